Background: an optimization exercise with open tools, aiming at small area, a short achievable clock period and few clock cycles. Do not read the settings as production practice.
Only simulation tests tie the RTL to the original design; equivalence was not proved.
Order is by start time. A run may have started before the one above it ended, and the first run may already hold edits.
Some runs may be left out. An edit can pass the tests and still lose a function that they never use.
Power figures rest on the tool's default switching activity, not on a simulated workload.

$ cat flow/design.v
module cdc_enc (
    input  wire        clk,
    input  wire        rst,
    input  wire        in_valid,
    output wire        in_ready,
    input  wire [63:0] in_data,
    input  wire        in_last,
    output wire        out_valid,
    input  wire        out_ready,
    output wire [63:0] out_data,
    output wire        out_last
);
    localparam [3:0] S_P1    = 4'd0,   
                     S_WID   = 4'd1,   
                     S_LEN   = 4'd2,   
                     S_CALC  = 4'd3,   
                     S_HDR0  = 4'd4,   
                     S_HDR1  = 4'd5,   
                     S_P2    = 4'd6,   
                     S_FLUSH = 4'd7,   
                     S_DRAIN = 4'd8;   
    reg [3:0] state;
    function [6:0] bitlen;
        input [63:0] v;
        integer k;
        begin
            bitlen = 7'd0;
            for (k = 0; k < 64; k = k + 1)
                if (v[k]) bitlen = k[6:0] + 7'd1;
        end
    endfunction
    function [63:0] zz;
        input [63:0] d;
        begin
            zz = {d[62:0], 1'b0} ^ {64{d[63]}};
        end
    endfunction
    reg [9:0]  cnt;         
    reg [63:0] x0;          
    reg [63:0] prev;        
    reg [63:0] mn, mx;      
    reg [63:0] or_d, or_x;  
    reg [63:0] prd, prx;    
    reg [9:0]  runs_n, runs_d, runs_x;
    wire in_fire = in_valid && in_ready;
    wire [63:0] diff = in_data - prev;
    wire [63:0] rd   = zz(diff);
    wire [63:0] rx   = in_data ^ prev;
    always @(posedge clk) begin
        if (state == S_P1 && in_fire) begin
            prev <= in_data;
            if (cnt == 10'd0) begin
                x0     <= in_data;
                mn     <= in_data;
                mx     <= in_data;
                or_d   <= 64'd0;
                or_x   <= 64'd0;
                runs_n <= 10'd1;
                runs_d <= 10'd0;
                runs_x <= 10'd0;
            end else begin
                if (in_data < mn) mn <= in_data;
                if (in_data > mx) mx <= in_data;
                or_d <= or_d | rd;
                or_x <= or_x | rx;
                prd  <= rd;
                prx  <= rx;
                if (in_data != prev)                 runs_n <= runs_n + 10'd1;
                if (cnt == 10'd1 || rd != prd)       runs_d <= runs_d + 10'd1;
                if (cnt == 10'd1 || rx != prx)       runs_x <= runs_x + 10'd1;
            end
        end else if (state == S_P2 && in_fire) begin
            prev <= in_data;
        end
    end
    reg  [6:0]  w_n, w_d, w_x;
    wire [9:0]  m_dx = cnt - 10'd1;
    always @(posedge clk) begin
        if (state == S_WID) begin
            w_n <= bitlen(mx - mn);
            w_d <= bitlen(or_d);
            w_x <= bitlen(or_x);
        end
    end
    wire [16:0] b_np = cnt    * w_n;
    wire [16:0] b_nr = runs_n * (w_n + 7'd9);
    wire [16:0] b_dp = m_dx   * w_d;
    wire [16:0] b_dr = runs_d * (w_d + 7'd9);
    wire [16:0] b_xp = m_dx   * w_x;
    wire [16:0] b_xr = runs_x * (w_x + 7'd9);
    reg  [10:0] q_np, q_nr, q_dp, q_dr, q_xp, q_xr;
    always @(posedge clk) begin
        if (state == S_LEN) begin
            q_np <= (b_np + 17'd63) >> 6;
            q_nr <= (b_nr + 17'd63) >> 6;
            q_dp <= (b_dp + 17'd63) >> 6;
            q_dr <= (b_dr + 17'd63) >> 6;
            q_xp <= (b_xp + 17'd63) >> 6;
            q_xr <= (b_xr + 17'd63) >> 6;
        end
    end
    reg [10:0] best_q;
    reg [1:0]  best_tr;
    reg        best_rle;
    reg [6:0]  best_w;
    always @* begin
        best_q = q_np; best_tr = 2'd0; best_rle = 1'b0; best_w = w_n;
        if (q_nr < best_q) begin best_q = q_nr; best_tr = 2'd0; best_rle = 1'b1; best_w = w_n; end
        if (q_dp < best_q) begin best_q = q_dp; best_tr = 2'd1; best_rle = 1'b0; best_w = w_d; end
        if (q_dr < best_q) begin best_q = q_dr; best_tr = 2'd1; best_rle = 1'b1; best_w = w_d; end
        if (q_xp < best_q) begin best_q = q_xp; best_tr = 2'd2; best_rle = 1'b0; best_w = w_x; end
        if (q_xr < best_q) begin best_q = q_xr; best_tr = 2'd2; best_rle = 1'b1; best_w = w_x; end
    end
    wire best_raw = (best_q + 11'd2) >= {1'b0, cnt};
    reg        raw;
    reg [1:0]  tr;
    reg        rle;
    reg [6:0]  width;
    reg [9:0]  words;      
    reg [63:0] base;
    reg [9:0]  count;
    always @(posedge clk) begin
        if (state == S_CALC) begin
            count <= cnt;
            raw   <= best_raw;
            if (best_raw) begin
                tr    <= 2'd0;
                rle   <= 1'b0;
                width <= 7'd0;
                words <= cnt;
                base  <= 64'd0;
            end else begin
                tr    <= best_tr;
                rle   <= best_rle;
                width <= best_w;
                words <= best_q[9:0];
                base  <= (best_tr == 2'd0) ? mn : x0;
            end
        end
    end
    wire [7:0]  flags    = raw ? 8'h01 : {4'd0, rle, tr, 1'b0};
    wire [15:0] body_len = {3'd0, words, 3'd0};
    wire [63:0] hdr0     = {body_len, 8'h00, 1'b0, width, 6'd0, count, flags, 8'hB5};
    reg [9:0]   cnt2;       
    reg [136:0] acc;        
    reg [7:0]   acc_n;      
    reg [9:0]   ob;         
    reg [63:0]  run_v;      
    reg [9:0]   run_l;      
    wire [63:0] res = (tr == 2'd0) ? (in_data - base) :
                      (tr == 2'd1) ? zz(diff) : rx;
    wire        has_res = (tr == 2'd0) || (cnt2 != 10'd0);
    wire body_valid = ((state == S_P2 || state == S_FLUSH) && acc_n >= 8'd64) ||
                      (state == S_DRAIN && acc_n != 8'd0);
    assign out_valid = (state == S_HDR0) || (state == S_HDR1) || body_valid;
    assign out_data  = (state == S_HDR0) ? hdr0 :
                       (state == S_HDR1) ? base : acc[63:0];
    assign out_last  = (state == S_HDR1) ? (words == 10'd0) :
                       (body_valid && ob == words - 10'd1);
    wire out_fire  = out_valid && out_ready;
    wire body_fire = body_valid && out_ready;
    wire [136:0] acc_sh = body_fire ? (acc >> 64) : acc;
    wire [7:0]   n_sh   = body_fire ? ((acc_n > 8'd64) ? acc_n - 8'd64 : 8'd0) : acc_n;
    assign in_ready = (state == S_P1) || (state == S_P2 && n_sh < 8'd64);
    reg        add;
    reg [72:0] fld;
    reg [6:0]  fw;
    always @* begin
        add = 1'b0;
        fld = 73'd0;
        fw  = 7'd0;
        if (state == S_P2 && in_fire) begin
            if (raw) begin
                add = 1'b1; fld = {9'd0, in_data}; fw = 7'd64;
            end else if (has_res && !rle) begin
                add = 1'b1; fld = {9'd0, res}; fw = width;
            end else if (has_res && rle && run_l != 10'd0 && res != run_v) begin
                add = 1'b1; fld = {run_v, 9'd0} | {64'd0, run_l[8:0] - 9'd1}; fw = width + 7'd9;
            end
        end else if (state == S_FLUSH && n_sh < 8'd64 && run_l != 10'd0) begin
            add = 1'b1; fld = {run_v, 9'd0} | {64'd0, run_l[8:0] - 9'd1}; fw = width + 7'd9;
        end
    end
    wire [136:0] acc_add = acc_sh | ({64'd0, fld} << n_sh);
    always @(posedge clk) begin
        if (rst) begin
            state <= S_P1;
            cnt   <= 10'd0;
        end else begin
            case (state)
            S_P1: if (in_fire) begin
                cnt <= cnt + 10'd1;
                if (in_last || cnt == 10'd511) state <= S_WID;
            end
            S_WID:  state <= S_LEN;
            S_LEN:  state <= S_CALC;
            S_CALC: state <= S_HDR0;
            S_HDR0: if (out_fire) state <= S_HDR1;
            S_HDR1: if (out_fire) begin
                state <= S_P2;
                cnt2  <= 10'd0;
                acc   <= 137'd0;
                acc_n <= 8'd0;
                ob    <= 10'd0;
                run_l <= 10'd0;
            end
            S_P2, S_FLUSH: begin
                if (add) begin
                    acc   <= acc_add;
                    acc_n <= n_sh + {1'b0, fw};
                end else begin
                    acc   <= acc_sh;
                    acc_n <= n_sh;
                end
                if (body_fire) ob <= ob + 10'd1;
                if (state == S_P2 && in_fire) begin
                    cnt2 <= cnt2 + 10'd1;
                    if (rle && has_res) begin
                        if (run_l == 10'd0 || res != run_v) begin
                            run_v <= res;
                            run_l <= 10'd1;
                        end else begin
                            run_l <= run_l + 10'd1;
                        end
                    end
                    if (cnt2 == count - 10'd1)
                        state <= rle ? S_FLUSH : S_DRAIN;
                end
                if (state == S_FLUSH && n_sh < 8'd64) begin
                    run_l <= 10'd0;
                    state <= S_DRAIN;
                end
            end
            S_DRAIN: begin
                if (acc_n == 8'd0) begin
                    state <= S_P1;
                    cnt   <= 10'd0;
                end else if (body_fire) begin
                    acc   <= acc_sh;
                    acc_n <= n_sh;
                    ob    <= ob + 10'd1;
                end
            end
            default: state <= S_P1;
            endcase
        end
    end
endmodule
$ cat flow/run.sh
#!/bin/bash
# synth_recipe.tcl (not shown) runs the flow's synth.tcl, then flattens the netlist and writes it again
# the make line also repeats each setting of config.mk as NAME=value (left out here)
make -C /OpenROAD-flow-scripts/flow DESIGN_CONFIG=/design/flow/config.mk WORK_HOME=/design/flow/orfs CLKGATE_MAP_FILE= SYNTH_SCRIPT=/design/flow/synth_recipe.tcl finish
$ cat flow/config.mk
export PLATFORM = sky130hd
export DESIGN_NAME = cdc_enc
export DESIGN_NICKNAME = cdc_enc
export VERILOG_FILES = /design/flow/design.v
export SDC_FILE = /design/flow/constraint.sdc
export NUM_CORES = 4
export LEC_CHECK = 0
export CAP_MARGIN = 20
export CORE_MARGIN = 2
export CORE_UTILIZATION = 40
export SLEW_MARGIN = 20
$ cat flow/constraint.sdc
create_clock -name core_clock -period 13.0 [get_ports {clk}]
set_input_delay 2.6000 -clock core_clock [delete_from_list [all_inputs] [get_ports {clk}]]
set_output_delay 2.6000 -clock core_clock [all_outputs]
set_load 0.01 [all_outputs]
==> results of run 1 <==
-- flip-flops by register name, summed over array words and instances (netlist names), 64 cells and up --
signal	flops
prd	64
mx	64
or_d	64
or_x	64
x0	64
acc	137
prx	64
prev	64
base	64
run_v	64
mn	64
-- final timing paths --
check / start / end / depth (start not counted)
worst max-delay path: q_np[1] / words[4] / 69
worst min register to register: acc[116] / acc[116] / 1
worst max register to register: q_np[1] / words[4] / 69
worst min-delay path: acc[116] / acc[116] / 1
-- stage by stage --
stage	cell area, µm²	power [mW]
after detailed placement	93800	29.5
after global routing	98200	37.0
after CTS	97700	33.1
after global placement	93800	29.2
after floorplan	87500	21.0
final	98200	34.2
-- power groups by stage --
stage / clock network, mW / registers (mW) / logic [mW]
4_1_cts: 3.45 / 6.24 / 23.4
6_report: 3.44 / 6.25 / 24.5
3_3_place_gp: 0 / 6.29 / 22.9
3_5_place_dp: 0 / 6.29 / 23.2
2_1_floorplan: 0 / 5.84 / 15.2
5_1_grt: 3.57 / 6.30 / 27.1
-- Yosys cell counts, drive strengths merged (20+ instances only) --
cell and count:
nand2 1011, edfxtp 963, inv 888, nor2 887
a21oi 751, ha 612, o21ai 471, clkbuf 418
xnor2 386, fa 289, nor3 251, and2 230
nand3 220, mux2i 200, xor2 177, nand4 142
a21o 140, o21a 123, o22ai 121, o211ai 115
a211oi 104, nor2b 104, buf 103, a22oi 96
nand2b 93, a31oi 78, nor4 77, o31ai 65
and3 58, o21bai 50, a22o 38, a221oi 37
or3 37, mux2 34, o2111ai 30, a211o 29
a221o 28, or2 26, a2111oi 22, a21boi 20
-- per-layer routing --
metal | global-route usage [%] | wire length [µm] | up-vias
met5 | 0 | 95 | -
met1 | 48.6 | 168000 | 41000
met2 | 56.2 | 183000 | 4967
met4 | 24.7 | 34800 | 14
met3 | 9.44 | 47800 | 1024
li1 | - | - | 35700
-- cell type report --
class                      instances  share of cell area (%)
multi-input combinational       7470                    54.3
timing repair buffer             575                    4.95
antenna                           15                  0.0382
clock buffer                     141                    3.14
tap                             2854                    3.63
clock inverter                    76                   0.796
inverter                         893                    3.42
sequential                       977                    29.7
-- cell usage in the layout, fill, tap and decap left out, types with 123 or more instances in the layout --
cell and instances:
nand2_1 1003, edfxtp_1 963, inv_1 877, nor2_1 872, a21oi_1 704, ha_1 611
o21ai_0 423, buf_4 419, xnor2_1 374, fa_1 289, nor3_1 244, and2_1 226
nand3_1 218, mux2i_1 189, xor2_1 177, nand4_1 142, a21o_1 140, clkdlybuf4s50_1 135
o21a_1 123
-- critical path, delay by kind of cell (launching register included) --
kind / cells / cell delay, ns
AOI/OAI and AO/OA: 34 / 5.88
muxes: 6 / 1.56
buffers and inverters: 11 / 1.51
adders and majority gates: 6 / 1.32
and+or+nand+nor: 12 / 1.20
DFF: 1 / 0.39
-- repair_timing --
action / in CTS / in global routing
setup buffers: 0 / 9
resized for setup: 0 / 75
endpoints found under the setup margin: 0 / 85
-- cells by family after synthesis --
group                      count (synthesis)  share of synthesized area [%]
AOI/OAI and AO/OA                       2543                           19.1
DFF                                      977                           33.4
buffers and inverters                   1414                           6.28
and+or+nand+nor                         3220                           17.2
xor gates and xnor gates                 570                           5.88
muxes                                    236                           2.79
adders and majority gates                901                           15.4
==> impl_metrics.ini, run 1 <==
[synthesis]
yosys_warnings = 1
synth_edf_count = 963
yosysTopAreaCell = edfxtp_1
synth_cell_types = 125
ys_ff_latch = 977
syn_area_um2 = 87500
syn_nets = 10800
syn_avg_cell_area_um2 = 8.87
async_flop_share_pct = 0
synthCells = 9861
yosysSeqAreaShare_pct = 33.4
ys.flop_type = edfxtp_1
yosys.area.top_type_share_pct = 33.1
synth.area.top_cells = edfxtp_1, ha_1, fa_1

[place]
dp_slack_ns = 0.374
gp_congestion = 1.06
detailed_place_hpwl_um = 343000
dp.cells = 12800
io_buffer_count = 135

[die]
start_util_pct = 40.3
die_y_um = 472
design.core.area_um2 = 217000
die_w_um = 472
rows = 171
pin_count = 136
dieArea_um2 = 222000

[detailed_routing]
drc = 0
num_vias = 82700
wl_um = 434000
post_drt_wl_per_cell_um = 33.4
firstDrtPassIters = 9
routed_via_density = 6.36
antenna_left = 0
first_iter_violations = 11500

[finish]
ff_latch_area_um2 = 29200
multi_input_area_um2 = 53300
drive_gt1_share_pct = 8.64
nets = 11000
syn_to_final_growth_pct = 12.3
final_cell_count_no_fill = 13000
num-fill-cells = 21100
postLayoutCoreUtil_pct = 45.2

[critical_path]
ff2ff_setup_slack_ns = 0.84
arrival_ns = 12.71
path_class = register to register
crit_top_cell = a21o_1
cp_slowest_cell = edfxtp_1
start_kind = register
crit_fanout = 8
slowest_delay_ns = 0.39
worstPathRequired_ns = 13.55
critPathCaptureType = register

[clock_network]
hold_buffers = 0
clk_pin_slew_ns = 0.06
cts_buffers = 118
cts-root-buf = clkbuf_16
insertion_delay_ns = 0.82
clockBufferDepth = 3
htreeDepth = 3
tritoncts = done
numClockSinks = 977

[sta]
min_period_ns = 12.16
setup_ws_ns = 0.838
fin_skew_ns = 0.0476
setup-violations-final = 0
whs_ns = 0.560
setup_tns_ns = 0
tightest_slew_ns = 1.30
finalHoldViolCount = 0
relSlewSlack_pct = 13.6
slew_viol_final = 0
fin_crit_sh_pct = 93.6
timing.fmax_mhz = 82.2

[grt]
grt_usage_pct = 37.7
grt_first_pass_wirelength_um = 599000
gr-total-overflow = 0
grt_max_degree = 146
antenna_found_initial = 31
grt_pass1_vias = 77900

[pwr]
p_seq_share_pct = 18.3
power_switching_mw = 17.3
p_clk_share_pct = 10.0
power_density_nw_per_um2 = 348
comb_power_share_pct = 71.7
swShare_pct = 50.6
internal_power_mw = 16.9
power_leakage_nw = 39.9
peakVddDrop_v = 0.000380

[run]
drv_cap = 0

[hold_path]
min_path_type = register to register

[status]
outcome = finished clean
Testbench counts, summed over its fixed seeds: cycles 94,222.
==> run 2: changes to the inputs <==
==> flow/design.v (replaced) <==
module cdc_enc (
    input  wire        clk,
    input  wire        rst,
    input  wire        in_valid,
    output wire        in_ready,
    input  wire [63:0] in_data,
    input  wire        in_last,
    output wire        out_valid,
    input  wire        out_ready,
    output wire [63:0] out_data,
    output wire        out_last
);
    localparam [1:0] PH_CLR = 2'd0, PH_P1 = 2'd1, PH_CALC = 2'd2, PH_P2 = 2'd3;
    localparam [1:0] T_NONE = 2'd0, T_DELTA = 2'd1, T_XOR = 2'd2;
    function [6:0] bitlen;
        input [63:0] v;
        integer k;
        begin
            bitlen = 7'd0;
            for (k = 0; k < 64; k = k + 1)
                if (v[k]) bitlen = k[6:0] + 7'd1;
        end
    endfunction
    function [63:0] zz;
        input [63:0] d;
        begin
            zz = {d[62:0], 1'b0} ^ {64{d[63]}};
        end
    endfunction
    function sum_eq;
        input [63:0] x, y, z;
        reg   [63:0] p, need, cout;
        begin
            p    = x ^ y;
            need = p ^ z;                        
            cout = (p & ~z) | (~p & x);          
            sum_eq = !need[0] && ({cout[62:0]} == need[63:1]);
        end
    endfunction
    reg  [1:0]   ph;
    reg  [3:0]   cs;           
    reg          ir;           
    reg          a_v, a_last;
    reg  [63:0]  A, B, R;
    reg  [9:0]   ac;           
    reg          ge1, ge2;     
    reg  [9:0]   cnt;          
    reg  [63:0]  mn;
    reg  [63:0]  O;            
    reg          o_v, o_last;
    reg  [135:0] acc;          
    reg  [7:0]   n;            
    reg  [9:0]   runs_n, runs_d, runs_x;
    reg  [6:0]   w;
    reg  [9:0]   q;
    reg  [9:0]   best_q;       
    reg  [6:0]   best_w;
    reg  [1:0]   best_tr;
    reg          best_rle;
    reg          raw;
    reg  [8:0]   L;            
    reg          fp, dr;       
    assign in_ready  = ir;
    assign out_valid = o_v;
    assign out_data  = O;
    assign out_last  = o_last;
    wire p1   = (ph == PH_P1);
    wire p2   = (ph == PH_P2);
    wire calc = (ph == PH_CALC);
    wire in_fire  = in_valid && ir;
    wire out_fire = o_v && out_ready;
    wire t_none  = (best_tr == T_NONE);
    wire t_delta = (best_tr == T_DELTA);
    wire t_xor   = (best_tr == T_XOR);
    function step_ok;
        input [1:0] f_ph;
        input       f_ge1, f_ov, f_fp, f_dr;
        input [7:0] f_n;
        begin
            step_ok = (f_ph == PH_P1 && (f_ge1 || !f_ov)) ||
                      (f_ph == PH_P2 && !f_fp && !f_dr && (f_ge1 ? (f_n < 8'd64) : !f_ov));
        end
    endfunction
    wire step  = a_v && step_ok(ph, ge1, o_v, fp, dr, n);
    wire st_p1 = step && p1;
    wire st_p2 = step && p2;
    wire fl    = p2 && fp && (n < 8'd64);
    wire [63:0] sub_m = calc ? O : A;
    wire [63:0] sub_s = (calc || (p2 && t_none)) ? mn : B;
    wire [63:0] sub   = sub_m - sub_s;
    wire eq_ab = (A == B);
    wire eq_ar = (A == R);
    wire chk   = p2 ? sum_eq(B, R, A) : sum_eq(A, R, {B[62:0], 1'b0});
    wire [63:0] v    = t_none ? R : t_delta ? zz(R) : (B ^ R);
    wire        endf = t_none ? !eq_ab : t_delta ? !chk : !eq_ar;
    wire        vld  = t_none || ge2;
    wire        emit_s = st_p2 && ge1 && vld && (!best_rle || endf);
    wire        emit_f = fl && (t_none || (cnt > 10'd1));
    wire        emit   = emit_s || emit_f;
    wire [72:0] f    = best_rle ? {v, L} : {9'd0, v};
    wire [7:0]  fw   = best_rle ? ({1'b0, best_w} + 8'd9) : {1'b0, best_w};
    wire [135:0] shf  = {63'd0, f} << n[5:0];
    wire         st1  = st_p1 && ge1;
    wire [135:0] accp = acc | (emit ? shf : 136'd0) |
                        (st1 ? {8'd0, A ^ B, zz(sub)} : 136'd0);
    wire [7:0]   np   = emit ? (n + fw) : n;
    wire o_free = !o_v || out_ready;
    wire xfer   = p2 && o_free && ((np >= 8'd64) || ((dr || fl) && np != 8'd0));
    wire [63:0] pe_in = (cs == 4'd0) ? sub : acc[63:0];
    wire [6:0]  pe    = bitlen(pe_in);
    reg  [9:0]  m_a;
    always @* begin
        case (cs)
        4'd1:        m_a = cnt;
        4'd2:        m_a = runs_n;
        4'd5:        m_a = runs_d;
        4'd8:        m_a = runs_x;
        default:     m_a = cnt - 10'd1;
        endcase
    end
    wire        m_rle = (cs == 4'd2) || (cs == 4'd5) || (cs == 4'd8);
    wire [6:0]  m_c   = m_rle ? (w + 7'd9) : w;
    wire [16:0] m_p   = m_a * m_c;
    wire [9:0]  m_q   = (m_p + 17'd63) >> 6;
    wire        cmp_now = (cs == 4'd3) || (cs == 4'd5) || (cs == 4'd6) ||
                          (cs == 4'd8) || (cs == 4'd9);
    wire        better  = (q < best_q);
    wire [1:0]  cand_tr = (cs <= 4'd3) ? T_NONE : (cs <= 4'd6) ? T_DELTA : T_XOR;
    wire        cand_rle = (cs == 4'd3) || (cs == 4'd6) || (cs == 4'd9);
    wire [10:0] raw_l = {1'b0, best_q} + 11'd2;
    wire        is_raw = raw_l >= {1'b0, cnt};
    wire [7:0]  flags = raw ? 8'h01 : {4'd0, best_rle, best_tr, 1'b0};
    wire [63:0] hdr0  = {3'd0, best_q, 3'd0, 8'h00, 1'b0, (raw ? 7'd0 : best_w),
                         6'd0, cnt, flags, 8'hB5};
    reg [1:0] ph_n;
    reg       a_v_n, o_v_n, ge1_n, fp_n, dr_n;
    reg [7:0] n_n;
    always @* begin
        ph_n  = ph;
        a_v_n = a_v;
        o_v_n = o_v;
        ge1_n = ge1;
        fp_n  = fp;
        dr_n  = dr;
        n_n   = np;
        if (step) a_v_n = 1'b0;
        if (in_fire) a_v_n = 1'b1;
        if (out_fire) o_v_n = 1'b0;
        if (xfer) begin
            o_v_n = 1'b1;
            n_n   = (np >= 8'd64) ? (np - 8'd64) : 8'd0;
        end
        case (ph)
        PH_CLR:  if (cs == 4'd2) ph_n = PH_P1;
        PH_P1:   if (step) begin
                     ge1_n = !a_last;
                     if (a_last) ph_n = PH_CALC;
                 end
        PH_CALC: if (cs == 4'd11) begin
                     ph_n  = PH_P2;
                     o_v_n = 1'b1;
                 end
        PH_P2: begin
            if (step) begin
                ge1_n = 1'b1;
                if (!ge1) o_v_n = 1'b1;
                if (a_last) fp_n = 1'b1;
            end
            if (fl) begin
                fp_n  = 1'b0;
                dr_n  = 1'b1;
                ge1_n = 1'b0;
            end
            if (dr && best_q == 10'd0) begin
                dr_n = 1'b0;
                ph_n = PH_P1;
            end
        end
        endcase
    end
    wire ir_n = !a_v_n || step_ok(ph_n, ge1_n, o_v_n, fp_n, dr_n, n_n);
    always @(posedge clk) begin
        if (rst) begin
            ph  <= PH_CLR;
            cs  <= 4'd0;
            ir  <= 1'b0;
            a_v <= 1'b0;
            ac  <= 10'd0;
            ge1 <= 1'b0;
            ge2 <= 1'b0;
            o_v <= 1'b0;
            n   <= 8'd0;
            fp  <= 1'b0;
            dr  <= 1'b0;
        end else begin
            ph  <= ph_n;
            ir  <= ir_n;
            a_v <= a_v_n;
            o_v <= o_v_n;
            n   <= n_n;
            fp  <= fp_n;
            dr  <= dr_n;
            ge1 <= ge1_n;
            if (in_fire)
                ac <= (in_last || ac == 10'd511) ? 10'd0 : ac + 10'd1;
            if (step) ge2 <= ge1 && !(p1 && a_last);
            if (fl)   ge2 <= 1'b0;
            if (ph == PH_CLR || ph == PH_CALC)
                cs <= (ph_n != ph) ? 4'd0 : cs + 4'd1;
            else
                cs <= 4'd0;
        end
    end
    always @(posedge clk) begin
        if (in_fire) begin
            A      <= in_data;
            a_last <= in_last || (ac == 10'd511);
        end
        if (step) begin
            B <= A;
            R <= (p2 && !t_xor) ? sub : B;
        end
        if (ph == PH_CLR || (calc && (cs == 4'd3 || cs == 4'd6)))
            acc <= acc >> 64;
        else if (xfer)
            acc <= accp >> 64;
        else
            acc <= accp;
        if (xfer) begin
            O      <= accp[63:0];
            o_last <= (best_q == 10'd1);
            best_q <= best_q - 10'd1;
        end else if (st_p2 && !ge1) begin
            O      <= t_none ? mn : A;
            o_last <= (best_q == 10'd0);
        end else if (calc && cs == 4'd11) begin
            O      <= hdr0;
            o_last <= 1'b0;
        end else if (st_p1 && (!ge1 || A > O)) begin
            O      <= A;
        end
        if (st_p1) begin
            if (!ge1) begin
                mn     <= A;
                cnt    <= 10'd1;
                runs_n <= 10'd1;
                runs_d <= 10'd0;
                runs_x <= 10'd0;
            end else begin
                if (A < mn) mn <= A;
                cnt <= cnt + 10'd1;
                if (!eq_ab) runs_n <= runs_n + 10'd1;
                if (!ge2) begin
                    runs_d <= 10'd1;
                    runs_x <= 10'd1;
                end else begin
                    if (!chk)   runs_d <= runs_d + 10'd1;
                    if (!eq_ar) runs_x <= runs_x + 10'd1;
                end
            end
        end
        if (calc) begin
            case (cs)
            4'd0, 4'd3, 4'd6: w <= pe;
            default: ;
            endcase
            q <= m_q;
            if (cs == 4'd2 || (cmp_now && better)) begin
                best_q   <= q;
                best_tr  <= cand_tr;
                best_rle <= cand_rle;
                best_w   <= w;
            end
            if (cs == 4'd10) begin
                raw <= is_raw;
                if (is_raw) begin
                    best_q   <= cnt;
                    best_tr  <= T_NONE;
                    best_rle <= 1'b0;
                    best_w   <= 7'd64;
                    mn       <= 64'd0;
                end
            end
        end
        if (st_p2 && !ge1) L <= 9'd0;
        else if (st_p2 && vld && best_rle) L <= endf ? 9'd0 : L + 9'd1;
    end
endmodule
==> run 2 against run 1 <==
Against the previous run:
- routed wire length is 39% lower
- still clean on timing, DRC and antenna
- clock power is 39% lower
- combinational power is 76% lower
- sequential cell count is 401 lower
- clock skew is 0.0068 ns lower
- global-route usage is 0.29 points higher
- highest routed layer unchanged
==> impl_metrics.ini, run 2 <==
[status]
outcome = finished clean

[grt]
grt_usage_pct = 38.0
gr-total-overflow = 0
antenna_found_initial = 27
grt_pass1_vias = 46100
grt_max_degree = 75
grt_first_pass_wirelength_um = 367000

[pwr]
swShare_pct = 46.0
p_seq_share_pct = 25.7
internal_power_mw = 5.88
power_leakage_nw = 23.3
peakVddDrop_v = 0.000245
p_clk_share_pct = 19.3
power_mw = 10.9
comb_power_share_pct = 55.1
power_density_nw_per_um2 = 188
power_switching_mw = 5.01

[finish]
layout_common_cells = nor2_1, nand2_1, a21oi_1
syn_to_final_growth_pct = 9.42
nets = 6340
final_cell_count_no_fill = 7777
drive_gt1_share_pct = 9.15
largest_register_ffs = 136
layout_commonest_cell = nor2_1
regMostFlops = acc

[clock_network]
htreeDepth = 3
cts_buffers = 74
numClockSinks = 576
cts-root-buf = clkbuf_16
hold_buffers = 0
cts_setup_buffers = 0
insertion_delay_ns = 0.72
tritoncts = done
clockBufferDepth = 3
cts_resized = 0
clk_pin_slew_ns = 0.06

[critical_path]
critPathCaptureType = register
startpoint = best_tr[1]
start_kind = register
arrival_ns = 8.98
crit_fanout = 69
path_class = register to register
worstPathRequired_ns = 13.55
r2r-start = best_tr[1]

[detailed_routing]
first_iter_violations = 7835
num_vias = 50600
antenna_left = 0
drc = 0
firstDrtPassIters = 9
post_drt_wl_per_cell_um = 34.2
routed_via_density = 6.51
wl_um = 266000

[die]
dieArea_um2 = 135000
die_y_um = 368
die_w_um = 368
design.core.area_um2 = 131000
rows = 133
pin_count = 136
start_util_pct = 40.3

[synthesis]
synth_edf_count = 326
yosys.area.top_type_share_pct = 18.5
synthCells = 6133
syn_nets = 6517
ys.flop_type = edfxtp_1
synth_most_common_cell = nor2_1
synth_common_cells = nor2_1, nand2_1, a21oi_1
synth.area.top_cells = edfxtp_1, dfxtp_1, ha_1
yosysSeqAreaShare_pct = 27.9
yosys_warnings = 1
yosysTopAreaCell = edfxtp_1
async_flop_share_pct = 0
synth_cell_types = 98
ys_ff_latch = 576
syn_avg_cell_area_um2 = 8.63
syn_area_um2 = 52900

[place]
gp_congestion = 1.15
io_buffer_count = 135
detailed_place_hpwl_um = 208000
dp.cells = 7635

[sta]
min_period_ns = 8.43
fin_crit_sh_pct = 64.9
setup-violations-final = 0
timing.fmax_mhz = 119
finalHoldViolCount = 0
relSlewSlack_pct = 7.46
tightest_slew_ns = 1.37
rsz0062_at_grt = false
setup_tns_ns = 0
slew_viol_final = 0
fin_skew_ns = 0.0408

[hold_path]
min_from = acc[98]
min_path_type = register to register

[run]
drv_cap = 0
run 2: layout make-up:
class / count / area (µm²)
Antenna cell: 9 / 22.5
Clock buffer: 103 / 2090
Clock inverter: 30 / 289
Fill cell: 13000 / 73500
Inverter: 336 / 1270
Multi-Input combinational cell: 4720 / 35100
Sequential cell: 576 / 14800
Tap cell: 1755 / 2200
Timing Repair Buffer: 248 / 2210
run 2: metrics by stage:
| step | instance area, µm² | hold slack, ns | util [%] | worst slack (ns) |
|---|---|---|---|---|
| floorplan | 52900 | 0.416 | - | 6.38 |
| global placement | 55500 | 0.426 | 42.2 | 4.17 |
| detailed placement | 55500 | 0.428 | 42.2 | 4.82 |
| CTS | 57900 | 0.436 | 44.0 | 4.79 |
| global route | 57900 | 0.460 | 44.1 | 4.47 |
| finish | 57900 | 0.436 | 44.1 | 4.57 |
run 2: path summary, 6_finish.rpt:
kind,endpoint,slack [ns],cells after the start
worst min-delay path,acc[34],0.44,2
worst max register to register,w[4],4.57,23
worst min register to register,acc[34],0.44,2
worst max-delay path,w[4],4.57,23
run 2: cells by family (layout without fill, tap and decap cells):
group / Yosys count / in the layout / synth area share, %
and+or+nand+nor: 1683 / 1683 / 15.1
AOI/OAI and AO/OA: 1607 / 1607 / 20.2
buffers and inverters: 837 / 717 / 6.25
xor gates and xnor gates: 600 / 600 / 10.9
DFF: 576 / 576 / 27.9
muxes: 457 / 457 / 10.4
adders and majority gates: 373 / 373 / 9.18
other: 0 / 9 / 0
run 2: per-layer routing:
layer  share of wire [%]  vias up  global-route usage (%)
met2                  41     3236                    54.8
met3                  11      617                    10.0
met5               0.063        -                  0.0712
met4                 6.9       26                    21.9
met1                  41    24900                    51.1
li1                    -    21800                       -
run 2: power by group through the flow:
stage	Combinational (mW)	Clock, mW	Sequential (mW)
5_1_grt	6.50	2.18	2.82
6_report	6.00	2.10	2.79
3_3_place_gp	5.73	0	2.81
3_5_place_dp	5.84	0	2.82
4_1_cts	5.88	2.11	2.78
2_1_floorplan	4.13	0	2.56
run 2: worst max-delay path, stage by stage, from the launching register on:
cell,delay (ns)
edfxtp_1,0.37
buf_4,0.33
or2_2,0.41
a21boi_4,0.18
buf_12,0.50
mux2_2,0.41
ha_1,0.20
inv_1,0.08
fa_1,0.23
a211oi_1,0.10
o21a_1,0.24
a221o_1,0.47
a211oi_1,0.54
nor2_1,0.26
o221ai_1,0.23
buf_4,0.25
o21ai_1,0.16
a211oi_1,0.29
a211oi_1,0.20
o31ai_1,0.74
o21ai_0,0.58
nor3_2,0.71
o211ai_1,0.46
a31oi_1,0.28
Testbench counts for the RTL of run 2, summed over its fixed seeds: cycles 94,973.
==> run 3: changes to the inputs <==
==> flow/design.v (replaced) <==
module cdc_enc (
    input  wire        clk,
    input  wire        rst,
    input  wire        in_valid,
    output wire        in_ready,
    input  wire [63:0] in_data,
    input  wire        in_last,
    output wire        out_valid,
    input  wire        out_ready,
    output wire [63:0] out_data,
    output wire        out_last
);
    function [6:0] bitlen;
        input [63:0] v;
        integer k;
        begin
            bitlen = 7'd0;
            for (k = 0; k < 64; k = k + 1)
                if (v[k]) bitlen = k[6:0] + 7'd1;
        end
    endfunction
    function [63:0] zz;
        input [63:0] d;
        begin
            zz = {d[62:0], 1'b0} ^ {64{d[63]}};
        end
    endfunction
    function [63:0] bk_sub;
        input [63:0] a, b;
        reg   [63:0] g0, p0, G, P;
        integer i, k;
        begin
            p0 = a ^ ~b;
            g0 = a & ~b;
            G = g0;
            P = p0;
            G[0] = g0[0] | p0[0];                
            for (k = 1; k < 64; k = k * 2)
                for (i = 2 * k - 1; i < 64; i = i + 2 * k) begin
                    G[i] = G[i] | (P[i] & G[i - k]);
                    P[i] = P[i] & P[i - k];
                end
            for (k = 16; k >= 1; k = k / 2)
                for (i = 3 * k - 1; i < 64; i = i + 2 * k) begin
                    G[i] = G[i] | (P[i] & G[i - k]);
                    P[i] = P[i] & P[i - k];
                end
            bk_sub = p0 ^ {G[62:0], 1'b1};
        end
    endfunction
    function sum_eq;
        input [63:0] x, y, z;
        reg   [63:0] p, need, cout;
        begin
            p    = x ^ y;
            need = p ^ z;                        
            cout = (p & ~z) | (~p & x);          
            sum_eq = !need[0] && (cout[62:0] == need[63:1]);
        end
    endfunction
    reg          f_clr, f_p1, f_calc, f_p2;    
    reg  [3:0]   cs;           
    reg          ir;           
    reg          a_v, a_last;
    reg  [63:0]  A, B, R;
    reg  [9:0]   ac;           
    reg          ge1, ge2;     
    reg  [9:0]   cnt;          
    reg  [63:0]  mn;
    reg  [63:0]  O;            
    reg          o_v, o_last;
    reg  [135:0] acc;          
    reg  [7:0]   n;            
    reg  [7:0]   fw;           
    reg  [9:0]   runs_n, runs_d, runs_x;
    reg  [6:0]   w;
    reg  [6:0]   c;            
    reg  [9:0]   ma;           
    reg  [16:0]  pr;           
    reg  [9:0]   best_q;       
    reg  [6:0]   best_w;
    reg          tn, td, tx;   
    reg          best_rle;
    reg          raw;
    reg          sel_mn;       
    reg          r_sub;        
    reg  [8:0]   L;            
    reg          fp, dr;       
    assign in_ready  = ir;
    assign out_valid = o_v;
    assign out_data  = O;
    assign out_last  = o_last;
    wire in_fire  = in_valid && ir;
    wire out_fire = o_v && out_ready;
    wire o_free   = !o_v || out_ready;
    wire ok_p1 = f_p1 && (ge1 || !o_v);
    wire ok_p2 = f_p2 && !fp && !dr && (ge1 ? !n[7] && !n[6] : !o_v);
    wire step  = a_v && (ok_p1 || ok_p2);
    wire st_p1 = a_v && ok_p1;
    wire st_p2 = a_v && ok_p2;
    wire fl    = f_p2 && fp && !n[7] && !n[6];
    wire st1   = st_p1 && ge1;
    wire [63:0] sub_m = f_calc ? O : A;
    wire [63:0] sub_s = sel_mn ? mn : B;
    wire [63:0] sub   = bk_sub(sub_m, sub_s);
    wire eq_ab = (A == B);
    wire eq_ar = (A == R);
    wire chk   = f_p2 ? sum_eq(B, R, A) : sum_eq(A, R, {B[62:0], 1'b0});
    wire [63:0] v    = ({64{tn}} & R) | ({64{td}} & zz(R)) | ({64{tx}} & (B ^ R));
    wire        endf = (tn && !eq_ab) || (td && !chk) || (tx && !eq_ar);
    wire        vld  = tn || ge2;
    wire        emit_s = st_p2 && ge1 && vld && (!best_rle || endf);
    wire        emit_f = fl && (tn || (cnt > 10'd1));
    wire        emit   = emit_s || emit_f;
    wire [72:0] f    = best_rle ? {v, L} : {9'd0, v};
    wire [135:0] shf = {63'd0, f} << n[5:0];
    wire [63:0] u_d  = {sub[62:0] ^ sub[63:1], sub[63]};
    wire [127:0] st_or = {A ^ B, u_d};
    wire [7:0]   ne     = n + fw;
    wire         xfer_e = f_p2 && o_free && (ne[7] || ne[6] || (fl && ne != 8'd0));
    wire         xfer_0 = f_p2 && o_free && (n[7] || n[6] || ((dr || fl) && n != 8'd0));
    wire [7:0]   nn_e   = xfer_e ? ((ne[7] || ne[6]) ? ne - 8'd64 : 8'd0) : ne;
    wire [7:0]   nn_0   = xfer_0 ? ((n[7] || n[6]) ? n - 8'd64 : 8'd0) : n;
    wire         xfer   = emit ? xfer_e : xfer_0;
    wire [135:0] acc_a  = acc | shf;
    wire [135:0] acc_e  = xfer_e ? {64'd0, acc_a[135:64]} : acc_a;
    wire         shift0 = xfer_0 || f_clr || (f_calc && (cs == 4'd4 || cs == 4'd7));
    wire [135:0] acc_0  = shift0 ? {64'd0, acc[135:64]} :
                          (acc | {8'd0, st1 ? st_or : 128'd0});
    wire [63:0]  o_word = emit ? acc_a[63:0] : acc[63:0];
    wire [63:0] pe_in = (cs == 4'd1) ? R : acc[63:0];
    wire [6:0]  pe    = bitlen(pe_in);
    reg  [9:0]  ma_n;
    always @* begin
        case (cs)
        4'd1:        ma_n = cnt;
        4'd2:        ma_n = runs_n;
        4'd5:        ma_n = runs_d;
        4'd8:        ma_n = runs_x;
        default:     ma_n = cnt - 10'd1;
        endcase
    end
    wire [9:0]  q       = (pr + 17'd63) >> 6;
    wire        cmp_now = (cs == 4'd4) || (cs == 4'd6) || (cs == 4'd7) ||
                          (cs == 4'd9) || (cs == 4'd10);
    wire        better  = (q < best_q);
    wire        take    = (cs == 4'd3) || (cmp_now && better);
    wire        c_d     = (cs >= 4'd5) && (cs <= 4'd7);
    wire        c_x     = (cs >= 4'd8);
    wire        cand_rle = (cs == 4'd4) || (cs == 4'd7) || (cs == 4'd10);
    wire [10:0] raw_l  = {1'b0, best_q} + 11'd2;
    wire        is_raw = raw_l >= {1'b0, cnt};
    wire [7:0]  flags = raw ? 8'h01 : {4'd0, best_rle, tx, td, 1'b0};
    wire [63:0] hdr0  = {3'd0, best_q, 3'd0, 8'h00, 1'b0, (raw ? 7'd0 : best_w),
                         6'd0, cnt, flags, 8'hB5};
    reg       p1_n, calc_n, p2_n, clr_n;
    reg       a_v_n, o_v_n, ge1_n, fp_n, dr_n;
    wire [7:0] n_n  = emit ? nn_e : nn_0;
    wire       lt_n = emit ? !(nn_e[7] || nn_e[6]) : !(nn_0[7] || nn_0[6]);
    always @* begin
        clr_n  = f_clr;
        p1_n   = f_p1;
        calc_n = f_calc;
        p2_n   = f_p2;
        a_v_n  = a_v;
        o_v_n  = o_v;
        ge1_n  = ge1;
        fp_n   = fp;
        dr_n   = dr;
        if (step) a_v_n = 1'b0;
        if (in_fire) a_v_n = 1'b1;
        if (out_fire) o_v_n = 1'b0;
        if (xfer) o_v_n = 1'b1;
        if (f_clr && cs == 4'd2) begin
            clr_n = 1'b0;
            p1_n  = 1'b1;
        end
        if (st_p1) begin
            ge1_n = !a_last;
            if (!ge1) o_v_n = 1'b0;
            if (a_last) begin
                p1_n   = 1'b0;
                calc_n = 1'b1;
            end
        end
        if (f_calc && cs == 4'd12) begin
            calc_n = 1'b0;
            p2_n   = 1'b1;
            o_v_n  = 1'b1;
        end
        if (st_p2) begin
            ge1_n = 1'b1;
            if (!ge1) o_v_n = 1'b1;
            if (a_last) fp_n = 1'b1;
        end
        if (fl) begin
            fp_n  = 1'b0;
            dr_n  = 1'b1;
            ge1_n = 1'b0;
        end
        if (dr && best_q == 10'd0) begin
            dr_n = 1'b0;
            p2_n = 1'b0;
            p1_n = 1'b1;
        end
    end
    wire ok_n = (p1_n && (ge1_n || !o_v_n)) ||
                (p2_n && !fp_n && !dr_n && (ge1_n ? lt_n : !o_v_n));
    wire ir_n = !a_v_n || ok_n;
    always @(posedge clk) begin
        if (rst) begin
            f_clr  <= 1'b1;
            f_p1   <= 1'b0;
            f_calc <= 1'b0;
            f_p2   <= 1'b0;
            cs     <= 4'd0;
            ir     <= 1'b0;
            a_v    <= 1'b0;
            ac     <= 10'd0;
            ge1    <= 1'b0;
            ge2    <= 1'b0;
            o_v    <= 1'b0;
            n      <= 8'd0;
            fp     <= 1'b0;
            dr     <= 1'b0;
            sel_mn <= 1'b0;
            r_sub  <= 1'b0;
        end else begin
            f_clr  <= clr_n;
            f_p1   <= p1_n;
            f_calc <= calc_n;
            f_p2   <= p2_n;
            ir     <= ir_n;
            a_v    <= a_v_n;
            o_v    <= o_v_n;
            n      <= n_n;
            fp     <= fp_n;
            dr     <= dr_n;
            ge1    <= ge1_n;
            sel_mn <= calc_n || (p2_n && tn);
            r_sub  <= p2_n && !tx;
            if (in_fire)
                ac <= (in_last || ac == 10'd511) ? 10'd0 : ac + 10'd1;
            if (step) ge2 <= ge1 && !(f_p1 && a_last);
            if (fl)   ge2 <= 1'b0;
            if ((f_clr && clr_n) || (f_calc && calc_n))
                cs <= cs + 4'd1;
            else
                cs <= 4'd0;
        end
    end
    always @(posedge clk) begin
        if (in_fire) begin
            A      <= in_data;
            a_last <= in_last || (ac == 10'd511);
        end
        if (step) begin
            B <= A;
            R <= r_sub ? sub : B;
        end
        if (f_calc && cs == 4'd0) R <= sub;
        acc <= emit ? acc_e : acc_0;
        if (xfer) begin
            O      <= o_word;
            o_last <= (best_q == 10'd1);
            best_q <= best_q - 10'd1;
        end else if (st_p2 && !ge1) begin
            O      <= tn ? mn : A;
            o_last <= (best_q == 10'd0);
        end else if (f_calc && cs == 4'd12) begin
            O      <= hdr0;
            o_last <= 1'b0;
        end else if (st_p1 && (!ge1 || A > O)) begin
            O      <= A;
        end
        if (st_p1) begin
            if (!ge1) begin
                mn     <= A;
                cnt    <= 10'd1;
                runs_n <= 10'd1;
                runs_d <= 10'd0;
                runs_x <= 10'd0;
            end else begin
                if (A < mn) mn <= A;
                cnt <= cnt + 10'd1;
                if (!eq_ab) runs_n <= runs_n + 10'd1;
                if (!ge2) begin
                    runs_d <= 10'd1;
                    runs_x <= 10'd1;
                end else begin
                    if (!chk)   runs_d <= runs_d + 10'd1;
                    if (!eq_ar) runs_x <= runs_x + 10'd1;
                end
            end
        end
        if (f_calc) begin
            if (cs == 4'd1 || cs == 4'd4 || cs == 4'd7) begin
                w <= pe;
                c <= pe;
            end else begin
                c <= w + 7'd9;
            end
            ma <= ma_n;
            pr <= ma * c;
            if (take) begin
                best_q   <= q;
                tn       <= !c_d && !c_x;
                td       <= c_d;
                tx       <= c_x;
                best_rle <= cand_rle;
                best_w   <= w;
            end
            if (cs == 4'd11) begin
                raw <= is_raw;
                if (is_raw) begin
                    best_q   <= cnt;
                    tn       <= 1'b1;
                    td       <= 1'b0;
                    tx       <= 1'b0;
                    best_rle <= 1'b0;
                    best_w   <= 7'd64;
                    mn       <= 64'd0;
                end
            end
            if (cs == 4'd12)
                fw <= best_rle ? ({1'b0, best_w} + 8'd9) : {1'b0, best_w};
        end
        if (st_p2 && !ge1) L <= 9'd0;
        else if (st_p2 && vld && best_rle) L <= endf ? 9'd0 : L + 9'd1;
    end
endmodule
==> run 3 against run 2 <==
Against the previous run:
- first-iteration DRC count down 6.1%
- power down 26%
- design area up 3.4%
- cell count up 1.5%
- sequential share of layout area up 1.0 points
- worst setup slack better by 0.65 ns
- clock power up 14%
- maximum frequency up 8.4%
- still clean
- clock skew down 0.0019 ns
==> impl_metrics.ini, run 3 <==
[grt]
busiest_layer = met2
antenna_found_initial = 33
grt_pass1_vias = 47700
grt_usage_pct = 39.1
grt_util_met2_pct = 57.1
grtUsageMet1_pct = 51.9
gr-total-overflow = 0
grt_first_pass_wirelength_um = 385000
grt_max_degree = 124
met3_usage_pct = 9.18

[detailed_routing]
routed_via_density = 6.56
first_iter_violations = 7356
firstDrtPassIters = 6
post_drt_wl_per_cell_um = 35.6
antenna_left = 0
drc = 0
wl_um = 281000
num_vias = 51700

[critical_path]
arrival_ns = 8.12
path_class = register to register
r2r-start = B[57]
ff2ff_setup_slack_ns = 5.22
start_kind = register
critPathCaptureType = register
crit_fanout = 57
worstPathRequired_ns = 13.34
r2r_cells = 13
reg2reg_to = O[30]

[synthesis]
yosys_warnings = 1
yosysTopAreaCell = edfxtp_1
yosysSeqAreaShare_pct = 29.2
syn_area_um2 = 54400
yosys.area.top_type_share_pct = 20.2
synth.area.top_cells = edfxtp_1, dfxtp_1, ha_1
ys.flop_type = edfxtp_1
synth_edf_count = 366
synth_common_cells = nor2_1, a21oi_1, nand2_1
synthCells = 6189
async_flop_share_pct = 0
ys_ff_latch = 612
synth_cell_types = 95
synth_most_common_cell = nor2_1
syn_avg_cell_area_um2 = 8.79
syn_nets = 6596

[clock_network]
htreeDepth = 3
numClockSinks = 612
cts_resized = 0
cts-root-buf = clkbuf_16
tritoncts = done
hold_buffers = 0
clk_pin_slew_ns = 0.06
cts_setup_buffers = 0
clockBufferDepth = 3
insertion_delay_ns = 0.74
cts_buffers = 80

[sta]
min_period_ns = 7.78
relSlewSlack_pct = 7.80
slew_viol_final = 0
finalHoldViolCount = 0
rsz0062_at_grt = false
setup_tns_ns = 0
setup-violations-final = 0
fin_crit_sh_pct = 59.8
timing.fmax_mhz = 129
fin_skew_ns = 0.0389
tightest_slew_ns = 1.37

[die]
rows = 135
design.core.area_um2 = 135000
die_w_um = 373
pin_count = 136
dieArea_um2 = 139000
die_y_um = 373
start_util_pct = 40.2

[finish]
ff_latch_area_um2 = 15900
drive_gt1_share_pct = 8.75
largest_register_ffs = 136
syn_to_final_growth_pct = 10.1
postLayoutCoreUtil_pct = 44.3
layout_commonest_cell = nor2_1
layout_common_cells = nor2_1, a21oi_1, nand2_1
nets = 6442
multi_input_area_um2 = 35400
regMostFlops = acc
num-fill-cells = 13100

[hold_path]
min_from = ac[1]
whs_endpoint = ac[1]
hold_depth = 2
min_path_type = register to register

[run]
drv_cap = 0

[pwr]
power_density_nw_per_um2 = 135
power_mw = 8.06
power_leakage_nw = 23.4
peakVddDrop_v = 0.000115

[place]
io_buffer_count = 135
detailed_place_hpwl_um = 220000
gp_congestion = 1.09

[status]
outcome = finished clean
[run 3: worst max-delay path by stage]
stage	from	end
after floorplan	f_calc	acc[63]
after global placement	sel_mn	acc[63]
after detailed placement	A[7]	O[29]
after CTS	A[7]	O[30]
after global routing	f_calc	acc[63]
final	B[57]	O[30]
[run 3: worst max-delay path, cell delays in order, from the launching register on]
cell	delay, ns
edfxtp_1	0.67
xor2_1	0.35
nor4_1	0.80
nand4_1	0.38
nor4_1	1.06
o221ai_1	0.46
nor4b_1	0.44
a41o_1	0.31
o31ai_4	0.08
buf_4	0.31
mux2_4	0.92
or3_1	0.27
a31o_4	0.56
buf_4	0.62
[run 3: cells by family (layout without fill, tap and decap cells)]
logic type / after synthesis / in the layout / synth area share, %
AND/OR/NAND/NOR: 1617 / 1617 / 14.0
adder cells (fa/ha/maj): 407 / 407 / 10.0
buffers and inverters: 834 / 746 / 6.00
other: 0 / 12 / 0
AO/OA/AOI/OAI: 1593 / 1593 / 18.5
multiplexers: 520 / 520 / 11.9
XOR/XNOR: 606 / 606 / 10.3
flip-flops: 612 / 612 / 29.2
[run 3: layout make-up]
type	count	area share [%]
Antenna cell	12	0.0501
Tap cell	1781	3.72
Clock inverter	37	0.752
Inverter	338	2.12
Multi-Input combinational cell	4743	59.1
Clock buffer	111	3.81
Sequential cell	612	26.6
Timing Repair Buffer	260	3.88
[run 3: stage by stage]
step	area (µm²)	setup WS (ns)	std cells	hold WS, ns
floorplan	54400	6.53	6189	0.454
global placement	57100	5.54	7730	0.464
detailed placement	57100	5.37	7731	0.479
CTS	59800	5.37	7879	0.487
global route	59900	5.11	7882	0.501
finish	59900	5.22	7894	0.484
[run 3: power by group]
group          switching [mW]  internal [mW]
sequential              0.325           2.29
combinational            2.04          0.996
clock                   0.996           1.41
total                    3.36           4.70
[run 3: layer usage]
layer,vias to the layer above,wire (µm)
met5,-,161
met3,710,30400
met2,3231,117000
li1,22100,-
met1,25700,113000
met4,24,20600
Testbench counts for the RTL of run 3, summed over its fixed seeds: cycles 95,069.
==> run 4: changes to the inputs <==
--- a/flow/design.v
+++ b/flow/design.v
@@ -25,27 +25,22 @@
             zz = {d[62:0], 1'b0} ^ {64{d[63]}};
         end
     endfunction
-    function [63:0] bk_sub;
+    function [63:0] sk_sub;
         input [63:0] a, b;
-        reg   [63:0] g0, p0, G, P;
+        reg   [63:0] p0, G, P;
         integer i, k;
         begin
             p0 = a ^ ~b;
-            g0 = a & ~b;
-            G = g0;
+            G = a & ~b;
             P = p0;
-            G[0] = g0[0] | p0[0];                
+            G[0] = G[0] | p0[0];                 
             for (k = 1; k < 64; k = k * 2)
-                for (i = 2 * k - 1; i < 64; i = i + 2 * k) begin
-                    G[i] = G[i] | (P[i] & G[i - k]);
-                    P[i] = P[i] & P[i - k];
-                end
-            for (k = 16; k >= 1; k = k / 2)
-                for (i = 3 * k - 1; i < 64; i = i + 2 * k) begin
-                    G[i] = G[i] | (P[i] & G[i - k]);
-                    P[i] = P[i] & P[i - k];
-                end
-            bk_sub = p0 ^ {G[62:0], 1'b1};
+                for (i = 0; i < 64; i = i + 1)
+                    if ((i / k) % 2 == 1) begin
+                        G[i] = G[i] | (P[i] & G[(i / k) * k - 1]);
+                        P[i] = P[i] & P[(i / k) * k - 1];
+                    end
+            sk_sub = p0 ^ {G[62:0], 1'b1};
         end
     endfunction
     function sum_eq;
@@ -62,6 +57,8 @@
     reg  [3:0]   cs;           
     reg          ir;           
     reg          a_v, a_last;
+    reg          a_p1;         
+    reg          pin;          
     reg  [63:0]  A, B, R;
     reg  [9:0]   ac;           
     reg          ge1, ge2;     
@@ -100,9 +97,9 @@
     wire st_p2 = a_v && ok_p2;
     wire fl    = f_p2 && fp && !n[7] && !n[6];
     wire st1   = st_p1 && ge1;
-    wire [63:0] sub_m = f_calc ? O : A;
     wire [63:0] sub_s = sel_mn ? mn : B;
-    wire [63:0] sub   = bk_sub(sub_m, sub_s);
+    wire [63:0] sub   = sk_sub(A, sub_s);
+    wire        a_gt  = (A > O);
     wire eq_ab = (A == B);
     wire eq_ar = (A == R);
     wire chk   = f_p2 ? sum_eq(B, R, A) : sum_eq(A, R, {B[62:0], 1'b0});
@@ -206,7 +203,9 @@
     end
     wire ok_n = (p1_n && (ge1_n || !o_v_n)) ||
                 (p2_n && !fp_n && !dr_n && (ge1_n ? lt_n : !o_v_n));
-    wire ir_n = !a_v_n || ok_n;
+    wire last_in = in_last || (ac == 10'd511);
+    wire hold_n  = in_fire ? (last_in && !pin) : (a_v && a_last && a_p1 && !step);
+    wire ir_n    = (!a_v_n || ok_n) && !hold_n;
     always @(posedge clk) begin
         if (rst) begin
             f_clr  <= 1'b1;
@@ -217,6 +216,7 @@
             ir     <= 1'b0;
             a_v    <= 1'b0;
             ac     <= 10'd0;
+            pin    <= 1'b0;
             ge1    <= 1'b0;
             ge2    <= 1'b0;
             o_v    <= 1'b0;
@@ -239,8 +239,10 @@
             ge1    <= ge1_n;
             sel_mn <= calc_n || (p2_n && tn);
             r_sub  <= p2_n && !tx;
-            if (in_fire)
-                ac <= (in_last || ac == 10'd511) ? 10'd0 : ac + 10'd1;
+            if (in_fire) begin
+                ac <= last_in ? 10'd0 : ac + 10'd1;
+                if (last_in) pin <= !pin;
+            end
             if (step) ge2 <= ge1 && !(f_p1 && a_last);
             if (fl)   ge2 <= 1'b0;
             if ((f_clr && clr_n) || (f_calc && calc_n))
@@ -252,7 +254,10 @@
     always @(posedge clk) begin
         if (in_fire) begin
             A      <= in_data;
-            a_last <= in_last || (ac == 10'd511);
+            a_last <= last_in;
+            a_p1   <= !pin;
+        end else if (st_p1 && a_last && ge1 && !a_gt) begin
+            A      <= O;
         end
         if (step) begin
             B <= A;
@@ -270,7 +275,7 @@
         end else if (f_calc && cs == 4'd12) begin
             O      <= hdr0;
             o_last <= 1'b0;
-        end else if (st_p1 && (!ge1 || A > O)) begin
+        end else if (st_p1 && (!ge1 || a_gt)) begin
             O      <= A;
         end
         if (st_p1) begin
==> run 4 against run 3 <==
Against the previous run:
- still clean
- sequential share of layout area fell by 0.69 points
- via count increased by 8.0%
- sequential power increased by 5%
- design area rose by 3.0%
- core utilization hardly changed
- maximum frequency grew 6.7%
- worst hold slack worse by 0.0070 ns
- power rose by 5.9%
- register-to-register slack gained 0.49 ns
- critical endpoint is now O[0]
- largest cell class unchanged
- largest power group unchanged
==> impl_metrics.ini, run 4 <==
[status]
outcome = finished clean

[finish]
nets = 6787
regMostFlops = acc
layout_common_cells = nor2_1, nand2_1, a21oi_1
num-fill-cells = 13700
postLayoutCoreUtil_pct = 44.3
drive_gt1_share_pct = 8.26
syn_to_final_growth_pct = 10.2
largest_register_ffs = 136
layout_commonest_cell = nor2_1
final_cell_area_um2 = 61700
final_cell_count_no_fill = 8370

[sta]
finalHoldViolCount = 0
tightest_slew_ns = 1.37
fin_crit_sh_pct = 56.1
setup_tns_ns = 0
rsz0062_at_grt = false
min_period_ns = 7.29
fin_skew_ns = 0.0672
relSlewSlack_pct = 8.22
setup-violations-final = 0
slew_viol_final = 0
timing.fmax_mhz = 137

[place]
placed_cell_area_um2 = 58900
gp_congestion = 1.08
io_buffer_count = 135
dp.cells = 8196
detailed_place_hpwl_um = 233000

[pwr]
peakVddDrop_v = 0.0000937
power_density_nw_per_um2 = 138
power_leakage_nw = 23.3
power_mw = 8.53

[hold_path]
min_from = ac[1]
min_path_type = register to register
hold_depth = 2
whs_endpoint = ac[1]

[critical_path]
r2r-start = A[0]
critPathCaptureType = register
slowest_delay_ns = 0.95
path_buf_inv = 5
start_kind = register
cp_slowest_cell = edfxtp_1
critPathTopFamily = buffers and inverters
worstPathRequired_ns = 13.34
crit_top_cell = buf_4
path_cells = inv_1 -> ha_1 -> nor4_1 -> nand4_1 -> or4_1 -> a221oi_1 -> o21ai_1 -> a21oi_4 -> buf_12 -> mux2i_4 -> buf_4 -> nand2_1 -> o21bai_4 -> buf_4 -> buf_4
path_class = register to register
crit_fanout = 113
reg2reg_to = O[0]
r2r_cells = 15
arrival_ns = 7.63
ff2ff_setup_slack_ns = 5.71

[synthesis]
ys.flop_type = edfxtp_1
yosysTopAreaCell = edfxtp_1
async_flop_share_pct = 0
ys_ff_latch = 614
synthCells = 6577
yosys_warnings = 1
yosysSeqAreaShare_pct = 28.5
synth_cell_types = 101
yosys.area.top_type_share_pct = 19.7
syn_area_um2 = 56000
syn_nets = 6959
syn_avg_cell_area_um2 = 8.52
synth_most_common_cell = nor2_1
synth_common_cells = nor2_1, nand2_1, a21oi_1
synth_edf_count = 367
synth.area.top_cells = edfxtp_1, dfxtp_1, ha_1

[grt]
grt_first_pass_wirelength_um = 409000
antenna_found_initial = 25
grt_usage_pct = 40.9
grt_pass1_vias = 50300
grt_max_degree = 114
gr-total-overflow = 0

[clock_network]
cts_setup_buffers = 0
insertion_delay_ns = 0.75
clk_pin_slew_ns = 0.06
cts-root-buf = clkbuf_16
cts_buffers = 82
tritoncts = done
clockBufferDepth = 3
htreeDepth = 3
hold_buffers = 0
cts_resized = 0
numClockSinks = 614

[die]
dieArea_um2 = 143000
pin_count = 136
start_util_pct = 40.2
design.core.area_um2 = 139000
die_w_um = 378
rows = 137
die_y_um = 378

[detailed_routing]
antenna_left = 0
post_drt_wl_per_cell_um = 35.8
firstDrtPassIters = 9
routed_via_density = 6.68
wl_um = 300000
first_iter_violations = 8852
num_vias = 55900
drc = 0

[run]
drv_cap = 0
run 4: area by class of cell:
class | count | area (µm²) | area share [%]
well taps | 1876 | 2350 | 3.80
flip-flops and latches | 614 | 16000 | 25.9
clock buffers | 111 | 2250 | 3.65
repair buffers | 289 | 2520 | 4.09
inverters | 367 | 1380 | 2.24
diodes | 19 | 47.5 | 0.0771
multi-input cells | 5051 | 36700 | 59.5
clock inverters | 43 | 439 | 0.712
run 4: power by group:
group          switching [mW]  leakage [nW]  internal [mW]
logic                    2.31          16.6           1.12
clock network            1.05          1.31           1.31
registers               0.402          5.35           2.34
run 4: worst reg2reg max path, stage by stage (launching register included):
cell and delay [ns]:
edfxtp_1 0.95, inv_1 0.42, ha_1 0.47, nor4_1 0.72
nand4_1 0.27, or4_1 0.77, a221oi_1 0.37, o21ai_1 0.21
a21oi_4 0.19, buf_12 0.53, mux2i_4 0.36, buf_4 0.44
nand2_1 0.22, o21bai_4 0.21, buf_4 0.26, buf_4 0.43
run 4: per-stage QoR:
stage | worst slack [ns] | hold WS, ns
2_1_floorplan | 7.11 | 0.449
3_3_place_gp | 4.90 | 0.464
3_5_place_dp | 6.15 | 0.472
4_1_cts | 6.08 | 0.484
5_1_grt | 5.86 | 0.519
6_report | 5.71 | 0.477
run 4: logic make-up (layout without fill, tap and decap cells):
logic type / count (synthesis) / in the layout / synth area share, %
AO/OA/AOI/OAI: 1801 / 1801 / 21.0
XOR/XNOR: 630 / 630 / 10.1
adder cells (fa/ha/maj): 393 / 393 / 9.03
buffers and inverters: 912 / 810 / 6.35
flip-flops: 614 / 614 / 28.5
multiplexers: 367 / 367 / 9.37
other: 0 / 19 / 0
AND/OR/NAND/NOR: 1860 / 1860 / 15.6
run 4: worst max path at each step:
stage	startpoint	to	cells after the start
2_1_floorplan	out_ready	O[0]	7
4_1_cts	A[0]	O[0]	15
3_3_place_gp	A[31]	O[2]	9
6_report	A[0]	O[0]	15
5_1_grt	A[0]	O[0]	15
3_5_place_dp	A[0]	O[2]	15
run 4: per-layer routing:
metal / part of all wire (%) / track usage (%) / up-vias
met2: 40 / 57.0 / 3949
met3: 12 / 13.0 / 794
met5: 0.027 / 0.137 / -
met4: 7.5 / 25.6 / 10
met1: 40 / 54.4 / 27500
li1: - / - / 23700
Testbench counts for the RTL of run 4, summed over its fixed seeds: cycles 95,069.
==> run 5: changes to the inputs <==
==> flow/flow/run.sh (new file) <==
#!/bin/bash
exec > run_flow.log 2>&1
set -x
export SETUP_SLACK_MARGIN=8.3
export TNS_END_PERCENT=100
bash standard.sh MATCH_CELL_FOOTPRINT=0 finish
==> flow/standard.sh (new file) <==
#!/bin/bash
# synth_recipe.tcl (not shown) runs the flow's synth.tcl, then flattens the netlist and writes it again
# the make line also repeats each setting of config.mk as NAME=value (left out here)
make -C /OpenROAD-flow-scripts/flow DESIGN_CONFIG=/design/flow/config.mk WORK_HOME=/design/flow/orfs CLKGATE_MAP_FILE= SYNTH_SCRIPT=/design/flow/synth_recipe.tcl "${@:-finish}"
removed: flow/run.sh
==> run 5 against run 4 <==
Against the previous run:
- count of clock-buffer cells in the layout fell by 6
- design area rose by 6.8%
- core utilization rose by 3.0 points
- critical path type unchanged
- critical endpoint is now runs_d[2]
==> impl_metrics.ini, run 5 <==
[clock_network]
cts_buffers = 81
hold_buffers = 0
insertion_delay_ns = 0.75
tritoncts = done
numClockSinks = 614
cts-root-buf = clkbuf_16
htreeDepth = 3
clk_pin_slew_ns = 0.06
clockBufferDepth = 3

[synthesis]
yosysTopAreaCell = edfxtp_1
yosys.area.top_type_share_pct = 19.7
synth_edf_count = 367
synthCells = 6577
syn_avg_cell_area_um2 = 8.52
synth.area.top_cells = edfxtp_1, dfxtp_1, ha_1
yosys_warnings = 1
syn_area_um2 = 56000
ys.flop_type = edfxtp_1
synth_common_cells = nor2_1, nand2_1, a21oi_1
syn_nets = 6959
synth_most_common_cell = nor2_1
yosysSeqAreaShare_pct = 28.5
ys_ff_latch = 614
async_flop_share_pct = 0
synth_cell_types = 101

[sta]
rsz0062_at_grt = true
tightest_slew_ns = 1.27
relSlewSlack_pct = 15.4
fin_crit_sh_pct = 37.9
fin_skew_ns = 0.0366
setup_tns_ns = 0
whs_ns = 0.472
timing.fmax_mhz = 203
min_period_ns = 4.92
slew_viol_final = 0
finalHoldViolCount = 0
setup-violations-final = 0

[die]
rows = 137
pin_count = 136
die_y_um = 378
dieArea_um2 = 143000
die_w_um = 378
design.core.area_um2 = 139000
start_util_pct = 40.2

[critical_path]
arrival_ns = 5.28
critPathCaptureType = register
path_buf_inv = 0
critPathTopFamily = compound AO/OA/AOI/OAI gates
crit_top_cell = nor2_1
crit_fanout = 10
start_kind = register
slowest_delay_ns = 0.97
worstPathRequired_ns = 13.36
path_class = register to register
path_cells = xor2_1 -> xnor2_1 -> o21ai_0 -> a2111oi_1 -> nand4_1 -> nor4_4 -> a31oi_2 -> nor2_1 -> nor2_1
cp_slowest_cell = o21ai_0

[grt]
grt_first_pass_wirelength_um = 438000
grt_pass1_vias = 52200
antenna_found_initial = 40
grt_usage_pct = 44.2
grt_max_degree = 78
gr-total-overflow = 0

[place]
dp.cells = 8195
placed_cell_area_um2 = 58900
gp_congestion = 1.13
io_buffer_count = 135
detailed_place_hpwl_um = 243000

[detailed_routing]
top_layer_used = met5
routed_via_density = 6.79
wl_um = 327000
met3_wirelength_um = 43000
num_vias = 58400
post_drt_wl_per_cell_um = 38.1
firstDrtPassIters = 10
wl_met2_um = 128000
wl_met1_um = 125000
antenna_left = 0
drc = 0
first_iter_violations = 9104

[pwr]
power_switching_mw = 3.97
internal_power_mw = 4.88
p_seq_share_pct = 30.4
power_density_nw_per_um2 = 134
p_clk_share_pct = 26.3
power_mw = 8.85
peakVddDrop_v = 0.0000961
power_leakage_nw = 24.8
comb_power_share_pct = 43.3
swShare_pct = 44.9

[finish]
drive_gt1_share_pct = 15.3
largest_register_ffs = 136
final_cell_count_no_fill = 8590
nets = 7005
syn_to_final_growth_pct = 17.7
layout_commonest_cell = nor2_1
final_cell_area_um2 = 65900
layout_common_cells = nor2_1, nand2_1, a21oi_1
regMostFlops = acc

[status]
outcome = finished clean

[run]
drv_cap = 0

[hold_path]
min_path_type = register to register
==> run 5: metal layers <==
layer  global-route usage (%)  vias up
met2                     61.2     4480
met1                     56.9    28600
met5                    0.309        -
met3                     14.6     1122
met4                     32.1       30
li1                         -    24100
==> run 5: cell type report <==
| type | instances | area [µm²] |
|---|---|---|
| Timing Repair Buffer | 505 | 4780 |
| Sequential cell | 614 | 16000 |
| Fill cell | 13500 | 73300 |
| Tap cell | 1876 | 2350 |
| Clock inverter | 46 | 453 |
| Clock buffer | 105 | 2180 |
| Multi-Input combinational cell | 5054 | 38700 |
| Inverter | 367 | 1410 |
| Antenna cell | 23 | 57.6 |
==> run 5: worst reg2reg max path, stage by stage, from the launching register on <==
cell,delay [ns]
edfxtp_1,0.59
xor2_1,0.70
xnor2_1,0.17
o21ai_0,0.97
a2111oi_1,0.27
nand4_1,0.27
nor4_4,0.08
a31oi_2,0.58
nor2_1,0.11
nor2_1,0.82
==> run 5: final timing paths <==
| path | startpoint | end | slack [ns] | depth (start not counted) |
|---|---|---|---|---|
| min | ac[1] | ac[1] | 0.47 | 2 |
| max reg2reg | A[34] | runs_d[2] | 8.08 | 9 |
| min reg2reg | ac[1] | ac[1] | 0.47 | 2 |
| max | A[34] | runs_d[2] | 8.08 | 9 |
==> run 5: logic make-up (layout without fill, tap and decap cells) <==
| family | after synthesis | count (layout) | share of synthesized area, % |
|---|---|---|---|
| other | 0 | 23 | 0 |
| adders and majority gates | 393 | 393 | 9.03 |
| muxes | 367 | 367 | 9.37 |
| xor gates and xnor gates | 630 | 630 | 10.1 |
| and+or+nand+nor | 1860 | 1861 | 15.6 |
| DFF | 614 | 614 | 28.5 |
| AOI/OAI and AO/OA | 1801 | 1803 | 21.0 |
| buffers and inverters | 912 | 1023 | 6.35 |
==> run 5: timing repair <==
item                                    4_1_cts  5_1_grt
pin swaps                                    33       39
gates cloned                                  8        3
endpoints found under the setup margin      470      382
setup buffers                               141       69
resized for setup                           299      164
==> run 5: through the flow <==
stage	setup slack (ns)	util (%)
final	8.08	47.4
after global routing	8.13	47.3
after CTS	8.17	46.3
after detailed placement	6.16	42.3
after global placement	6.19	42.3
after floorplan	8.32	-
==> run 5: power groups by stage <==
| stage | combinational, mW | clock (mW) | sequential [mW] |
|---|---|---|---|
| floorplan | 2.04 | 0 | 2.53 |
| global placement | 3.30 | 0 | 2.74 |
| global route | 3.92 | 2.40 | 2.70 |
| finish | 3.83 | 2.33 | 2.69 |
| detailed placement | 3.32 | 0 | 2.74 |
| CTS | 3.55 | 2.34 | 2.67 |
==> run 6: changes to the inputs <==
--- a/flow/design.v
+++ b/flow/design.v
@@ -69,6 +69,8 @@
     reg  [135:0] acc;          
     reg  [7:0]   n;            
     reg  [7:0]   fw;           
+    reg  [72:0]  F;            
+    reg          E;            
     reg  [9:0]   runs_n, runs_d, runs_x;
     reg  [6:0]   w;
     reg  [6:0]   c;            
@@ -91,11 +93,14 @@
     wire out_fire = o_v && out_ready;
     wire o_free   = !o_v || out_ready;
     wire ok_p1 = f_p1 && (ge1 || !o_v);
-    wire ok_p2 = f_p2 && !fp && !dr && (ge1 ? !n[7] && !n[6] : !o_v);
+    wire lt64  = !n[7] && !n[6];
+    wire fcons = E && lt64;                  
+    wire ffree = !E || lt64;
+    wire ok_p2 = f_p2 && !fp && !dr && (ge1 ? ffree : !o_v);
     wire step  = a_v && (ok_p1 || ok_p2);
     wire st_p1 = a_v && ok_p1;
     wire st_p2 = a_v && ok_p2;
-    wire fl    = f_p2 && fp && !n[7] && !n[6];
+    wire fl    = f_p2 && fp && ffree;
     wire st1   = st_p1 && ge1;
     wire [63:0] sub_s = sel_mn ? mn : B;
     wire [63:0] sub   = sk_sub(A, sub_s);
@@ -108,23 +113,23 @@
     wire        vld  = tn || ge2;
     wire        emit_s = st_p2 && ge1 && vld && (!best_rle || endf);
     wire        emit_f = fl && (tn || (cnt > 10'd1));
-    wire        emit   = emit_s || emit_f;
+    wire        enew   = emit_s || emit_f;
     wire [72:0] f    = best_rle ? {v, L} : {9'd0, v};
-    wire [135:0] shf = {63'd0, f} << n[5:0];
+    wire [135:0] shf = {63'd0, F} << n[5:0];
     wire [63:0] u_d  = {sub[62:0] ^ sub[63:1], sub[63]};
     wire [127:0] st_or = {A ^ B, u_d};
     wire [7:0]   ne     = n + fw;
-    wire         xfer_e = f_p2 && o_free && (ne[7] || ne[6] || (fl && ne != 8'd0));
-    wire         xfer_0 = f_p2 && o_free && (n[7] || n[6] || ((dr || fl) && n != 8'd0));
+    wire         xfer_e = f_p2 && o_free && (ne[7] || ne[6] || (dr && ne != 8'd0));
+    wire         xfer_0 = f_p2 && o_free && (n[7] || n[6] || (dr && n != 8'd0));
     wire [7:0]   nn_e   = xfer_e ? ((ne[7] || ne[6]) ? ne - 8'd64 : 8'd0) : ne;
     wire [7:0]   nn_0   = xfer_0 ? ((n[7] || n[6]) ? n - 8'd64 : 8'd0) : n;
-    wire         xfer   = emit ? xfer_e : xfer_0;
+    wire         xfer   = fcons ? xfer_e : xfer_0;
     wire [135:0] acc_a  = acc | shf;
     wire [135:0] acc_e  = xfer_e ? {64'd0, acc_a[135:64]} : acc_a;
     wire         shift0 = xfer_0 || f_clr || (f_calc && (cs == 4'd4 || cs == 4'd7));
     wire [135:0] acc_0  = shift0 ? {64'd0, acc[135:64]} :
                           (acc | {8'd0, st1 ? st_or : 128'd0});
-    wire [63:0]  o_word = emit ? acc_a[63:0] : acc[63:0];
+    wire [63:0]  o_word = fcons ? acc_a[63:0] : acc[63:0];
     wire [63:0] pe_in = (cs == 4'd1) ? R : acc[63:0];
     wire [6:0]  pe    = bitlen(pe_in);
     reg  [9:0]  ma_n;
@@ -152,8 +157,9 @@
                          6'd0, cnt, flags, 8'hB5};
     reg       p1_n, calc_n, p2_n, clr_n;
     reg       a_v_n, o_v_n, ge1_n, fp_n, dr_n;
-    wire [7:0] n_n  = emit ? nn_e : nn_0;
-    wire       lt_n = emit ? !(nn_e[7] || nn_e[6]) : !(nn_0[7] || nn_0[6]);
+    wire [7:0] n_n  = fcons ? nn_e : nn_0;
+    wire       lt_n = fcons ? !(nn_e[7] || nn_e[6]) : !(nn_0[7] || nn_0[6]);
+    wire       E_n  = (E && !fcons) || enew;
     always @* begin
         clr_n  = f_clr;
         p1_n   = f_p1;
@@ -195,14 +201,14 @@
             dr_n  = 1'b1;
             ge1_n = 1'b0;
         end
-        if (dr && best_q == 10'd0) begin
+        if (dr && best_q == 10'd0 && !E) begin
             dr_n = 1'b0;
             p2_n = 1'b0;
             p1_n = 1'b1;
         end
     end
     wire ok_n = (p1_n && (ge1_n || !o_v_n)) ||
-                (p2_n && !fp_n && !dr_n && (ge1_n ? lt_n : !o_v_n));
+                (p2_n && !fp_n && !dr_n && (ge1_n ? (!E_n || lt_n) : !o_v_n));
     wire last_in = in_last || (ac == 10'd511);
     wire hold_n  = in_fire ? (last_in && !pin) : (a_v && a_last && a_p1 && !step);
     wire ir_n    = (!a_v_n || ok_n) && !hold_n;
@@ -221,6 +227,7 @@
             ge2    <= 1'b0;
             o_v    <= 1'b0;
             n      <= 8'd0;
+            E      <= 1'b0;
             fp     <= 1'b0;
             dr     <= 1'b0;
             sel_mn <= 1'b0;
@@ -234,6 +241,7 @@
             a_v    <= a_v_n;
             o_v    <= o_v_n;
             n      <= n_n;
+            E      <= E_n;
             fp     <= fp_n;
             dr     <= dr_n;
             ge1    <= ge1_n;
@@ -264,7 +272,8 @@
             R <= r_sub ? sub : B;
         end
         if (f_calc && cs == 4'd0) R <= sub;
-        acc <= emit ? acc_e : acc_0;
+        acc <= fcons ? acc_e : acc_0;
+        if (enew) F <= f;
         if (xfer) begin
             O      <= o_word;
             o_last <= (best_q == 10'd1);
==> flow/flow/run.sh (replaced) <==
#!/bin/bash
exec > run_flow.log 2>&1
set -x
export SETUP_SLACK_MARGIN=8.5
export TNS_END_PERCENT=100
bash standard.sh
==> run 6 against run 5 <==
Against the previous run:
- routed wire length fell by 12%
- synthesized cell count up 0.20%
- clock power grew 11%
- via count is 6.8% lower
- critical path type unchanged
- largest cell class unchanged
==> impl_metrics.ini, run 6 <==
[pwr]
swShare_pct = 43.4
p_clk_share_pct = 27.7
p_seq_share_pct = 33.4
peakVddDrop_v = 0.000111
comb_power_share_pct = 38.8
power_leakage_nw = 24.7
power_switching_mw = 4.06
power_density_nw_per_um2 = 144
internal_power_mw = 5.28
power_mw = 9.35

[finish]
drive_gt1_share_pct = 11.7
final_cell_count_no_fill = 8513
syn_to_final_growth_pct = 15.5
regMostFlops = acc
layout_common_cells = nand2_1, nor2_1, o21ai_0
nets = 6940
postLayoutCoreUtil_pct = 46.6
largest_register_ffs = 136
num-fill-cells = 13600
reg_top3 = acc x136, F x73
layout_commonest_cell = nand2_1

[place]
gp_congestion = 1.06
detailed_place_hpwl_um = 222000
io_buffer_count = 135
dp.cells = 8222

[grt]
grt_pass1_vias = 48700
antenna_found_initial = 12
grt_usage_pct = 39.0
gr-total-overflow = 0
grt_max_degree = 100
grt_first_pass_wirelength_um = 390000

[synthesis]
syn_area_um2 = 56300
synthCells = 6590
yosysSeqAreaShare_pct = 32.3
async_flop_share_pct = 0
synth_most_common_cell = nand2_1
syn_avg_cell_area_um2 = 8.54
synth_edf_count = 440
yosys_warnings = 1
synth.area.top_cells = edfxtp_1, dfxtp_1, xor2_1
synth_cell_types = 95
yosysTopAreaCell = edfxtp_1
ys_ff_latch = 688
synth_common_cells = nand2_1, nor2_1, o21ai_0
yosys.area.top_type_share_pct = 23.5
syn_nets = 6972
ys.flop_type = edfxtp_1

[detailed_routing]
routed_via_density = 6.39
num_vias = 54400
firstDrtPassIters = 10
antenna_left = 0
post_drt_wl_per_cell_um = 34.0
wl_um = 289000
drc = 0
first_iter_violations = 8234

[critical_path]
worstPathRequired_ns = 13.48
path_buf_inv = 1
path_cells = buf_12 -> mux4_2 -> a21oi_2 -> a21oi_1 -> a21oi_2 -> nand2_1 -> o21ai_0 -> nor2_1 -> o21ai_2 -> o31ai_1
path_class = register to register
crit_fanout = 55
arrival_ns = 5.28
critPathCaptureType = register
cp_slowest_cell = dfxtp_4
crit_top_cell = a21oi_2
slowest_delay_ns = 0.61
critPathTopFamily = compound AO/OA/AOI/OAI gates
start_kind = register

[run]
drv_cap = 0

[clock_network]
cts_buffers = 86
cts-root-buf = clkbuf_16
htreeDepth = 3
tritoncts = done
numClockSinks = 688
hold_buffers = 0
insertion_delay_ns = 0.76
clk_pin_slew_ns = 0.07
clockBufferDepth = 3

[die]
start_util_pct = 40.3
pin_count = 136
design.core.area_um2 = 140000
die_y_um = 379
die_w_um = 379
dieArea_um2 = 144000
rows = 137

[sta]
slew_viol_final = 0
finalHoldViolCount = 0
fin_skew_ns = 0.0724
rsz0062_at_grt = true
min_period_ns = 4.80
relSlewSlack_pct = 14.8
tightest_slew_ns = 1.28
fin_crit_sh_pct = 36.9
setup_tns_ns = 0
timing.fmax_mhz = 208
setup-violations-final = 0
whs_ns = 0.488

[status]
outcome = finished clean

[hold_path]
min_path_type = register to register
[run 6: changes by cell type after synthesis, sizes merged, moves of 41 or more]
cell    delta
edfxtp    +73
buf       -41
inv       -47
o21ai     +52
xor2      +50
nand2    +141
mux4      -42
maj3      -57
a222oi    +56
[run 6: kinds of logic (layout without fill, tap and decap cells)]
| logic type | after synthesis | count (layout) | share of synthesized area (%) |
|---|---|---|---|
| buf+inv | 858 | 898 | 5.79 |
| xor+xnor | 690 | 690 | 10.9 |
| flops | 688 | 688 | 32.3 |
| mux | 334 | 334 | 7.77 |
| compound gates | 1771 | 1771 | 19.9 |
| simple gates | 1913 | 1915 | 15.4 |
| fa+ha+maj | 336 | 336 | 7.97 |
| other cells | 0 | 5 | 0 |
[run 6: final cells by class]
class / count / area, µm² / area share [%]
clock buffers: 112 / 2340 / 3.60
diodes: 5 / 12.5 / 0.0192
well taps: 1876 / 2350 / 3.61
repair buffers: 417 / 3960 / 6.10
clock inverters: 50 / 628 / 0.966
multi-input cells: 5046 / 36300 / 55.9
flip-flops and latches: 688 / 18200 / 28.0
inverters: 319 / 1200 / 1.85
[run 6: worst paths after layout]
path	slack, ns	end	cells after the start	startpoint
max	8.20	O[60]	10	n[0]
min	0.49	ac[1]	2	ac[1]
max reg2reg	8.20	O[60]	10	n[0]
min reg2reg	0.49	ac[1]	2	ac[1]
[run 6: metrics by stage]
| stage | worst slack, ns | area [µm²] |
|---|---|---|
| after floorplan | 8.50 | 56300 |
| after global placement | 6.50 | 59300 |
| after detailed placement | 6.43 | 59300 |
| after CTS | 8.25 | 63800 |
| after global routing | 8.08 | 65000 |
| final | 8.20 | 65000 |
[run 6: what timing repair did]
item,CTS,global route
setup endpoints to repair,518,253
pin swaps,26,35
gates resized for setup,147,135
cloned,7,2
hold endpoints to repair,0,0
setup buffers,72,38
[run 6: power groups by stage]
stage | Clock (mW) | Combinational [mW] | Sequential (mW)
6_report | 2.59 | 3.63 | 3.12
5_1_grt | 2.68 | 3.79 | 3.13
4_1_cts | 2.60 | 3.38 | 3.09
3_5_place_dp | 0 | 3.23 | 3.15
3_3_place_gp | 0 | 3.21 | 3.15
2_1_floorplan | 0 | 1.96 | 2.87
[run 6: worst reg2reg max path, cell delays in order, from the launching register on]
cell	delay [ns]
dfxtp_4	0.61
buf_12	0.40
mux4_2	0.63
a21oi_2	0.56
a21oi_1	0.45
a21oi_2	0.49
nand2_1	0.09
o21ai_0	0.46
nor2_1	0.23
o21ai_2	0.47
o31ai_1	0.15
[run 6: metal layers]
layer	vias up	wire [µm]	global-route usage, %
li1	23700	-	-
met1	26800	121000	54.8
met2	3428	113000	52.3
met3	468	38500	13.3
met4	6	16700	19.4
met5	-	40	0
Testbench counts for the RTL of run 6, summed over its fixed seeds: cycles 95,120.
==> run 7: changes to the inputs <==
==> flow/flow/run.sh (replaced) <==
#!/bin/bash
exec > run_flow.log 2>&1
set -x
export SETUP_SLACK_MARGIN=8.5
export TNS_END_PERCENT=100
export BUFFER_PORTS_ARGS="-buffer_cell sky130_fd_sc_hd__buf_2"
bash standard.sh
==> run 7 against run 6 <==
Against the previous run:
- still clean on timing, DRC and antenna
- first-iteration DRC count rose by 5.1%
- worst setup slack improved by 0.13 ns
- cell count is 0.40% lower
- sequential share of layout area grew 0.67 points
- combinational power down 5%
- core utilization fell by 1.1 points
- power fell by 1.9%
- global-route usage down 0.35 points
- critical path depth is 8 higher
- largest cell class unchanged
- critical endpoint is now pr[14]
- sequential power is essentially flat
==> impl_metrics.ini, run 7 <==
[status]
outcome = finished clean

[critical_path]
ff2ff_setup_slack_ns = 8.33
start_kind = register
r2r_cells = 18
crit_fanout = 3
critPathCaptureType = register
arrival_ns = 5.14
r2r-start = ma[5]
reg2reg_to = pr[14]
path_class = register to register
worstPathRequired_ns = 13.47

[place]
gp_congestion = 1.05
dp_slack_ns = 6.92
detailed_place_hpwl_um = 221000
io_buffer_count = 135

[finish]
multi_input_area_um2 = 36000
ff_latch_area_um2 = 18200
reg_top3 = acc x136, F x73
nets = 6904
regMostFlops = acc
layout_commonest_cell = nand2_1
drive_gt1_share_pct = 12.6
num-fill-cells = 13800
layout_common_cells = nand2_1, nor2_1, o21ai_0
largest_register_ffs = 136
syn_to_final_growth_pct = 12.8

[synthesis]
synth_cell_types = 95
yosysSeqAreaShare_pct = 32.3
synthCells = 6590
ys.flop_type = edfxtp_1
yosys_warnings = 1
syn_area_um2 = 56300
synth_most_common_cell = nand2_1
synth.area.top_cells = edfxtp_1, dfxtp_1, xor2_1
syn_avg_cell_area_um2 = 8.54
synth_compound_area_share_pct = 19.9
async_flop_share_pct = 0
synth_edf_count = 440
synth-simple-area-share_pct = 15.4
synth_comb_area_leader = compound AO/OA/AOI/OAI gates
synth_common_cells = nand2_1, nor2_1, o21ai_0
yosysTopAreaCell = edfxtp_1
syn_nets = 6972
ys_ff_latch = 688
yosys.area_share.adder_pct = 7.97
synthMuxAreaShare_pct = 7.77
yosys.area.top_type_share_pct = 23.5
synth_xor_xnor_area_share_pct = 10.9

[die]
dieArea_um2 = 144000
die_y_um = 379
start_util_pct = 40.3
die_w_um = 379
pin_count = 136
rows = 137
design.core.area_um2 = 140000

[grt]
grt_max_degree = 88
antenna_found_initial = 19
grt_first_pass_wirelength_um = 390000
grt_usage_pct = 38.6
grt_pass1_vias = 49300
gr-total-overflow = 0

[sta]
finalHoldViolCount = 0
relSlewSlack_pct = 12.9
slew_viol_final = 0
whs_ns = 0.474
setup-violations-final = 0
min_period_ns = 4.67
rsz0062_at_grt = true
tightest_slew_ns = 1.31
fin_crit_sh_pct = 35.9
setup_tns_ns = 0
timing.fmax_mhz = 214
setup_ws_ns = 8.33
fin_skew_ns = 0.0415

[run]
drv_cap = 0

[clock_network]
htreeDepth = 3
cts-root-buf = clkbuf_16
cts_buffers = 88
clockBufferDepth = 3
numClockSinks = 688
tritoncts = done
hold_buffers = 0
insertion_delay_ns = 0.73
clk_pin_slew_ns = 0.06

[pwr]
power_leakage_nw = 24.4
power_density_nw_per_um2 = 144
peakVddDrop_v = 0.000114

[detailed_routing]
wl_um = 286000
antenna_left = 0
num_vias = 54300
firstDrtPassIters = 11
post_drt_wl_per_cell_um = 33.8
routed_via_density = 6.41
first_iter_violations = 8655
drc = 0

[hold_path]
min_path_type = register to register
whs_endpoint = a_p1
hold_depth = 1
min_from = pin
run 7: cell counts after synthesis:
No cell type changed its count.
run 7: report_power, final:
group	switching [mW]	internal [mW]
Combinational	2.32	1.14
Clock	1.12	1.47
Sequential	0.490	2.63
run 7: cells by family (layout without fill, tap and decap cells):
group	Yosys count	after routing
adders and majority gates	336	336
DFF	688	688
other	0	5
xor gates and xnor gates	690	690
AOI/OAI and AO/OA	1771	1771
muxes	334	334
and+or+nand+nor	1913	1914
buffers and inverters	858	865
run 7: worst max path at each step:
| stage | start | to | slack [ns] | cells after the start |
|---|---|---|---|---|
| detailed placement | out_ready | O[28] | 6.92 | 10 |
| floorplan | out_ready | O[18] | 8.50 | 8 |
| global route | ma[4] | pr[14] | 8.16 | 20 |
| global placement | out_ready | O[28] | 7.02 | 10 |
| finish | ma[5] | pr[14] | 8.33 | 18 |
| CTS | ma[5] | pr[15] | 8.37 | 16 |
run 7: per-stage QoR:
stage	utilization [%]	cells	power, mW	area, µm²
floorplan	-	6590	4.83	56300
global placement	42.0	8214	6.26	58600
detailed placement	42.0	8216	6.28	58600
CTS	44.9	8430	8.92	62600
global route	45.5	8474	9.41	63500
finish	45.5	8479	9.17	63500
run 7: layout make-up:
type                            instances  share of cell area (%)
Antenna cell                            5                  0.0197
Clock buffer                          111                    3.75
Clock inverter                         55                   0.918
Inverter                              319                    1.89
Multi-Input combinational cell       5045                    56.6
Sequential cell                       688                    28.7
Tap cell                             1876                    3.70
Timing Repair Buffer                  380                    4.44
run 7: per-layer routing:
layer | vias up | global-route usage (%) | part of all wire, %
met3 | 513 | 11.9 | 13
met1 | 26800 | 54.6 | 42
met4 | 18 | 20.3 | 6.1
met5 | - | 0 | 0.044
met2 | 3452 | 52.0 | 39
li1 | 23600 | - | -
run 7: what timing repair did:
| action | CTS | global route |
|---|---|---|
| pin swaps | 7 | 15 |
| gates resized for setup | 120 | 95 |
| cloned | 3 | 1 |
| setup buffers | 45 | 41 |
| setup endpoints to repair | 424 | 278 |
run 7: critical path, cell delays in order, from the launching register on:
cell	delay, ns
edfxtp_1	0.52
and2_4	0.20
fa_1	0.55
inv_2	0.04
fa_1	0.48
fa_1	0.49
inv_1	0.05
fa_1	0.53
ha_4	0.23
inv_2	0.07
o21bai_4	0.06
a21oi_4	0.17
nor2b_1	0.07
o21a_1	0.23
o21ai_2	0.15
nand2b_1	0.08
a21oi_2	0.22
o21ai_2	0.09
xor2_1	0.17
==> run 8: changes to the inputs <==
--- a/flow/design.v
+++ b/flow/design.v
@@ -75,7 +75,8 @@
     reg  [6:0]   w;
     reg  [6:0]   c;            
     reg  [9:0]   ma;           
-    reg  [16:0]  pr;           
+    reg  [13:0]  p_lo;         
+    reg  [12:0]  p_hi;         
     reg  [9:0]   best_q;       
     reg  [6:0]   best_w;
     reg          tn, td, tx;   
@@ -142,6 +143,7 @@
         default:     ma_n = cnt - 10'd1;
         endcase
     end
+    wire [16:0] pr      = {3'd0, p_lo} + {p_hi, 4'd0};
     wire [9:0]  q       = (pr + 17'd63) >> 6;
     wire        cmp_now = (cs == 4'd4) || (cs == 4'd6) || (cs == 4'd7) ||
                           (cs == 4'd9) || (cs == 4'd10);
@@ -273,7 +275,7 @@
         end
         if (f_calc && cs == 4'd0) R <= sub;
         acc <= fcons ? acc_e : acc_0;
-        if (enew) F <= f;
+        if (st_p2 || fl) F <= f;      
         if (xfer) begin
             O      <= o_word;
             o_last <= (best_q == 10'd1);
@@ -315,7 +317,8 @@
                 c <= w + 7'd9;
             end
             ma <= ma_n;
-            pr <= ma * c;
+            p_lo <= ma * c[3:0];
+            p_hi <= ma * c[6:4];
             if (take) begin
                 best_q   <= q;
                 tn       <= !c_d && !c_x;
==> run 8 against run 7 <==
Against the previous run:
- clock skew grew 0.00070 ns
- critical path depth fell by 3
- count of clock-buffer cells in the layout is 4 higher
- sequential power rose by 2%
- design area down 0.37%
- worst setup slack better by 0.077 ns
- routed wire length shrank 0.40%
- die area rose by 0.15%
- area after synthesis increased by 0.16%
- largest cell class unchanged
==> impl_metrics.ini, run 8 <==
[status]
outcome = finished clean

[pwr]
power_mw = 9.40
power_leakage_nw = 24.3
peakVddDrop_v = 0.000106
power_density_nw_per_um2 = 149

[clock_network]
cts-root-buf = clkbuf_16
clk_pin_slew_ns = 0.07
clockBufferDepth = 3
cts_buffers = 88
tritoncts = done
insertion_delay_ns = 0.75
numClockSinks = 698
htreeDepth = 3

[critical_path]
crit_fanout = 24
start_kind = register
path_class = register to register
arrival_ns = 5.22
critPathCaptureType = register
worstPathRequired_ns = 13.62

[detailed_routing]
firstDrtPassIters = 10
num_vias = 53500
wl_met2_um = 110000
post_drt_wl_per_cell_um = 34.1
wl_um = 285000
routed_via_density = 6.40
antenna_left = 0
drc = 0
wl_met1_um = 119000
first_iter_violations = 8869
met3_wirelength_um = 38800
top_layer_used = met5

[finish]
drive_gt1_share_pct = 12.4
regMostFlops = acc
final_cell_count_no_fill = 8352
layout_commonest_cell = nor2_1
layout_common_cells = nor2_1, nand2_1, a21oi_1
syn_to_final_growth_pct = 12.2
largest_register_ffs = 136
reg_top3 = acc x136, F x73
nets = 6785
final_cell_area_um2 = 63300
postLayoutCoreUtil_pct = 45.3

[die]
rows = 137
die_w_um = 379
dieArea_um2 = 144000
design.core.area_um2 = 140000
pin_count = 136
start_util_pct = 40.3
die_y_um = 379

[sta]
relSlewSlack_pct = 5.68
fin_skew_ns = 0.0422
setup-violations-final = 0
rsz0062_at_grt = true
setup_tns_ns = 0
whs_ns = 0.487
timing.fmax_mhz = 218
setup_ws_ns = 8.40
tightest_slew_ns = 1.41
fin_crit_sh_pct = 35.3
slew_viol_final = 0
min_period_ns = 4.60
finalHoldViolCount = 0

[synthesis]
synth_common_cells = nor2_1, nand2_1, a21oi_1
yosysTopAreaCell = edfxtp_1
synth_most_common_cell = nor2_1
ys_ff_latch = 698
synthCells = 6484
yosys.area.top_type_share_pct = 24.0
synth.area.top_cells = edfxtp_1, dfxtp_1, ha_1
yosysSeqAreaShare_pct = 32.8
ys.flop_type = edfxtp_1
async_flop_share_pct = 0
syn_nets = 6872
synth_cell_types = 103
yosys_warnings = 1
synth_edf_count = 450
syn_area_um2 = 56400
syn_avg_cell_area_um2 = 8.69

[place]
detailed_place_hpwl_um = 222000
placed_cell_area_um2 = 58600
dp_slack_ns = 7.01
io_buffer_count = 135
gp_congestion = 1.08
dp.cells = 8119

[grt]
antenna_found_initial = 16
grt_pass1_vias = 48300
grt_first_pass_wirelength_um = 387000
gr-total-overflow = 0
grt_max_degree = 97
grt_usage_pct = 38.5

[hold_path]
min_path_type = register to register

[run]
drv_cap = 0
==> run 8: cell count changes after synthesis, sizes merged, moves of 26 or more <==
| cell | before | now |
|---|---|---|
| mux2i | 230 | 309 |
| o22ai | 113 | 81 |
| nand3 | 157 | 70 |
| nor3 | 139 | 165 |
| mux2 | 24 | 55 |
| nand2 | 636 | 550 |
| a21oi | 462 | 528 |
| and2 | 77 | 43 |
| clkbuf | 435 | 402 |
| nor2 | 575 | 713 |
| a21boi | 79 | 6 |
| o21ai | 490 | 390 |
==> run 8: logic make-up after synthesis <==
logic type / synth area share, %
multiplexers: 9.18
adder cells (fa/ha/maj): 8.04
XOR/XNOR: 11.4
AND/OR/NAND/NOR: 14.5
AO/OA/AOI/OAI: 18.6
buffers and inverters: 5.59
flip-flops: 32.8
==> run 8: area by class of cell <==
type,count,area [µm²]
antenna,4,10.0
timing repair buffer,328,2380
tap,1876,2350
timing repair inverter,1,5.00
multi-input combinational,4967,35700
clock inverter,50,638
fill,13600,76500
clock buffer,115,2470
inverter,313,1180
sequential,698,18500
==> run 8: final timing paths <==
path	slack (ns)	end	depth (start not counted)	from
min	0.49	ac[1]	2	ac[1]
max reg2reg	8.40	acc[20]	15	sel_mn
max	8.40	acc[20]	15	sel_mn
min reg2reg	0.49	ac[1]	2	ac[1]
==> run 8: repair_timing <==
action / CTS / global route
gates cloned: 2 / 5
setup buffers: 21 / 30
pin swaps: 5 / 36
gates resized for setup: 80 / 119
endpoints found under the setup margin: 355 / 185
hold buffers: 0 / 0
==> run 8: report_power, final <==
group	total (mW)	internal (mW)	switching, mW
clock	2.70	1.57	1.13
combinational	3.52	1.17	2.35
sequential	3.17	2.66	0.508
total	9.40	5.41	3.99
==> run 8: layer usage <==
layer | track usage [%] | vias to the layer above
li1 | - | 23100
met1 | 53.8 | 26300
met2 | 51.3 | 3521
met3 | 14.0 | 539
met4 | 19.6 | 18
met5 | 0 | -
==> run 8: worst max-delay path: stages, from the launching register on <==
cell and delay (ns):
dfxtp_4 0.47, buf_16 0.26, mux2i_2 0.31, ha_1 0.30, a211oi_2 0.28, o21ai_1 0.20, a211oi_2 0.36, buf_4 0.24
o211ai_1 0.19, nand3_1 0.13, nand2_1 0.11, a21oi_1 0.19, xor2_1 0.57, xnor2_1 0.39, a211oi_1 0.33, o22ai_1 0.11
Testbench counts for the RTL of run 8, summed over its fixed seeds: cycles 95,120.
==> run 9: changes to the inputs <==
==> flow/flow/run.sh (replaced) <==
#!/bin/bash
exec > run_flow.log 2>&1
set -x
export SETUP_SLACK_MARGIN=8.8
export TNS_END_PERCENT=100
export BUFFER_PORTS_ARGS="-buffer_cell sky130_fd_sc_hd__buf_2"
bash standard.sh
==> run 9 against run 8 <==
Against the previous run:
- largest cell class unchanged
- via count up 1.3%
- critical endpoint is now tn
- highest routed layer unchanged
- sequential power down 2%
- count of clock-buffer cells in the layout up 4
- worst setup slack better by 0.25 ns
- power up 0.92%
==> impl_metrics.ini, run 9 <==
[status]
outcome = finished clean

[clock_network]
clockBufferDepth = 3
tritoncts = done
cts_buffers = 89
cts-root-buf = clkbuf_16
htreeDepth = 3
clk_pin_slew_ns = 0.06
numClockSinks = 698
insertion_delay_ns = 0.74

[detailed_routing]
num_vias = 54200
first_iter_violations = 8199
antenna_left = 0
firstDrtPassIters = 10
wl_um = 291000
post_drt_wl_per_cell_um = 34.4
drc = 0
routed_via_density = 6.39

[synthesis]
yosysTopAreaCell = edfxtp_1
synth_common_cells = nor2_1, nand2_1, a21oi_1
yosys.area.top_type_share_pct = 24.0
synth_most_common_cell = nor2_1
syn_avg_cell_area_um2 = 8.69
syn_nets = 6872
synth_edf_count = 450
yosys_warnings = 1
syn_area_um2 = 56400
synth.area.top_cells = edfxtp_1, dfxtp_1, ha_1
synthCells = 6484
async_flop_share_pct = 0
ys_ff_latch = 698
synth_cell_types = 103
ys.flop_type = edfxtp_1
yosysSeqAreaShare_pct = 32.8

[sta]
min_period_ns = 4.35
fin_skew_ns = 0.0527
slew_viol_final = 0
tightest_slew_ns = 1.31
rsz0062_at_grt = true
relSlewSlack_pct = 12.3
fin_crit_sh_pct = 33.4
timing.fmax_mhz = 230
setup-violations-final = 0
finalHoldViolCount = 0
setup_tns_ns = 0

[hold_path]
min_path_type = register to register

[finish]
num-fill-cells = 13500
reg_top3 = acc x136, F x73
layout_commonest_cell = nor2_1
multi_input_area_um2 = 36700
postLayoutCoreUtil_pct = 46.8
regMostFlops = acc
largest_register_ffs = 136
ff_latch_area_um2 = 18500
nets = 6910
syn_to_final_growth_pct = 16.0
drive_gt1_share_pct = 16.5
layout_common_cells = nor2_1, nand2_1, a21oi_1

[pwr]
power_leakage_nw = 25.2
peakVddDrop_v = 0.000117
p_clk_share_pct = 28.5
swShare_pct = 42.4
power_switching_mw = 4.02
comb_power_share_pct = 38.6
internal_power_mw = 5.46
p_seq_share_pct = 32.9
power_density_nw_per_um2 = 145

[grt]
antenna_found_initial = 14
gr-total-overflow = 0
grt_pass1_vias = 49400
grt_max_degree = 94
grt_first_pass_wirelength_um = 396000
grt_usage_pct = 39.4

[die]
dieArea_um2 = 144000
design.core.area_um2 = 140000
die_w_um = 379
start_util_pct = 40.3
pin_count = 136
rows = 137
die_y_um = 379

[place]
detailed_place_hpwl_um = 225000
gp_congestion = 1.06
io_buffer_count = 135

[critical_path]
worstPathRequired_ns = 13.44
critPathCaptureType = register
arrival_ns = 4.78
start_kind = register
crit_fanout = 8
path_class = register to register

[run]
drv_cap = 0
==> run 9: changes by cell type in the layout (fill, tap and decap cells not counted), sizes merged, moves of 2 or more <==
cell and delta:
bufinv -3, buf +127, clkinvlp -2, clkinv +2, a21o +3, inv +2
==> run 9: cell families (layout without fill, tap and decap cells) <==
family	after synthesis	in the layout	synth area share (%)
AO/OA/AOI/OAI	1640	1645	18.6
XOR/XNOR	710	710	11.4
adder cells (fa/ha/maj)	349	349	8.04
buffers and inverters	821	931	5.59
flip-flops	698	698	32.8
multiplexers	429	429	9.18
other	0	5	0
AND/OR/NAND/NOR	1837	1837	14.5
==> run 9: timing repair <==
action | CTS | global route
gates cloned | 6 | 2
pin swaps | 59 | 66
resized for setup | 221 | 178
setup buffers | 85 | 92
hold buffers | 0 | 0
endpoints found under the setup margin | 401 | 307
==> run 9: power by group through the flow <==
stage / clock network, mW / logic (mW) / registers, mW
after detailed placement: 0 / 3.15 / 3.16
after global placement: 0 / 3.15 / 3.16
after floorplan: 0 / 2.00 / 2.89
after global routing: 2.78 / 3.82 / 3.13
after CTS: 2.71 / 3.35 / 3.10
final: 2.70 / 3.66 / 3.11
==> run 9: path summary, 6_finish.rpt <==
check	startpoint	end	slack [ns]	cells after the start
max	p_lo[1]	tn	8.65	19
min	ac[1]	ac[1]	0.48	2
max reg2reg	p_lo[1]	tn	8.65	19
min reg2reg	ac[1]	ac[1]	0.48	2
==> run 9: cell type report <==
type	instances	share of cell area [%]
diodes	5	0.0191
clock buffers	119	3.87
clock inverters	49	0.882
inverters	313	1.81
multi-input cells	4970	56.2
flip-flops and latches	698	28.3
well taps	1876	3.59
repair buffers	449	5.34
repair inverters	1	0.00765
==> run 9: critical path, cell delays in order, from the launching register on <==
cell and delay, ns:
edfxtp_1 0.38, ha_1 0.29, and3b_1 0.19, o21ai_2 0.20
a21oi_4 0.10, o21ai_4 0.21, a2111oi_4 0.10, buf_4 0.18
o31ai_4 0.18, nand2b_1 0.13, o31a_1 0.29, xor2_2 0.19
ha_1 0.27, and4_4 0.17, a221oi_2 0.26, nand2_1 0.13
nor3_4 0.24, a21o_4 0.28, mux2i_1 0.21, nand2_1 0.07
==> run 9: stage by stage <==
stage                     hold WS, ns  cell area, µm²  setup WS [ns]  std cells  power, mW
final                           0.482           65400           8.65       8480       9.48
after global placement          0.466           58600           7.52       8115       6.31
after CTS                       0.483           63600           8.61       8379       9.16
after floorplan                 0.451           56500           8.78       6484       4.89
after detailed placement        0.475           58600           7.48       8120       6.32
after global routing            0.505           65400           8.43       8475       9.73
==> run 9: layer usage <==
metal  routed length [µm]  GRT usage (%)
met1               122000           55.4
met2               112000           52.3
met3                38600           13.7
met4                18500           20.8
met5                  282              0
==> run 10: changes to the inputs <==
--- a/flow/design.v
+++ b/flow/design.v
@@ -147,7 +147,8 @@
     wire [9:0]  q       = (pr + 17'd63) >> 6;
     wire        cmp_now = (cs == 4'd4) || (cs == 4'd6) || (cs == 4'd7) ||
                           (cs == 4'd9) || (cs == 4'd10);
-    wire        better  = (q < best_q);
+    wire [9:0]  bq_m1   = best_q - 10'd1;
+    wire        better  = (best_q != 10'd0) && (pr <= {1'b0, bq_m1, 6'd0});    
     wire        take    = (cs == 4'd3) || (cmp_now && better);
     wire        c_d     = (cs >= 4'd5) && (cs <= 4'd7);
     wire        c_x     = (cs >= 4'd8);
==> flow/flow/run.sh (replaced) <==
#!/bin/bash
exec > run_flow.log 2>&1
set -x
export SETUP_SLACK_MARGIN=8.5
export TNS_END_PERCENT=100
export BUFFER_PORTS_ARGS="-buffer_cell sky130_fd_sc_hd__buf_2"
bash standard.sh
==> run 10 against run 9 <==
Against the previous run:
- now fails the layout checks on capacitance limit, slew limit
- global-route usage fell by 3.1 points
- core utilization is 1.6 points lower
- register-to-register slack lost 0.21 ns
- non-clock buffer count fell by 130
- routed wire length decreased by 5.0%
- synthesized cell count grew 2.5%
- worst hold slack better by 0.013 ns
- sequential share of layout area up 0.69 points
- largest cell class unchanged
==> impl_metrics.ini, run 10 <==
[synthesis]
synthMuxAreaShare_pct = 8.14
yosys.area.top_type_share_pct = 23.8
async_flop_share_pct = 0
synth-simple-area-share_pct = 15.0
synth.area.top_cells = edfxtp_1, dfxtp_1, xor2_1
synth_compound_area_share_pct = 19.4
yosysTopAreaCell = edfxtp_1
synth_xor_xnor_area_share_pct = 11.5
synth_comb_area_leader = compound AO/OA/AOI/OAI gates
ys_ff_latch = 699
synth_cell_types = 94
syn_avg_cell_area_um2 = 8.58
yosys.area_share.adder_pct = 7.76
synth_edf_count = 451
yosys_warnings = 1
syn_nets = 7023
syn_area_um2 = 57000
synth_most_common_cell = nor2_1
ys.flop_type = edfxtp_1
yosysSeqAreaShare_pct = 32.5
synthCells = 6644
synth_common_cells = nor2_1, nand2_1, a21oi_1

[die]
pin_count = 136
dieArea_um2 = 146000
design.core.area_um2 = 142000
die_y_um = 382
start_util_pct = 40.3
die_w_um = 382
rows = 138

[clock_network]
insertion_delay_ns = 0.74
tritoncts = done
hold_buffers = 0
htreeDepth = 3
cts-root-buf = clkbuf_16
clk_pin_slew_ns = 0.06
clockBufferDepth = 3
cts_buffers = 90
numClockSinks = 699

[critical_path]
r2r_cells = 15
arrival_ns = 5.00
crit_fanout = 12
start_kind = input pin
path_class = input pin to register
ff2ff_setup_slack_ns = 8.44
worstPathRequired_ns = 13.40
reg2reg_to = O[0]
critPathCaptureType = register
r2r-start = O[9]
endpoint = O[25]
startpoint = out_ready

[detailed_routing]
routed_via_density = 6.43
first_iter_violations = 8082
post_drt_wl_per_cell_um = 32.6
num_vias = 54600
wl_um = 277000
antenna_left = 0
drc = 0
firstDrtPassIters = 10

[place]
io_buffer_count = 135
detailed_place_hpwl_um = 209000
dp.cells = 8237
gp_congestion = 1.10

[finish]
drive_gt1_share_pct = 12.1
final_cell_count_no_fill = 8483
layout_commonest_cell = nor2_1
syn_to_final_growth_pct = 12.2
nets = 6887
regMostFlops = acc
largest_register_ffs = 136
layout_common_cells = nor2_1, nand2_1, a21oi_1
reg_top3 = acc x136, F x73

[status]
outcome = failed layout checks
check.faults = capacitance limit, slew limit

[grt]
grt_max_degree = 85
grt_first_pass_wirelength_um = 380000
antenna_found_initial = 20
grt_usage_pct = 36.3
grt_pass1_vias = 49400
gr-total-overflow = 0

[sta]
relSlewSlack_pct = -7.29
setup-violations-final = 0
tightest_slew_ns = 1.59
slew_viol_final = 4
timing.fmax_mhz = 218
fin_crit_sh_pct = 35.3
min_period_ns = 4.59
finalHoldViolCount = 0
rsz0062_at_grt = true
setup_tns_ns = 0
fin_skew_ns = 0.0432

[pwr]
power_leakage_nw = 24.2
power_density_nw_per_um2 = 140
peakVddDrop_v = 0.000124

[run]
drv_cap = 1

[hold_path]
min_path_type = register to register
## run 10: power by group
part	total, mW	leakage [nW]	internal, mW	switching, mW
Combinational	3.18	16.5	1.07	2.10
Sequential	3.04	6.12	2.63	0.413
Clock	2.74	1.56	1.58	1.16
## run 10: metal layers
metal	vias up	share of wire (%)	GRT usage, %
met4	12	7.8	22.9
met1	26800	40	48.9
li1	23700	-	-
met2	3300	41	52.2
met5	-	0.033	0
met3	692	11	8.69
## run 10: repair_timing
action / 4_1_cts / 5_1_grt
cloned: 4 / 8
endpoints found under the setup margin: 434 / 326
pin swaps: 14 / 34
resized for setup: 88 / 87
setup buffers: 23 / 31
## run 10: per-stage QoR
stage	utilization [%]	power [mW]	instance area, µm²	hold WS, ns	setup slack, ns
final	45.2	8.96	64000	0.495	8.41
after detailed placement	41.8	5.95	59200	0.480	6.42
after floorplan	-	4.72	57100	0.454	8.50
after CTS	44.6	8.74	63100	0.494	8.46
after global placement	41.7	5.92	59100	0.467	5.94
after global routing	45.2	9.22	63900	0.505	8.35
## run 10: cells by family (layout without fill, tap and decap cells)
logic type	Yosys count	after routing
and+or+nand+nor	1884	1888
AOI/OAI and AO/OA	1782	1784
buffers and inverters	857	792
xor gates and xnor gates	720	720
DFF	699	699
muxes	362	362
adders and majority gates	340	340
other	0	8
## run 10: worst min-delay path by stage
stage / startpoint / end / slack, ns / cells past startpoint
2_1_floorplan: ac[1] / ac[1] / 0.45 / 2
3_3_place_gp: ac[1] / ac[1] / 0.47 / 2
3_5_place_dp: pin / a_p1 / 0.48 / 1
4_1_cts: pin / a_p1 / 0.49 / 1
5_1_grt: pin / a_p1 / 0.51 / 1
6_report: pin / a_p1 / 0.49 / 1
## run 10: critical path, stage by stage
cell	delay, ns
buf_2	0.09
nand2b_2	0.24
nand2_4	0.25
a21oi_4	0.08
or2_2	0.37
nand3_4	0.28
nand3_4	0.26
buf_4	0.30
o21ai_0	0.19
o21ai_0	0.30
## run 10: layout make-up
| type | count | area [µm²] |
|---|---|---|
| sequential | 699 | 18500 |
| inverter | 304 | 1150 |
| clock inverter | 53 | 621 |
| antenna | 8 | 20.0 |
| timing repair buffer | 319 | 2410 |
| multi-input combinational | 5094 | 36300 |
| tap | 1890 | 2360 |
| fill | 13900 | 77600 |
| clock buffer | 116 | 2560 |
Testbench counts for the RTL of run 10, summed over its fixed seeds: cycles 95,120.
==> run 11: changes to the inputs <==
==> flow/flow/run.sh (replaced) <==
#!/bin/bash
exec > run_flow.log 2>&1
set -x
export SETUP_SLACK_MARGIN=9.0
export TNS_END_PERCENT=100
export BUFFER_PORTS_ARGS="-buffer_cell sky130_fd_sc_hd__buf_2"
bash standard.sh
==> run 11 against run 10 <==
Against the previous run:
- now clean on timing, DRC and antenna
- sequential power hardly changed
- cell count grew 3.4%
- routed wire length increased by 4.9%
- die area is the same
- count of clock-buffer cells in the layout up 5
- via count up 4.3%
- first-iteration DRC count rose by 4.6%
- core utilization increased by 3.9 points
- critical path type is now register to register
- highest routed layer unchanged
==> impl_metrics.ini, run 11 <==
[synthesis]
yosys.area.top_type_share_pct = 23.8
yosys_warnings = 1
syn_area_um2 = 57000
synth.area.top_cells = edfxtp_1, dfxtp_1, xor2_1
synth_common_cells = nor2_1, nand2_1, a21oi_1
yosysTopAreaCell = edfxtp_1
synth_most_common_cell = nor2_1
synth_cell_types = 94
ys_ff_latch = 699
syn_nets = 7023
syn_avg_cell_area_um2 = 8.58
synth_edf_count = 451
yosysSeqAreaShare_pct = 32.5
async_flop_share_pct = 0
synthCells = 6644
ys.flop_type = edfxtp_1

[clock_network]
hold_buffers = 0
cts-root-buf = clkbuf_16
htreeDepth = 3
numClockSinks = 699
clockBufferDepth = 3
tritoncts = done
clk_pin_slew_ns = 0.06
cts_buffers = 88
insertion_delay_ns = 0.77

[detailed_routing]
drc = 0
routed_via_density = 6.49
wl_um = 290000
antenna_left = 0
post_drt_wl_per_cell_um = 33.1
firstDrtPassIters = 11
num_vias = 56900
first_iter_violations = 8452

[die]
dieArea_um2 = 146000
rows = 138
design.core.area_um2 = 142000
die_y_um = 382
start_util_pct = 40.3
die_w_um = 382
pin_count = 136

[grt]
gr-total-overflow = 0
grt_max_degree = 86
grt_pass1_vias = 50900
grt_usage_pct = 37.5
grt_first_pass_wirelength_um = 392000
antenna_found_initial = 17

[pwr]
power_leakage_nw = 26.5
comb_power_share_pct = 39.6
swShare_pct = 41.1
peakVddDrop_v = 0.000104
power_switching_mw = 3.89
power_density_nw_per_um2 = 136
internal_power_mw = 5.57
power_mw = 9.46
p_seq_share_pct = 31.9
p_clk_share_pct = 28.5

[finish]
layout_common_cells = nor2_1, nand2_1, a21oi_1
syn_to_final_growth_pct = 21.7
reg_top3 = acc x136, F x73
num-fill-cells = 13300
drive_gt1_share_pct = 19.8
layout_commonest_cell = nor2_1
nets = 7178
regMostFlops = acc
largest_register_ffs = 136

[critical_path]
path_class = register to register
worstPathRequired_ns = 13.50
crit_fanout = 7
arrival_ns = 4.89
start_kind = register
critPathCaptureType = register

[place]
detailed_place_hpwl_um = 207000
dp_slack_ns = 6.80
io_buffer_count = 135
gp_congestion = 1.12

[hold_path]
min_path_type = register to register

[sta]
setup_ws_ns = 8.61
tightest_slew_ns = 1.37
rsz0062_at_grt = true
setup_tns_ns = 0
relSlewSlack_pct = 6.02
slew_viol_final = 0
fin_crit_sh_pct = 33.8
finalHoldViolCount = 0
fin_skew_ns = 0.0731
timing.fmax_mhz = 228
whs_ns = 0.494
setup-violations-final = 0
min_period_ns = 4.39

[status]
outcome = finished clean

[run]
drv_cap = 0
run 11: cell counts after synthesis:
Identical to the previous run, type by type.
run 11: cell type report:
class                   instances  area, µm²  share of cell area (%)
diodes                          9       22.5                  0.0324
clock buffers                 121       2560                    3.69
clock inverters                44        509                   0.734
inverters                     304       1150                    1.66
multi-input cells            5096      38500                    55.5
flip-flops and latches        699      18500                    26.7
well taps                    1890       2360                    3.41
repair buffers                610       5780                    8.32
run 11: power groups by stage:
| stage | Combinational, mW | Clock, mW | Sequential, mW |
|---|---|---|---|
| 2_1_floorplan | 1.91 | 0 | 2.84 |
| 3_3_place_gp | 2.86 | 0 | 3.07 |
| 3_5_place_dp | 2.89 | 0 | 3.07 |
| 4_1_cts | 3.28 | 2.69 | 3.01 |
| 5_1_grt | 3.88 | 2.77 | 3.04 |
| 6_report | 3.75 | 2.69 | 3.02 |
run 11: path summary, 6_finish.rpt:
check,from,end,slack [ns],depth (start not counted)
worst max-delay path,O[9],O[40],8.61,17
worst min-delay path,pin,a_p1,0.49,1
worst max register to register,O[9],O[40],8.61,17
worst min register to register,pin,a_p1,0.49,1
run 11: stage by stage:
| stage | utilization (%) | cells | instance area (µm²) |
|---|---|---|---|
| after CTS | 46.9 | 8599 | 66400 |
| after global routing | 49.0 | 8764 | 69400 |
| after floorplan | - | 6644 | 57500 |
| after detailed placement | 42.0 | 8238 | 59400 |
| after global placement | 41.9 | 8235 | 59400 |
| final | 49.0 | 8773 | 69400 |
run 11: logic make-up (layout without fill, tap and decap cells):
logic type / after synthesis / after routing / share of synthesized area [%]
fa+ha+maj: 340 / 340 / 7.76
flops: 699 / 699 / 32.5
simple gates: 1884 / 1887 / 15.0
xor+xnor: 720 / 720 / 11.5
other cells: 0 / 9 / 0
buf+inv: 857 / 1079 / 5.69
compound gates: 1782 / 1787 / 19.4
mux: 362 / 362 / 8.14
run 11: layer usage:
| metal | vias to the layer above | wire (µm) | share of wire [%] | GRT usage [%] |
|---|---|---|---|---|
| met1 | 27900 | 111000 | 38 | 48.5 |
| met2 | 3770 | 119000 | 41 | 54.3 |
| met3 | 865 | 35600 | 12 | 10.7 |
| met5 | - | 90 | 0.031 | 0 |
| li1 | 24300 | - | - | - |
| met4 | 12 | 25400 | 8.8 | 25.0 |
run 11: timing repair:
item	4_1_cts	5_1_grt
setup buffers	173	146
pin swaps	103	138
resized for setup	366	271
endpoints found under the setup margin	532	443
cloned	23	15
run 11: critical path, cell delays in order (launching register included):
cell and delay (ns):
edfxtp_1 0.48, inv_2 0.11, ha_4 0.20, a21o_1 0.19, a21o_1 0.16, a21o_1 0.16
a21o_1 0.16, a21o_1 0.15, a21o_1 0.18, a221oi_4 0.41, o211ai_1 0.47, o31ai_4 0.38
buf_12 0.18, buf_6 0.12, nand2_8 0.05, a31o_4 0.36, buf_12 0.20, clkbuf_16 0.17

## what the ideal ports hide
How much do the figures lean on ideal ports? The routed layouts below were timed once more, with nothing changed but the port constraints. Step 1: set_driving_cell puts a clkbuf_16 on clk and a buf_2 on each other input, an assumption about the parent block. Step 2 moves the port delays by t, midway between the first and last clock arrival at a register: inputs arrive t later, outputs are due t later. That takes back most of the time a late clock gives input paths. Slacks: ideal ports / drivers / drivers and shift; pairs: ideal ports / drivers.
| run | shift t [ns] | slack for setup (ns) | slew at the worst register clock pin (ns) | worst data-port slew with drivers (ns) | pins driven straight from the clock port |
|---|---|---|---|---|---|
| run 1 | 0.900 | 0.838 / 0.838 / 0.571 | 0.08 / 0.08 | 0.16 | 1 |
| run 2 | 0.778 | 4.566 / 4.566 / 4.566 | 0.07 / 0.07 | 0.06 | 1 |
| run 3 | 0.795 | 5.220 / 5.220 / 5.220 | 0.07 / 0.07 | 0.05 | 1 |
| run 4 | 0.805 | 5.709 / 5.709 / 5.709 | 0.07 / 0.07 | 0.07 | 1 |
| run 5 | 0.816 | 8.076 / 8.076 / 7.403 | 0.08 / 0.08 | 0.10 | 1 |
| run 6 | 0.794 | 8.197 / 8.197 / 7.687 | 0.07 / 0.07 | 0.06 | 1 |
| run 7 | 0.790 | 8.327 / 8.327 / 7.720 | 0.07 / 0.07 | 0.07 | 1 |
| run 8 | 0.824 | 8.405 / 8.405 / 7.809 | 0.07 / 0.07 | 0.06 | 1 |
| run 9 | 0.800 | 8.654 / 8.654 / 8.071 | 0.07 / 0.07 | 0.05 | 1 |
| run 10 | 0.802 | 8.408 / 8.445 / 7.667 | 0.07 / 0.07 | 0.09 | 1 |
| run 11 | 0.826 | 8.612 / 8.612 / 8.160 | 0.07 / 0.07 | 0.07 | 1 |
For run 10, which loses most, drivers alone change the setup slack by +0.037 ns; drivers and shift together by -0.741 ns.
